Source: an optimization exercise on an open RTL-to-GDS flow (aim: small area, a short achievable clock period and few clock cycles per item). Production flows keep margins and buffers that such runs may drop. RTL that was checked went through simulation tests only; none was proved equivalent to the original. Runs are listed by start time; runs that overlapped did not see each other's results, and the first one shown may already differ from the original design. Some runs may be left out. An edit can pass the tests and still lose a function that they never use. No functional check of the RTL was part of runs 1 to 3. Power figures rest on the tool's default switching activity, not on a simulated workload.

### design/flow/run.sh
#!/bin/bash
# synth_recipe.tcl (not shown) runs the flow's synth.tcl, then flattens the netlist and writes it again
# the make line also repeats each setting of config.mk as NAME=value (left out here)
make -C /OpenROAD-flow-scripts/flow DESIGN_CONFIG=/design/flow/config.mk WORK_HOME=/design/flow/orfs CLKGATE_MAP_FILE= SYNTH_SCRIPT=/design/flow/synth_recipe.tcl finish
### design/flow/config.mk
export PLATFORM = sky130hd
export DESIGN_NAME = cobbler_xu
export DESIGN_NICKNAME = cobbler_xu
export VERILOG_FILES = /design/flow/design.v
export SDC_FILE = /design/flow/constraint.sdc
export NUM_CORES = 4
export LEC_CHECK = 0
export CAP_MARGIN = 30
export CORE_MARGIN = 2
export CORE_UTILIZATION = 30
export SLEW_MARGIN = 30
### design/flow/constraint.sdc
create_clock -name core_clock -period 12.0 [get_ports {clk}]
set_input_delay 2.4000 -clock core_clock [delete_from_list [all_inputs] [get_ports {clk}]]
set_output_delay 2.4000 -clock core_clock [all_outputs]
set_load 0.01 [all_outputs]
### design/flow/design.v
module cobbler_xu (
    input  wire        clk,
    input  wire        rst,
    input  wire        in_valid,
    output wire        in_ready,
    input  wire [31:0] in_insn,
    input  wire [31:0] in_pc,
    input  wire [31:0] in_a,
    input  wire [31:0] in_b,
    output wire        out_valid,
    input  wire        out_ready,
    output reg  [31:0] out_result,
    output reg         out_wen,
    output reg  [3:0]  out_rd,
    output reg  [31:0] out_npc,
    output reg         out_trap,
    output reg  [3:0]  out_cause,
    output reg  [31:0] out_eaddr
);
    localparam [1:0] S_IDLE = 2'd0, S_EXEC = 2'd1, S_DIV = 2'd2, S_DONE = 2'd3;
    localparam [3:0] CAUSE_ILLEGAL = 4'd1, CAUSE_ALIGN = 4'd3;
    localparam [5:0] OP_ALU = 6'h00, OP_ADDI = 6'h01, OP_ANDI = 6'h02, OP_ORI = 6'h03,
                     OP_XORI = 6'h04, OP_SLTI = 6'h05, OP_SHIFTI = 6'h06, OP_LUI = 6'h07,
                     OP_BEQ = 6'h10, OP_BNE = 6'h11, OP_BLT = 6'h12, OP_BGE = 6'h13,
                     OP_BLTU = 6'h14, OP_BGEU = 6'h15, OP_JAL = 6'h16, OP_JALR = 6'h17;
    localparam [13:0] FN_ADD = 14'd0, FN_SUB = 14'd1, FN_AND = 14'd2, FN_OR = 14'd3,
                      FN_XOR = 14'd4, FN_SHL = 14'd5, FN_SHR = 14'd6, FN_SRA = 14'd7,
                      FN_SLT = 14'd8, FN_SLTU = 14'd9, FN_MUL = 14'd10, FN_MULHU = 14'd11,
                      FN_MULHS = 14'd12, FN_DIVU = 14'd13, FN_REMU = 14'd14, FN_MIN = 14'd15,
                      FN_MAX = 14'd16, FN_CLZ = 14'd17, FN_POPC = 14'd18, FN_BSWAP = 14'd19;
    reg [1:0]  state;
    reg [31:0] insn_q, pc_q, a_q, b_q;
    assign in_ready  = (state == S_IDLE);
    assign out_valid = (state == S_DONE);
    wire [5:0]  op    = insn_q[31:26];
    wire [3:0]  rd    = insn_q[25:22];
    wire [3:0]  ra_f  = insn_q[21:18];
    wire [3:0]  rb_f  = insn_q[17:14];
    wire [13:0] fn    = insn_q[13:0];
    wire [17:0] imm18 = insn_q[17:0];
    wire [25:0] imm26 = insn_q[25:0];
    wire [31:0] simm  = {{14{imm18[17]}}, imm18};
    wire [31:0] zimm  = {14'd0, imm18};
    wire [31:0] boff  = {{12{imm18[17]}}, imm18, 2'b00};
    wire [31:0] joff  = {{4{imm26[25]}}, imm26, 2'b00};
    wire [31:0] pc4   = pc_q + 32'd4;
    wire signed [31:0] sa = a_q;
    wire signed [31:0] sb = b_q;
    wire [63:0] mul_uu = {32'd0, a_q} * {32'd0, b_q};
    wire signed [63:0] mul_ss = sa * sb;
    wire lt_s = (sa < sb);
    wire lt_u = (a_q < b_q);
    reg [5:0] clz;
    reg [5:0] popc;
    integer i;
    always @(*) begin
        clz = 6'd32;
        for (i = 0; i < 32; i = i + 1)
            if (a_q[i]) clz = 6'd31 - i[5:0];
        popc = 6'd0;
        for (i = 0; i < 32; i = i + 1)
            popc = popc + {5'd0, a_q[i]};
    end
    wire [1:0] shkind = imm18[6:5];
    wire [4:0] shamt  = imm18[4:0];
    reg [31:0] div_rem, div_quo;
    reg [5:0]  div_cnt;
    wire [32:0] div_part  = {div_rem, div_quo[31]};
    wire [33:0] div_trial = {1'b0, div_part} - {2'b00, b_q};
    wire        div_fits  = ~div_trial[33];
    reg        x_illegal;
    reg        x_align;
    reg        x_wen;
    reg [3:0]  x_rd;
    reg [31:0] x_result;
    reg [31:0] x_npc;
    reg        x_is_div;
    reg        x_taken;
    reg [31:0] x_target;
    always @(*) begin
        x_illegal = 1'b0;
        x_align   = 1'b0;
        x_wen     = 1'b0;
        x_rd      = rd;
        x_result  = 32'd0;
        x_npc     = pc4;
        x_is_div  = 1'b0;
        x_taken   = 1'b0;
        x_target  = pc_q + boff;
        case (op)
            OP_ALU: begin
                x_wen = 1'b1;
                case (fn)
                    FN_ADD:   x_result = a_q + b_q;
                    FN_SUB:   x_result = a_q - b_q;
                    FN_AND:   x_result = a_q & b_q;
                    FN_OR:    x_result = a_q | b_q;
                    FN_XOR:   x_result = a_q ^ b_q;
                    FN_SHL:   x_result = a_q << b_q[4:0];
                    FN_SHR:   x_result = a_q >> b_q[4:0];
                    FN_SRA:   x_result = sa >>> b_q[4:0];
                    FN_SLT:   x_result = {31'd0, lt_s};
                    FN_SLTU:  x_result = {31'd0, lt_u};
                    FN_MUL:   x_result = mul_uu[31:0];
                    FN_MULHU: x_result = mul_uu[63:32];
                    FN_MULHS: x_result = mul_ss[63:32];
                    FN_DIVU:  x_is_div = 1'b1;
                    FN_REMU:  x_is_div = 1'b1;
                    FN_MIN:   x_result = lt_s ? a_q : b_q;
                    FN_MAX:   x_result = lt_s ? b_q : a_q;
                    FN_CLZ:   begin x_result = {26'd0, clz};  x_illegal = (rb_f != 4'd0); end
                    FN_POPC:  begin x_result = {26'd0, popc}; x_illegal = (rb_f != 4'd0); end
                    FN_BSWAP: begin
                        x_result  = {a_q[7:0], a_q[15:8], a_q[23:16], a_q[31:24]};
                        x_illegal = (rb_f != 4'd0);
                    end
                    default:  x_illegal = 1'b1;
                endcase
            end
            OP_ADDI: begin x_wen = 1'b1; x_result = a_q + simm; end
            OP_ANDI: begin x_wen = 1'b1; x_result = a_q & zimm; end
            OP_ORI:  begin x_wen = 1'b1; x_result = a_q | zimm; end
            OP_XORI: begin x_wen = 1'b1; x_result = a_q ^ zimm; end
            OP_SLTI: begin x_wen = 1'b1; x_result = {31'd0, (sa < $signed(simm))}; end
            OP_SHIFTI: begin
                x_wen = 1'b1;
                x_illegal = (imm18[17:7] != 11'd0) || (shkind == 2'd3);
                case (shkind)
                    2'd0:    x_result = a_q << shamt;
                    2'd1:    x_result = a_q >> shamt;
                    default: x_result = sa >>> shamt;
                endcase
            end
            OP_LUI: begin
                x_wen = 1'b1;
                x_result = {imm18, 14'd0};
                x_illegal = (ra_f != 4'd0);
            end
            OP_BEQ:  x_taken = (a_q == b_q);
            OP_BNE:  x_taken = (a_q != b_q);
            OP_BLT:  x_taken = lt_s;
            OP_BGE:  x_taken = ~lt_s;
            OP_BLTU: x_taken = lt_u;
            OP_BGEU: x_taken = ~lt_u;
            OP_JAL: begin
                x_wen    = 1'b1;
                x_rd     = 4'd15;
                x_result = pc4;
                x_taken  = 1'b1;
                x_target = pc_q + joff;
            end
            OP_JALR: begin
                x_wen    = 1'b1;
                x_result = pc4;
                x_taken  = 1'b1;
                x_target = a_q + simm;
                x_align  = (x_target[1:0] != 2'b00);
            end
            default: x_illegal = 1'b1;
        endcase
        if (x_taken)
            x_npc = x_target;
        if (x_rd == 4'd0)
            x_wen = 1'b0;
    end
    always @(posedge clk) begin
        if (rst) begin
            state <= S_IDLE;
        end else begin
            case (state)
                S_IDLE: begin
                    if (in_valid) begin
                        insn_q <= in_insn;
                        pc_q   <= in_pc;
                        a_q    <= in_a;
                        b_q    <= in_b;
                        state  <= S_EXEC;
                    end
                end
                S_EXEC: begin
                    if (x_is_div) begin
                        div_rem <= 32'd0;
                        div_quo <= a_q;
                        div_cnt <= 6'd0;
                        state   <= S_DIV;
                    end else begin
                        state <= S_DONE;
                    end
                end
                S_DIV: begin
                    if (div_fits) begin
                        div_rem <= div_trial[31:0];
                        div_quo <= {div_quo[30:0], 1'b1};
                    end else begin
                        div_rem <= div_part[31:0];
                        div_quo <= {div_quo[30:0], 1'b0};
                    end
                    div_cnt <= div_cnt + 6'd1;
                    if (div_cnt == 6'd31)
                        state <= S_DONE;
                end
                S_DONE: begin
                    if (out_ready)
                        state <= S_IDLE;
                end
            endcase
        end
    end
    wire load_out = (state == S_EXEC && !x_is_div) || (state == S_DIV && div_cnt == 6'd31);
    wire [31:0] div_rem_next = div_fits ? div_trial[31:0] : div_part[31:0];
    wire [31:0] div_quo_next = {div_quo[30:0], div_fits};
    always @(posedge clk) begin
        if (load_out) begin
            out_wen   <= x_wen & ~x_illegal & ~x_align;
            out_rd    <= x_rd;
            out_trap  <= x_illegal | x_align;
            out_cause <= x_illegal ? CAUSE_ILLEGAL : (x_align ? CAUSE_ALIGN : 4'd0);
            out_eaddr <= x_illegal ? insn_q : (x_align ? x_target : 32'd0);
            out_npc   <= (x_illegal | x_align) ? pc_q : x_npc;
            if (state == S_DIV)
                out_result <= (fn == FN_DIVU) ? ((b_q == 32'd0) ? 32'hFFFF_FFFF : div_quo_next)
                                              : ((b_q == 32'd0) ? a_q : div_rem_next);
            else
                out_result <= (x_illegal | x_align) ? 32'd0 : x_result;
        end
    end
endmodule
==> results_dict.tcl, run 1 <==
set metrics [dict create \
    status "timing/DRC/antenna clean" \
    yosys-top-cells-area "fa_1 (35%), edfxtp_1 (11%), ha_1 (9.5%)" \
    ant_nets 0 \
    grt_pass1_wl_um 585000 \
    die-height_um 535 \
    async_flop_share_pct 0 \
    drv_slew 0 \
    post_cts_buffers 0 \
    core_um2 280000 \
    grt_pass1_vias 76300 \
    finalSetupViolCount 0 \
    clk_pin_slew_worst_paths_ps 70 \
    drt_pass1_iterations 10 \
    rows 194 \
    yosys-top-cells-count "inv_1 (1665), fa_1 (1500), nor2_1 (1051)" \
    crit_fanout 15 \
    vias 78800 \
    antenna_found_initial 47 \
    gp_congestion 1.09 \
    synth_comb_area_leader "adder cells" \
    cp-start-kind "flop" \
    wl_met1_um 163000 \
    wirelength_um 417000 \
    holdBufCountCts 0 \
    top_layer "met5" \
    final_core_utilization_pct 33.4 \
    period_needed_ps 10810 \
    synth-edff-count 302 \
    yosys.area_share.adder_pct 45.0 \
    tightest_slew_ps 1280 \
    yosysWarnings 1 \
    synthXorXnorAreaFrac_pct 2.18 \
    grt-ovfl-total 0 \
    fmax_mhz 92.5 \
    crit_type "flop to flop" \
    htreeDepth 2 \
    synth-main-ff-cell "edfxtp_1" \
    root_buffer "clkbuf_16" \
    die-area_um2 286000 \
    grt_start_max_net_pins 75 \
    fp.dieW_um 535 \
    wl_met2_um 167000 \
    cp.arrival_ps 11250 \
    io_buffers 237 \
    ios 240 \
    fin_skew_ps 40.7 \
    cts_sinks 304 \
    wl_met3_um 57900 \
    synthSimpleGateAreaFrac_pct 13.8 \
    netlist.area_leader.share_pct 35.5 \
    yosys.area.top_type "fa_1" \
    cts_max_path_buffers 3 \
    hold_viol_final 0 \
    finalSetupTns_ps 0 \
    postSynthCellCount 9745 \
    hpwlAfterDp_um 328000 \
    grt.total_usage_pct 28.6 \
    crit_slowest_cell "inv_1" \
    ys_types 99 \
    via_per_inst 5.81 \
    dp.cells 13400 \
    drive_gt1_share_pct 5.92 \
    period_share_pct 90.1 \
    slowest_delay_ps 720 \
    synth_seq_area_share_pct 10.8 \
    crit_top_cell "fa_1" \
    rsz0062_at_grt "no" \
    cts_resized 0 \
    synth-compound-area-share_pct 14.7 \
    cts_inserted_buffers 43 \
    ys_ff_latch 304 \
    wl_per_cell_um 30.8 \
    relSlewSlack_pct 15.0 \
    synthMuxAreaShare_pct 3.35 \
    clk-insertion-delay-late_ps 710 \
    initial_core_util_pct 30.2 \
    area_delta_synth_final_pct 10.6 \
    setup.worst_path.end_class "flop" \
    post-route-drc-count 0 \
    cts_tree "done" \
    critPathRequiredTime_ps 12440 \
    drt_iter0_drc 11800 \
    yosysMostFrequentCell "inv_1" \
    hold_class "flop to flop" \
    syn-cell-area_um2 84600 \
    preCtsSetupSlack_ps 1520 \
    layout.nets 12000 \
    timing.final.ws_setup_ps 1190 \
    avgSynthCellArea_um2 8.68 \
    drv_cap 0 \
    stdcell_count 13600 \
]
-- metrics by stage --
stage	instance area, um^2	hold slack, ps
6_report	93500	541
5_1_grt	93400	585
4_1_cts	93400	545
3_5_place_dp	91900	530
3_3_place_gp	91800	530
2_1_floorplan	84600	488
-- path summary, 6_finish.rpt --
kind                                            start                  endpoint  slack [ps]  cells after the start
worst max-delay path                b_q[11]$_DFFE_PP_  out_result[16]$_DFFE_PP_        1190                     28
worst min-delay path            state[0]$_SDFFE_PP0P_     state[0]$_SDFFE_PP0P_         540                      2
worst max register to register      b_q[11]$_DFFE_PP_  out_result[16]$_DFFE_PP_        1190                     28
worst min register to register  state[0]$_SDFFE_PP0P_     state[0]$_SDFFE_PP0P_         540                      2
-- metal layers --
| layer | up-vias | global-route usage, % |
|---|---|---|
| li1 | 32100 | - |
| met5 | - | 0.566 |
| met4 | 34 | 16.2 |
| met3 | 1240 | 10.7 |
| met1 | 39700 | 37.8 |
| met2 | 5668 | 39.9 |
-- sequential cells by signal, indices dropped and copies added (netlist names) --
name and flops:
out_wen 1, div_quo 32, out_cause 2, div_rem 32
pc_q 32, a_q 32, out_result 32, out_eaddr 32
out_rd 4, out_npc 32, div_cnt 6, insn_q 32
b_q 32, state 2, out_trap 1
-- cells in the final DEF (no fill, tap or decap), types with 71 or more instances in the layout --
master              n
a211oi_1           82
buf_4             299
a21o_1            109
a21oi_1           507
nor2_1           1049
xnor2_1           131
nand2_1           980
nor3_1            128
edfxtp_1          302
clkdlybuf4s50_1   237
o211ai_1           71
nand4_1            71
fa_1             1500
a221oi_1           76
nand3_1           117
ha_1              639
mux2i_1           102
xor2_1             80
o21ai_0           442
inv_1            1650
-- cell type report --
| class | count | area [um^2] |
|---|---|---|
| sequential | 304 | 9110 |
| fill | 29200 | 186000 |
| clock buffer | 48 | 1090 |
| clock inverter | 31 | 402 |
| inverter | 1698 | 6380 |
| multi-input combinational | 7155 | 67000 |
| timing repair buffer | 547 | 4780 |
| antenna | 43 | 108 |
| tap | 3724 | 4660 |
-- cell families after synthesis --
group / Yosys count
and+or+nand+nor: 2713
buffers and inverters: 2287
adders and majority gates: 2140
AOI/OAI and AO/OA: 1893
DFF: 304
xor gates and xnor gates: 211
muxes: 196
other: 1
-- critical path: cells and delay by family (launching register included) --
family                     cells  cell delay, ps
DFF                            1             710
xor gates and xnor gates       1             180
AOI/OAI and AO/OA              6            1920
adders and majority gates      9            4490
buffers and inverters          6            1340
and+or+nand+nor                6            1890
Power of run 1 is left out: the tool's default activity adds up to more than one toggle a clock period on the data nets, which glitch-free logic cannot reach.
==> run 2: changes to the inputs <==
==> design/flow/design.v (replaced) <==
module cobbler_xu (
    input  wire        clk,
    input  wire        rst,
    input  wire        in_valid,
    output wire        in_ready,
    input  wire [31:0] in_insn,
    input  wire [31:0] in_pc,
    input  wire [31:0] in_a,
    input  wire [31:0] in_b,
    output wire        out_valid,
    input  wire        out_ready,
    output wire [31:0] out_result,
    output wire        out_wen,
    output wire [3:0]  out_rd,
    output wire [31:0] out_npc,
    output wire        out_trap,
    output wire [3:0]  out_cause,
    output wire [31:0] out_eaddr
);
    localparam [1:0] M_IDLE = 2'd0, M_MUL = 2'd1, M_DINIT = 2'd2, M_DITER = 2'd3;
    reg        ov_q;           
    reg        trap_q, wen_q, align_q;
    reg [3:0]  rd_q;
    reg [31:0] r_q;            
    reg [31:0] n_q;            
    reg [1:0]  mode_q;         
    reg [4:0]  cnt_q;          
    reg        dneg_q;         
    assign out_valid  = ov_q;
    assign out_trap   = trap_q;
    assign out_wen    = wen_q;
    assign out_rd     = rd_q;
    assign out_result = r_q;
    assign out_eaddr  = r_q;
    assign out_npc    = n_q;
    assign out_cause  = {2'b00, align_q, 1'b1};
    wire [5:0]  op    = in_insn[31:26];
    wire [3:0]  rd    = in_insn[25:22];
    wire [3:0]  ra_f  = in_insn[21:18];
    wire [3:0]  rb_f  = in_insn[17:14];
    wire [13:0] fn    = in_insn[13:0];
    wire [17:0] imm18 = in_insn[17:0];
    wire [25:0] imm26 = in_insn[25:0];
    wire [31:0] a = in_a;
    wire [31:0] b = in_b;
    wire [31:0] pc = in_pc;
    wire op_alu   = (op == 6'h00);
    wire op_addi  = (op == 6'h01);
    wire op_andi  = (op == 6'h02);
    wire op_ori   = (op == 6'h03);
    wire op_xori  = (op == 6'h04);
    wire op_slti  = (op == 6'h05);
    wire op_shfti = (op == 6'h06);
    wire op_lui   = (op == 6'h07);
    wire op_br    = (op[5:3] == 3'b010) && (op[2:1] != 2'b11);
    wire op_jal   = (op == 6'h16);
    wire op_jalr  = (op == 6'h17);
    wire fn_hi0   = (fn[13:5] == 9'd0);
    wire [4:0] f  = fn[4:0];
    wire f_add  = fn_hi0 && f == 5'd0;
    wire f_sub  = fn_hi0 && f == 5'd1;
    wire f_and  = fn_hi0 && f == 5'd2;
    wire f_or   = fn_hi0 && f == 5'd3;
    wire f_xor  = fn_hi0 && f == 5'd4;
    wire f_shl  = fn_hi0 && f == 5'd5;
    wire f_shr  = fn_hi0 && f == 5'd6;
    wire f_sra  = fn_hi0 && f == 5'd7;
    wire f_slt  = fn_hi0 && f == 5'd8;
    wire f_sltu = fn_hi0 && f == 5'd9;
    wire f_mul  = fn_hi0 && f == 5'd10;
    wire f_mulh = fn_hi0 && (f == 5'd11 || f == 5'd12);
    wire f_mulhs = fn_hi0 && f == 5'd12;
    wire f_divu = fn_hi0 && f == 5'd13;
    wire f_div  = fn_hi0 && (f == 5'd13 || f == 5'd14);
    wire f_min  = fn_hi0 && f == 5'd15;
    wire f_max  = fn_hi0 && f == 5'd16;
    wire f_clz  = fn_hi0 && f == 5'd17;
    wire f_popc = fn_hi0 && f == 5'd18;
    wire f_bswp = fn_hi0 && f == 5'd19;
    wire f_bad  = !fn_hi0 || f > 5'd19;
    wire is_mul = op_alu && (f_mul || f_mulh);
    wire is_div = op_alu && f_div;
    wire [31:0] simm = {{14{imm18[17]}}, imm18};
    wire [31:0] zimm = {14'd0, imm18};
    wire        use_b = op_alu || op_br;
    wire [31:0] opnd  = use_b ? b : simm;
    wire        do_sub = !(op_alu && f_add) && !op_addi && !op_jalr;
    wire [32:0] sum   = {1'b0, a} + {1'b0, do_sub ? ~opnd : opnd} + {32'd0, do_sub};
    wire        lt_u  = !sum[32];
    wire        lt_s  = (a[31] ^ opnd[31]) ? a[31] : sum[31];
    wire        eq    = (a == b);
    wire        div_init = (mode_q == M_DINIT);
    wire [1:0]  shk   = op_alu ? (f_shl ? 2'd0 : (f_shr ? 2'd1 : 2'd2)) : imm18[6:5];
    wire        sh_l  = !div_init && shk == 2'd0;
    wire        sh_a  = !div_init && shk == 2'd2;
    wire [4:0]  shamt = div_init ? cnt_q : (op_alu ? b[4:0] : imm18[4:0]);
    reg  [31:0] a_rev, sh_out;
    integer i;
    always @(*) begin
        for (i = 0; i < 32; i = i + 1)
            a_rev[i] = a[31 - i];
    end
    wire [31:0] sh_in  = sh_l ? a_rev : a;
    wire [32:0] sh_x   = {sh_a & a[31], sh_in};
    wire [32:0] sh_r   = $signed(sh_x) >>> shamt;
    always @(*) begin
        for (i = 0; i < 32; i = i + 1)
            sh_out[i] = sh_l ? sh_r[31 - i] : sh_r[i];
    end
    reg [5:0] clz_a, clz_b, popc;
    always @(*) begin
        clz_a = 6'd32;
        for (i = 0; i < 32; i = i + 1)
            if (a[i]) clz_a = 6'd31 - i[5:0];
        clz_b = 6'd32;
        for (i = 0; i < 32; i = i + 1)
            if (b[i]) clz_b = 6'd31 - i[5:0];
        popc = 6'd0;
        for (i = 0; i < 32; i = i + 1)
            popc = popc + {5'd0, a[i]};
    end
    wire [31:0] pc4   = pc + 32'd4;
    wire [31:0] boff  = op_jal ? {{4{imm26[25]}}, imm26, 2'b00} : {{12{imm18[17]}}, imm18, 2'b00};
    wire [31:0] ptgt  = pc + boff;
    wire [31:0] lopnd = op_alu ? b : zimm;
    wire [31:0] l_and = a & lopnd;
    wire [31:0] l_or  = a | lopnd;
    wire [31:0] l_xor = a ^ lopnd;
    reg        illegal, wr, taken;
    reg [31:0] res;
    always @(*) begin
        illegal = 1'b0;
        wr      = 1'b1;
        taken   = 1'b0;
        res     = 32'd0;
        if (op_alu) begin
            if (f_add | f_sub)      res = sum[31:0];
            if (f_and)              res = l_and;
            if (f_or)               res = l_or;
            if (f_xor)              res = l_xor;
            if (f_shl|f_shr|f_sra)  res = sh_out;
            if (f_slt)              res = {31'd0, lt_s};
            if (f_sltu)             res = {31'd0, lt_u};
            if (f_min)              res = lt_s ? a : b;
            if (f_max)              res = lt_s ? b : a;
            if (f_clz)              res = {26'd0, clz_a};
            if (f_popc)             res = {26'd0, popc};
            if (f_bswp)             res = {a[7:0], a[15:8], a[23:16], a[31:24]};
            if ((f_clz | f_popc | f_bswp) && rb_f != 4'd0) illegal = 1'b1;
            if (f_bad) illegal = 1'b1;
        end else if (op_addi) res = sum[31:0];
        else if (op_andi) res = l_and;
        else if (op_ori)  res = l_or;
        else if (op_xori) res = l_xor;
        else if (op_slti) res = {31'd0, lt_s};
        else if (op_shfti) begin
            res = sh_out;
            illegal = (imm18[17:7] != 11'd0) || (imm18[6:5] == 2'd3);
        end else if (op_lui) begin
            res = {imm18, 14'd0};
            illegal = (ra_f != 4'd0);
        end else if (op_br) begin
            wr = 1'b0;
            case (op[2:0])
                3'd0: taken = eq;
                3'd1: taken = !eq;
                3'd2: taken = lt_s;
                3'd3: taken = !lt_s;
                3'd4: taken = lt_u;
                default: taken = !lt_u;
            endcase
        end else if (op_jal | op_jalr) begin
            res = pc4;
            taken = 1'b1;
        end else begin
            illegal = 1'b1;
        end
    end
    wire        align  = op_jalr && (sum[1:0] != 2'b00);
    wire        trap   = illegal | align;
    wire [3:0]  rd_eff = op_jal ? 4'd15 : rd;
    wire [31:0] tgt    = op_jalr ? sum[31:0] : ptgt;
    wire [31:0] npc    = trap ? pc : (taken ? tgt : pc4);
    wire [31:0] rval   = illegal ? in_insn : (align ? sum[31:0] : res);
    wire        m_busy  = (mode_q == M_MUL);
    wire        m_last  = m_busy && cnt_q[2:0] == 3'd7;
    wire [3:0]  m_dig   = m_busy ? n_q[3:0] : b[3:0];
    wire [31:0] m_acc   = m_busy ? r_q : 32'd0;
    wire        m_sgn   = f_mulhs;
    wire signed [32:0] m_a   = {m_sgn & a[31], a};
    wire signed [4:0]  m_d   = {m_last & m_sgn & m_dig[3], m_dig};
    wire signed [32:0] m_accx = {m_sgn & m_acc[31], m_acc};
    wire signed [37:0] m_s   = m_accx + m_a * m_d;
    wire [31:0] m_lo    = {m_s[3:0], m_busy ? n_q[31:4] : b[31:4]};
    wire [31:0] m_res   = f_mul ? m_lo : m_s[35:4];
    wire        d_iter  = (mode_q == M_DITER);
    wire [5:0]  d_s     = clz_b - clz_a;
    wire        b_zero  = (b == 32'd0);
    wire [32:0] d_part  = d_iter ? {r_q, a[cnt_q]} : {1'b0, sh_out};
    wire [33:0] d_trial = {1'b0, d_part} - {2'b00, b};
    wire        d_fits  = !d_trial[33];
    wire [31:0] d_rem   = d_fits ? d_trial[31:0] : d_part[31:0];
    wire [31:0] d_quo   = {n_q[30:0], d_fits};
    wire        d_quick = div_init && (b_zero || dneg_q);
    wire        d_last  = (div_init || d_iter) && (d_quick || cnt_q == 5'd0);
    wire [31:0] d_qres  = d_quick ? (b_zero ? 32'hFFFF_FFFF : 32'd0) : (div_init ? {31'd0, d_fits} : d_quo);
    wire [31:0] d_rres  = d_quick ? a : d_rem;
    wire [31:0] d_res   = f_divu ? d_qres : d_rres;
    wire idle    = (mode_q == M_IDLE);
    wire free    = !ov_q || out_ready;
    wire multi   = is_mul || is_div;
    assign in_ready = idle ? (free && !multi) : (m_last || d_last);
    wire accept  = in_valid && in_ready;
    wire start   = in_valid && idle && free && multi;
    always @(posedge clk) begin
        if (rst) begin
            ov_q   <= 1'b0;
            mode_q <= M_IDLE;
        end else begin
            if (accept)
                ov_q <= 1'b1;
            else if (out_ready)
                ov_q <= 1'b0;
            if (accept)
                mode_q <= M_IDLE;
            else if (start)
                mode_q <= is_mul ? M_MUL : M_DINIT;
            else if (div_init)
                mode_q <= M_DITER;
        end
    end
    always @(posedge clk) begin
        if (start) begin
            cnt_q  <= is_mul ? 5'd1 : d_s[4:0];
            dneg_q <= d_s[5];
        end else begin
            cnt_q  <= m_busy ? cnt_q + 5'd1 : cnt_q - 5'd1;
        end
        if (idle ? free : (m_last || d_last)) begin
            trap_q  <= trap;
            align_q <= !illegal;
            wen_q   <= wr && !trap && (rd_eff != 4'd0);
            rd_q    <= rd_eff;
        end
        if (m_busy || (idle && is_mul && free)) begin
            r_q     <= m_last ? m_res : m_s[35:4];
            n_q     <= m_last ? npc : m_lo;
        end else if (!idle) begin
            r_q     <= d_last ? d_res : d_rem;
            n_q     <= d_last ? npc : (div_init ? {31'd0, d_fits} : d_quo);
        end else if (free) begin
            r_q     <= rval;
            n_q     <= npc;
        end
    end
endmodule
==> run 2 against run 1 <==
  * Still clean
  * Sequential share of layout area down 3.5 points
  * Fmax down 0.31%
  * First-iteration DRC count down 40%
  * Clock skew down 24 ps
  * Flip-flop and latch count down 224
  * Register-to-register slack better by 2300 ps
  * Wire length down 40%
  * Via count down 46%
  * Global-route usage up 17 points
  * Cell area down 60%
  * Worst hold slack better by 230 ps
  * Synthesized cell count down 54%
  * Critical path type is now input pin to flop
==> results_dict.tcl, run 2 <==
set metrics [dict create \
    r2r_cells 31 \
    critPathRequiredTime_ps 12260 \
    clk-insertion-delay-late_ps 400 \
    ys_types 107 \
    yosysMostFrequentCell "nand2_1" \
    rows 118 \
    clk_pin_slew_worst_paths_ps 80 \
    final_core_utilization_pct 35.9 \
    synth-main-ff-cell "edfxtp_1" \
    drive_gt1_share_pct 10.8 \
    holdPathEnd "cnt_q[4]$_DFF_P_" \
    ys_ff_latch 80 \
    cts_tree "done" \
    holdBufCountCts 0 \
    r2r_start "mode_q[0]$_SDFFE_PP0P_" \
    post_cts_buffers 0 \
    yosys-top-cells-area "fa_1 (10%), ha_1 (9.8%), a21oi_1 (7.4%)" \
    synth_seq_area_share_pct 7.38 \
    r2r_setup_slack_ps 3490 \
    vias 42500 \
    grt_pass1_vias 38700 \
    root_buffer "clkbuf_16" \
    relSlewSlack_pct 16.3 \
    ant_nets 0 \
    nFillCells 11200 \
    drv_cap 0 \
    hpwlAfterDp_um 192000 \
    yosysWarnings 1 \
    grt_pass1_wl_um 337000 \
    timing.rr.end "r_q[30]$_DFFE_PP_" \
    area_delta_synth_final_pct 18.3 \
    cts_resized 0 \
    crit_type "input pin to flop" \
    yosys.area.top_type "fa_1" \
    crit_fanout 31 \
    die-height_um 328 \
    via_per_inst 6.96 \
    grt-ovfl-total 0 \
    hold_class "flop to flop" \
    core_um2 104000 \
    grt_start_max_net_pins 64 \
    status "timing/DRC/antenna clean" \
    synth-edff-count 72 \
    layout.nets 5219 \
    rsz0062_at_grt "no" \
    layout_common_cells "nand2_1 (540), a21oi_1 (466), nor2_1 (380), buf_4 (322), o21ai_0 (293)" \
    min_from "cnt_q[4]$_DFF_P_" \
    finalSetupTns_ps 0 \
    cp.arrival_ps 11110 \
    tightest_slew_ps 1260 \
    avgSynthCellArea_um2 7.03 \
    grt.total_usage_pct 45.5 \
    multi_input_area_um2 26800 \
    drt_pass1_iterations 10 \
    post-route-drc-count 0 \
    cts_max_path_buffers 2 \
    drt_iter0_drc 7024 \
    period_share_pct 90.4 \
    seqCellArea_um2 2320 \
    fp.dieW_um 328 \
    fin_skew_ps 16.3 \
    ios 240 \
    die-area_um2 107000 \
    postSynthCellCount 4472 \
    syn-cell-area_um2 31500 \
    initial_core_util_pct 30.3 \
    drv_slew 0 \
    gp_congestion 1.14 \
    cts_inserted_buffers 9 \
    io_buffers 236 \
    period_needed_ps 10840 \
    pwr_density_cell_nw_per_um2 95.8 \
    cts_sinks 80 \
    wl_per_cell_um 41.3 \
    antenna_found_initial 39 \
    fmax_mhz 92.2 \
    hold_viol_final 0 \
    setup.worst_path.end_class "flop" \
    htreeDepth 3 \
    ir_drop_uv 99.4 \
    async_flop_share_pct 0 \
    cp-start-kind "input pin" \
    netlist.area_leader.share_pct 10.1 \
    hold_depth 3 \
    reg_top3 "n_q: 32 flops, r_q: 32 flops, cnt_q: 5 flops" \
    wirelength_um 252000 \
    p_leak_uw 0.0151 \
    yosys-top-cells-count "nand2_1 (544), a21oi_1 (467), nor2_1 (387)" \
    place_area_um2 36700 \
    design_area_um2 37200 \
    finalSetupViolCount 0 \
    final_common_cell "nand2_1" \
]
run 2: cell count changes in the layout (fill, tap and decap cells not counted), moves of 37 or more:
cell / previous run / this run
nor3_1: 128 / 76
edfxtp_1: 302 / 72
mux2i_1: 102 / 65
mux4_2: 67 / 14
nand2_1: 980 / 540
o21ai_0: 442 / 293
a21oi_1: 507 / 466
inv_1: 1650 / 255
a211oi_1: 82 / 121
ha_1: 639 / 246
fa_1: 1500 / 158
nor2_1: 1049 / 380
run 2: critical path: stages:
cell	delay [ps]
clkdlybuf4s50_1	780
nor3_1	600
nand2_1	310
nor3_1	520
nand2_1	270
nor2_1	610
and3_1	290
buf_4	360
nand2_1	130
fa_1	480
fa_1	510
inv_1	50
fa_1	440
ha_1	290
ha_1	320
a21oi_1	240
nor2b_1	100
o31ai_1	480
o211a_1	330
o211ai_1	150
a31oi_1	290
o21ai_0	160
or2_2	310
nor4_1	180
nor3_1	100
nor3_1	200
o32a_1	170
run 2: cells by family after synthesis:
family	Yosys count	synth area share [%]
compound gates	1619	34.0
other cells	2	0.0239
flops	80	7.38
simple gates	1414	20.4
mux	110	4.24
buf+inv	632	8.24
fa+ha+maj	404	19.8
xor+xnor	211	5.88
run 2: per-layer routing:
| metal | wire length (um) | up-vias | global-route usage [%] |
|---|---|---|---|
| li1 | - | 16800 | - |
| met4 | 27100 | 16 | 37.7 |
| met3 | 36400 | 1260 | 20.4 |
| met2 | 97500 | 3916 | 62.7 |
| met1 | 90700 | 20400 | 54.0 |
| met5 | 106 | - | 0 |
run 2: area by class of cell:
cell class	instances	area share, %
clock inverters	7	0.293
repair buffers	565	13.2
inverters	266	2.68
flip-flops and latches	80	6.24
clock buffers	9	0.605
well taps	1380	4.64
multi-input cells	3761	72.1
diodes	36	0.242
run 2: worst max-delay path by stage:
stage | startpoint | end | slack (ps)
6_report | in_insn[8] | r_q[30]$_DFFE_PP_ | 1160
4_1_cts | in_insn[8] | r_q[30]$_DFFE_PP_ | 1490
2_1_floorplan | in_insn[8] | r_q[27]$_DFFE_PP_ | 2990
5_1_grt | in_b[0] | r_q[30]$_DFFE_PP_ | 870
3_3_place_gp | in_insn[8] | r_q[30]$_DFFE_PP_ | 1140
3_5_place_dp | in_insn[8] | r_q[30]$_DFFE_PP_ | 1090
run 2: power by group:
group / switching [uW] / internal, uW / total (uW)
logic: 1830 / 945 / 2770
clock network: 178 / 189 / 367
registers: 84.3 / 341 / 425
run 2: through the flow:
stage                     std cells  total power (uW)  hold slack, ps  worst slack (ps)
after global routing           6071              3650             814               870
final                          6104              3560             776              1160
after detailed placement       6051              2990             733              1090
after global placement         6050              2990             739              1140
after CTS                      6067              3360             752              1490
after floorplan                4473              1810             644              2990
==> run 3: changes to the inputs <==
--- a/design/flow/design.v
+++ b/design/flow/design.v
@@ -19,9 +19,13 @@
 );
     localparam [1:0] M_IDLE = 2'd0, M_MUL = 2'd1, M_DINIT = 2'd2, M_DITER = 2'd3;
-    reg        ov_q;           
-    reg        trap_q, wen_q, align_q;
+    reg        v1_q;
+    reg [31:0] insn_q, pc_q, a_q, b_q;
+    reg        ov_q, trap_q, wen_q, align_q;
     reg [3:0]  rd_q;
     reg [31:0] r_q;            
     reg [31:0] n_q;            
+    reg        kv_q, ktrap_q, kwen_q, kalign_q;
+    reg [3:0]  krd_q;
+    reg [31:0] kr_q, kn_q;
     reg [1:0]  mode_q;         
     reg [4:0]  cnt_q;          
@@ -35,14 +39,14 @@
     assign out_npc    = n_q;
     assign out_cause  = {2'b00, align_q, 1'b1};
-    wire [5:0]  op    = in_insn[31:26];
-    wire [3:0]  rd    = in_insn[25:22];
-    wire [3:0]  ra_f  = in_insn[21:18];
-    wire [3:0]  rb_f  = in_insn[17:14];
-    wire [13:0] fn    = in_insn[13:0];
-    wire [17:0] imm18 = in_insn[17:0];
-    wire [25:0] imm26 = in_insn[25:0];
-    wire [31:0] a = in_a;
-    wire [31:0] b = in_b;
-    wire [31:0] pc = in_pc;
+    wire [5:0]  op    = insn_q[31:26];
+    wire [3:0]  rd    = insn_q[25:22];
+    wire [3:0]  ra_f  = insn_q[21:18];
+    wire [3:0]  rb_f  = insn_q[17:14];
+    wire [13:0] fn    = insn_q[13:0];
+    wire [17:0] imm18 = insn_q[17:0];
+    wire [25:0] imm26 = insn_q[25:0];
+    wire [31:0] a  = a_q;
+    wire [31:0] b  = b_q;
+    wire [31:0] pc = pc_q;
     wire op_alu   = (op == 6'h00);
     wire op_addi  = (op == 6'h01);
@@ -182,15 +186,14 @@
     wire [31:0] tgt    = op_jalr ? sum[31:0] : ptgt;
     wire [31:0] npc    = trap ? pc : (taken ? tgt : pc4);
-    wire [31:0] rval   = illegal ? in_insn : (align ? sum[31:0] : res);
+    wire [31:0] rval   = illegal ? insn_q : (align ? sum[31:0] : res);
     wire        m_busy  = (mode_q == M_MUL);
     wire        m_last  = m_busy && cnt_q[2:0] == 3'd7;
-    wire [3:0]  m_dig   = m_busy ? n_q[3:0] : b[3:0];
     wire [31:0] m_acc   = m_busy ? r_q : 32'd0;
     wire        m_sgn   = f_mulhs;
     wire signed [32:0] m_a   = {m_sgn & a[31], a};
-    wire signed [4:0]  m_d   = {m_last & m_sgn & m_dig[3], m_dig};
+    wire signed [4:0]  m_d   = {m_last & m_sgn & b[3], b[3:0]};
     wire signed [32:0] m_accx = {m_sgn & m_acc[31], m_acc};
     wire signed [37:0] m_s   = m_accx + m_a * m_d;
-    wire [31:0] m_lo    = {m_s[3:0], m_busy ? n_q[31:4] : b[31:4]};
+    wire [31:0] m_lo    = {m_s[3:0], b[31:4]};
     wire [31:0] m_res   = f_mul ? m_lo : m_s[35:4];
     wire        d_iter  = (mode_q == M_DITER);
@@ -207,20 +210,27 @@
     wire [31:0] d_rres  = d_quick ? a : d_rem;
     wire [31:0] d_res   = f_divu ? d_qres : d_rres;
+    wire        x_trap  = trap;
+    wire        x_align = !illegal;
+    wire        x_wen   = wr && !trap && (rd_eff != 4'd0);
+    wire [3:0]  x_rd    = rd_eff;
+    wire [31:0] x_r     = m_busy ? m_res : ((div_init || d_iter) ? d_res : rval);
+    wire [31:0] x_n     = npc;
     wire idle    = (mode_q == M_IDLE);
-    wire free    = !ov_q || out_ready;
     wire multi   = is_mul || is_div;
-    assign in_ready = idle ? (free && !multi) : (m_last || d_last);
-    wire accept  = in_valid && in_ready;
-    wire start   = in_valid && idle && free && multi;
+    wire deq     = ov_q && out_ready;
+    wire done    = idle ? !multi : (m_last || d_last);
+    wire move    = v1_q && done && !kv_q;
+    wire start   = v1_q && idle && multi && !kv_q && (!ov_q || out_ready);
+    assign in_ready = !v1_q || move;
     always @(posedge clk) begin
         if (rst) begin
+            v1_q   <= 1'b0;
             ov_q   <= 1'b0;
+            kv_q   <= 1'b0;
             mode_q <= M_IDLE;
         end else begin
-            if (accept)
-                ov_q <= 1'b1;
-            else if (out_ready)
-                ov_q <= 1'b0;
-            if (accept)
+            if (in_ready)
+                v1_q <= in_valid;
+            if (move)
                 mode_q <= M_IDLE;
             else if (start)
@@ -228,7 +238,22 @@
             else if (div_init)
                 mode_q <= M_DITER;
+            if (move) begin
+                ov_q <= 1'b1;
+                kv_q <= ov_q && !out_ready;
+            end else if (deq) begin
+                ov_q <= kv_q;
+                kv_q <= 1'b0;
+            end
         end
     end
     always @(posedge clk) begin
+        if (in_ready) begin
+            insn_q <= in_insn;
+            pc_q   <= in_pc;
+            a_q    <= in_a;
+            b_q    <= in_b;
+        end else if (start && is_mul || m_busy) begin
+            b_q    <= m_lo;
+        end
         if (start) begin
             cnt_q  <= is_mul ? 5'd1 : d_s[4:0];
@@ -237,19 +262,24 @@
             cnt_q  <= m_busy ? cnt_q + 5'd1 : cnt_q - 5'd1;
         end
-        if (idle ? free : (m_last || d_last)) begin
-            trap_q  <= trap;
-            align_q <= !illegal;
-            wen_q   <= wr && !trap && (rd_eff != 4'd0);
-            rd_q    <= rd_eff;
-        end
-        if (m_busy || (idle && is_mul && free)) begin
-            r_q     <= m_last ? m_res : m_s[35:4];
-            n_q     <= m_last ? npc : m_lo;
-        end else if (!idle) begin
-            r_q     <= d_last ? d_res : d_rem;
-            n_q     <= d_last ? npc : (div_init ? {31'd0, d_fits} : d_quo);
-        end else if (free) begin
-            r_q     <= rval;
-            n_q     <= npc;
+        if (move) begin
+            ktrap_q  <= x_trap;
+            kalign_q <= x_align;
+            kwen_q   <= x_wen;
+            krd_q    <= x_rd;
+            kr_q     <= x_r;
+            kn_q     <= x_n;
+        end
+        if (move && (!ov_q || out_ready) || deq && kv_q) begin
+            trap_q  <= kv_q ? ktrap_q  : x_trap;
+            align_q <= kv_q ? kalign_q : x_align;
+            wen_q   <= kv_q ? kwen_q   : x_wen;
+            rd_q    <= kv_q ? krd_q    : x_rd;
+            r_q     <= kv_q ? kr_q     : x_r;
+            n_q     <= kv_q ? kn_q     : x_n;
+        end else if (start && is_mul || m_busy) begin
+            r_q     <= m_s[35:4];
+        end else if (div_init || d_iter) begin
+            r_q     <= d_rem;
+            n_q     <= div_init ? {31'd0, d_fits} : d_quo;
         end
     end
==> run 3 against run 2 <==
  * Non-clock buffer count is 96 lower
  * Combinational power rose by 77%
  * Clock skew is 32 ps higher
  * Count of clock-buffer cells in the layout up 34
  * Via count increased by 8.3%
  * Flip-flop and latch count grew 201
  * Highest routed layer unchanged
==> results_dict.tcl, run 3 <==
set metrics [dict create \
    final_common_cell "nand2_1" \
    timing.rr.end "r_q[15]$_DFFE_PP_" \
    drv_slew 0 \
    post-route-drc-count 0 \
    yosys-top-cells-area "edfxtp_1 (21%), fa_1 (8.1%), ha_1 (8.0%)" \
    nFillCells 13600 \
    crit_start "insn_q[10]$_DFFE_PN_" \
    root_buffer "clkbuf_16" \
    syn-cell-area_um2 39000 \
    synth-main-ff-cell "edfxtp_1" \
    gp_congestion 1.11 \
    r2r_cells 25 \
    hold_depth 1 \
    p_leak_uw 0.0180 \
    setup.worst_path.end_class "flop" \
    crit_fanout 42 \
    p_sw_uw 4100 \
    r2r_start "insn_q[10]$_DFFE_PN_" \
    critPathRequiredTime_ps 12370 \
    cp.arrival_ps 10740 \
    rsz0062_at_grt "no" \
    hold_viol_final 0 \
    initial_core_util_pct 30.2 \
    netlist.area_leader.share_pct 20.9 \
    holdBufCountCts 0 \
    drt_iter0_drc 7109 \
    period_needed_ps 10380 \
    r2r_setup_slack_ps 1620 \
    cts_sinks 281 \
    seqCellArea_um2 8340 \
    grt_start_max_net_pins 61 \
    p_int_uw 3480 \
    fp.dieW_um 365 \
    io_buffers 236 \
    multi_input_area_um2 28200 \
    grt_pass1_wl_um 386000 \
    layout_common_cells "nand2_1 (638), a21oi_1 (439), nor2_1 (370), o21ai_0 (337), inv_1 (283)" \
    period_share_pct 86.5 \
    pwr_density_cell_nw_per_um2 167 \
    hpwlAfterDp_um 224000 \
    rows 132 \
    cts_resized 0 \
    finalSetupViolCount 0 \
    antenna_found_initial 37 \
    grt_pass1_vias 42600 \
    status "timing/DRC/antenna clean" \
    pwr-share-clk_pct 16.4 \
    holdPathEnd "wen_q$_DFFE_PN_" \
    ios 240 \
    htreeDepth 2 \
    ys_ff_latch 281 \
    ant_nets 0 \
    via_per_inst 6.69 \
    combPwrFrac_pct 64.5 \
    yosysWarnings 1 \
    wl_per_cell_um 42.9 \
    ys_types 110 \
    vias 46000 \
    yosysMostFrequentCell "nand2_1" \
    die-area_um2 133000 \
    tightest_slew_ps 1180 \
    finalSetupTns_ps 0 \
    drive_gt1_share_pct 9.34 \
    wirelength_um 295000 \
    clk-insertion-delay-late_ps 630 \
    core_um2 129000 \
    relSlewSlack_pct 19.0 \
    power_frac_seq_pct 19.1 \
    hold_class "flop to flop" \
    die-height_um 365 \
    final_core_utilization_pct 35.0 \
    yosys-top-cells-count "nand2_1 (641), a21oi_1 (443), nor2_1 (382)" \
    hold_ws_ps 557 \
    async_flop_share_pct 0 \
    avgSynthCellArea_um2 7.85 \
    synth_seq_area_share_pct 21.4 \
    grt-ovfl-total 0 \
    ir_drop_uv 174 \
    cts_inserted_buffers 37 \
    drt_pass1_iterations 9 \
    p_sw_share_pct 54.1 \
    yosys.area.top_type "edfxtp_1" \
    drv_cap 0 \
    fin_skew_ps 48.0 \
    layout.nets 5617 \
    fmax_mhz 96.4 \
    cts_tree "done" \
    postSynthCellCount 4973 \
    synth-edff-count 271 \
    post_cts_buffers 0 \
    cts_max_path_buffers 3 \
    crit_type "flop to flop" \
    clk_pin_slew_worst_paths_ps 60 \
    area_delta_synth_final_pct 16.2 \
    min_from "kwen_q$_DFFE_PP_" \
    grt.total_usage_pct 43.0 \
    cp-start-kind "flop" \
]
-- run 3: changes by cell type after synthesis, sizes merged, moves of 24 or more --
cell,before,now
a221oi,80,52
inv,260,288
nand3,112,148
and3,30,64
a21oi,471,445
nand2,545,641
o21ai,319,358
mux2i,69,93
edfxtp,72,271
-- run 3: kinds of logic after synthesis --
kind of cell / synth area share [%]
mux: 4.09
other cells: 0.0192
fa+ha+maj: 16.1
buf+inv: 7.44
compound gates: 28.1
simple gates: 18.2
flops: 21.4
xor+xnor: 4.71
-- run 3: how the worst max path moves through the flow --
stage	endpoint	slack, ps	depth (start not counted)
6_report	r_q[15]$_DFFE_PP_	1620	25
4_1_cts	r_q[18]$_DFFE_PP_	2250	26
5_1_grt	r_q[17]$_DFFE_PP_	1480	24
3_3_place_gp	r_q[18]$_DFFE_PP_	2110	25
3_5_place_dp	r_q[18]$_DFFE_PP_	2280	26
2_1_floorplan	in_ready	4220	13
-- run 3: area by class of cell --
type | count | share of cell area [%]
flip-flops and latches | 281 | 18.4
clock buffers | 43 | 2.09
clock inverters | 24 | 0.737
well taps | 1742 | 4.81
inverters | 300 | 2.49
diodes | 26 | 0.144
multi-input cells | 3990 | 62.2
repair buffers | 469 | 9.12
-- run 3: stage by stage --
step | setup slack (ps) | total power [uW] | instances | cell area, um^2
after floorplan | 4220 | 3930 | 4974 | 39000
after global placement | 2110 | 5990 | 6779 | 43700
after detailed placement | 2280 | 6040 | 6781 | 43900
after CTS | 2250 | 7300 | 6848 | 45200
after global routing | 1480 | 7790 | 6853 | 45300
final | 1620 | 7580 | 6875 | 45300
-- run 3: per-layer routing --
metal  up-vias  wire (um)  part of all wire, %  GRT usage [%]
li1      18400          -                    -              -
met1     22700     111000                   38           52.7
met2      3732     117000                   40           60.1
met3      1073      36400                   12           15.1
met4        18      30500                   10           35.9
met5         -        215                0.073          0.617
-- run 3: power groups by stage --
stage / Combinational [uW] / Sequential [uW] / Clock, uW
global route: 5070 / 1440 / 1280
global placement: 4540 / 1450 / 0
CTS: 4620 / 1430 / 1250
floorplan: 2600 / 1330 / 0
finish: 4890 / 1450 / 1240
detailed placement: 4590 / 1450 / 0
-- run 3: critical path: stages (launching register included) --
cell and delay [ps]:
edfxtp_1 630, nor4_4 610, nand4_2 500, a21oi_4 900
buf_4 640, mux4_2 390, nor2_1 100, a211o_1 140
o2111ai_1 290, o31ai_2 900, o21ai_0 280, ha_1 440
o21a_1 140, o31a_1 240, o21ai_0 240, o31ai_1 770
a21oi_1 310, o31ai_1 690, a211o_1 530, buf_4 300
nor2_1 110, a21oi_1 140, o21ai_0 160, o221ai_1 230
a41oi_1 160, a21o_1 220
==> run 4: changes to the inputs <==
==> design/flow/design.v (replaced) <==
module cobbler_xu (
    input  wire        clk,
    input  wire        rst,
    input  wire        in_valid,
    output wire        in_ready,
    input  wire [31:0] in_insn,
    input  wire [31:0] in_pc,
    input  wire [31:0] in_a,
    input  wire [31:0] in_b,
    output wire        out_valid,
    input  wire        out_ready,
    output wire [31:0] out_result,
    output wire        out_wen,
    output wire [3:0]  out_rd,
    output wire [31:0] out_npc,
    output wire        out_trap,
    output wire [3:0]  out_cause,
    output wire [31:0] out_eaddr
);
    integer i;
    wire [5:0]  i_op    = in_insn[31:26];
    wire [13:0] i_fn    = in_insn[13:0];
    wire [4:0]  i_f     = i_fn[4:0];
    wire        i_fok   = (i_fn[13:5] == 9'd0);
    wire        i_alu   = (i_op == 6'h00);
    wire        i_rb0   = (in_insn[17:14] == 4'd0);
    wire i_add   = i_alu && i_fok && i_f == 5'd0;
    wire i_sub   = i_alu && i_fok && i_f == 5'd1;
    wire i_and   = i_alu && i_fok && i_f == 5'd2;
    wire i_or    = i_alu && i_fok && i_f == 5'd3;
    wire i_xor   = i_alu && i_fok && i_f == 5'd4;
    wire i_shl   = i_alu && i_fok && i_f == 5'd5;
    wire i_shr   = i_alu && i_fok && i_f == 5'd6;
    wire i_sra   = i_alu && i_fok && i_f == 5'd7;
    wire i_slt   = i_alu && i_fok && i_f == 5'd8;
    wire i_sltu  = i_alu && i_fok && i_f == 5'd9;
    wire i_mul   = i_alu && i_fok && i_f == 5'd10;
    wire i_mulhu = i_alu && i_fok && i_f == 5'd11;
    wire i_mulhs = i_alu && i_fok && i_f == 5'd12;
    wire i_divu  = i_alu && i_fok && i_f == 5'd13;
    wire i_remu  = i_alu && i_fok && i_f == 5'd14;
    wire i_min   = i_alu && i_fok && i_f == 5'd15;
    wire i_max   = i_alu && i_fok && i_f == 5'd16;
    wire i_clz   = i_alu && i_fok && i_f == 5'd17;
    wire i_popc  = i_alu && i_fok && i_f == 5'd18;
    wire i_bswp  = i_alu && i_fok && i_f == 5'd19;
    wire i_addi  = (i_op == 6'h01);
    wire i_andi  = (i_op == 6'h02);
    wire i_ori   = (i_op == 6'h03);
    wire i_xori  = (i_op == 6'h04);
    wire i_slti  = (i_op == 6'h05);
    wire i_shfti = (i_op == 6'h06);
    wire i_lui   = (i_op == 6'h07);
    wire i_br    = (i_op[5:3] == 3'b010) && (i_op[2:1] != 2'b11);
    wire i_jal   = (i_op == 6'h16);
    wire i_jalr  = (i_op == 6'h17);
    wire [1:0] i_shk = in_insn[6:5];
    wire i_illegal =
        (i_alu && (!i_fok || i_f > 5'd19 || ((i_clz || i_popc || i_bswp) && !i_rb0))) ||
        (i_shfti && (in_insn[17:7] != 11'd0 || i_shk == 2'd3)) ||
        (i_lui && in_insn[21:18] != 4'd0) ||
        !(i_alu || i_addi || i_andi || i_ori || i_xori || i_slti || i_shfti || i_lui ||
          i_br || i_jal || i_jalr);
    wire [3:0] i_rd  = i_jal ? 4'd15 : in_insn[25:22];
    wire i_wen   = !i_br && (i_rd != 4'd0);
    reg [5:0] i_clza, i_clzb, i_popcnt;
    wire [5:0] i_dsh = i_clzb - i_clza;
    always @(*) begin
        i_clza = 6'd32;
        for (i = 0; i < 32; i = i + 1)
            if (in_a[i]) i_clza = 6'd31 - i[5:0];
        i_clzb = 6'd32;
        for (i = 0; i < 32; i = i + 1)
            if (in_b[i]) i_clzb = 6'd31 - i[5:0];
        i_popcnt = 6'd0;
        for (i = 0; i < 32; i = i + 1)
            i_popcnt = i_popcnt + {5'd0, in_a[i]};
    end
    reg        v1_q;
    reg [31:0] insn_q, pc_q, a_q, b_q;
    reg [3:0]  rd_d;
    reg        ill_d, wen_d;
    reg        mul_d, mulhs_d, mullo_d, div_d, divu_d;
    reg        sub_d, useb_d, logb_d;        
    reg        s_sum, s_and, s_or, s_xor, s_sh, s_slt, s_sltu, s_min, s_max;
    reg        s_clz, s_popc, s_bswp, s_lui, s_pc4;
    reg        sh_l_d, sh_a_d, shb_d;        
    reg        br_d, jal_d, jalr_d;
    reg [2:0]  brk_d;
    reg [5:0]  clza_d, popc_d, dsh_d;
    reg        bz_d, dq_d;             
    reg        ov_q, trap_q, wen_q, align_q;
    reg [3:0]  rd_q;
    reg [31:0] r_q;            
    reg [31:0] n_q;            
    assign out_valid  = ov_q;
    assign out_trap   = trap_q;
    assign out_wen    = wen_q;
    assign out_rd     = rd_q;
    assign out_result = r_q;
    assign out_eaddr  = r_q;
    assign out_npc    = n_q;
    assign out_cause  = {2'b00, align_q, 1'b1};
    localparam [1:0] M_IDLE = 2'd0, M_MUL = 2'd1, M_DITER = 2'd3;
    reg [1:0]  mode_q;         
    reg [4:0]  cnt_q;          
    reg        mx_q;           
    reg        mp_q;           
    wire [31:0] a  = a_q;
    wire [31:0] b  = b_q;
    wire [31:0] pc = pc_q;
    wire [17:0] imm18 = insn_q[17:0];
    wire [25:0] imm26 = insn_q[25:0];
    wire        d_iter  = (mode_q == M_DITER);
    wire [31:0] simm  = {{14{imm18[17]}}, imm18};
    wire [31:0] opnd  = useb_d ? b : simm;
    wire [32:0] add_a = d_iter ? {r_q, a[cnt_q]} : {1'b0, a};
    wire [33:0] sum   = {1'b0, add_a} + {1'b1, sub_d ? ~opnd : opnd} + {33'd0, sub_d};
    wire        lt_u  = !sum[33];
    wire        lt_s  = (a[31] ^ opnd[31]) ? a[31] : sum[31];
    wire        eq    = (a == b);
    wire [4:0]  shamt = div_d ? dsh_d[4:0] : (shb_d ? b[4:0] : imm18[4:0]);
    reg  [31:0] a_rev, sh_out;
    always @(*) begin
        for (i = 0; i < 32; i = i + 1)
            a_rev[i] = a[31 - i];
    end
    wire [31:0] sh_in  = sh_l_d ? a_rev : a;
    wire [32:0] sh_x   = {sh_a_d & a[31], sh_in};
    wire [32:0] sh_r   = $signed(sh_x) >>> shamt;
    always @(*) begin
        for (i = 0; i < 32; i = i + 1)
            sh_out[i] = sh_l_d ? sh_r[31 - i] : sh_r[i];
    end
    wire [31:0] pc4   = pc + 32'd4;
    wire [31:0] boff  = jal_d ? {{4{imm26[25]}}, imm26, 2'b00} : {{12{imm18[17]}}, imm18, 2'b00};
    wire [31:0] ptgt  = pc + boff;
    wire [31:0] lopnd = logb_d ? b : {14'd0, imm18};
    reg [31:0] res;
    always @(*) begin
        res = 32'd0;
        if (s_sum)  res = res | sum[31:0];
        if (s_and)  res = res | (a & lopnd);
        if (s_or)   res = res | (a | lopnd);
        if (s_xor)  res = res | (a ^ lopnd);
        if (s_sh)   res = res | sh_out;
        if (s_slt)  res = res | {31'd0, lt_s};
        if (s_sltu) res = res | {31'd0, lt_u};
        if (s_min)  res = res | (lt_s ? a : b);
        if (s_max)  res = res | (lt_s ? b : a);
        if (s_clz)  res = res | {26'd0, clza_d};
        if (s_popc) res = res | {26'd0, popc_d};
        if (s_bswp) res = res | {a[7:0], a[15:8], a[23:16], a[31:24]};
        if (s_lui)  res = res | {imm18, 14'd0};
        if (s_pc4)  res = res | pc4;
    end
    reg taken;
    always @(*) begin
        case (brk_d)
            3'd0: taken = eq;
            3'd1: taken = !eq;
            3'd2: taken = lt_s;
            3'd3: taken = !lt_s;
            3'd4: taken = lt_u;
            3'd5: taken = !lt_u;
            3'd6: taken = 1'b0;
            default: taken = 1'b1;
        endcase
    end
    wire        align  = jalr_d && (sum[1:0] != 2'b00);
    wire        trap   = ill_d | align;
    wire [31:0] tgt    = jalr_d ? sum[31:0] : ptgt;
    wire [31:0] npc    = trap ? pc : (taken ? tgt : pc4);
    wire [31:0] rval   = ill_d ? insn_q : (align ? sum[31:0] : res);
    localparam MW = 42;
    wire        m_busy  = (mode_q == M_MUL);
    wire        m_last  = m_busy && cnt_q[1:0] == 2'd3;
    wire        m_sgn   = mulhs_d;
    wire [32:0] m_a     = {m_sgn & a[31], a};
    wire [7:0]  m_bd    = b[7:0];
    wire [8:0]  m_bx    = {m_bd, mp_q};
    wire [32:0] m_acc   = m_busy ? {mx_q, r_q} : 33'd0;
    reg  [MW-1:0] m_rows [0:3];
    reg  [3:0]    m_neg;
    integer t;
    always @(*) begin
        for (t = 0; t < 4; t = t + 1) begin : m_row
            reg b0, b1, b2, one, two, neg;
            reg [34:0] m, v;
            b0  = m_bx[2*t];
            b1  = m_bx[2*t+1];
            b2  = m_bx[2*t+2];
            neg = b2 & !(b1 & b0);
            one = b1 ^ b0;
            two = (b2 & !b1 & !b0) | (!b2 & b1 & b0);
            m   = one ? {{2{m_a[32]}}, m_a} : (two ? {m_a[32], m_a, 1'b0} : 35'd0);
            v   = neg ? ~m : m;
            m_neg[t]  = neg;
            m_rows[t] = {{(MW-35){1'b0}}, ~v[34], v[33:0]} << (2*t);
            if (t > 0)
                m_rows[t][2*t-2] = m_neg[t-1];
        end
        m_rows[0][41] = 1'b1;
        m_rows[0][39] = 1'b1;
        m_rows[0][37] = 1'b1;
        m_rows[0][35] = 1'b1;
    end
    wire [MW-1:0] m_c   = {{(MW-35){1'b0}}, ~m_acc[32], m_acc[32], m_acc[32:0]};
    wire [MW-1:0] m_r16 = {((m_last & !m_sgn & m_bd[7]) ? {1'b0, m_a} : 34'd0), 1'b0, m_neg[3], 6'd0};
    wire [MW-1:0] m_s   = m_c + m_rows[0] + m_rows[1] + m_rows[2] + m_rows[3] + m_r16;
    wire [31:0] m_lo    = {m_s[7:0], b[31:8]};
    wire        d_fits  = sum[33];
    wire [31:0] d_rem   = d_fits ? sum[31:0] : add_a[31:0];
    wire [31:0] d_quo   = {n_q[30:0], d_fits};
    wire        d_last  = d_iter && cnt_q == 5'd0;
    wire [31:0] d_qres  = d_iter ? d_quo : (bz_d ? 32'hFFFF_FFFF : 32'd0);
    wire [31:0] d_rres  = d_iter ? d_rem : a;
    wire [31:0] d_res   = divu_d ? d_qres : d_rres;
    wire idle    = (mode_q == M_IDLE);
    wire multi   = mul_d || (div_d && !dq_d);
    wire free    = !ov_q || out_ready;
    wire move    = v1_q && free && (idle ? !multi : (m_last || d_last));
    wire start   = v1_q && idle && multi && free;
    wire m_iter  = m_busy || (start && mul_d);
    assign in_ready = !v1_q || move;
    wire        x_trap  = trap;
    wire        x_wen   = wen_d && !trap;
    always @(posedge clk) begin
        if (rst) begin
            v1_q   <= 1'b0;
            ov_q   <= 1'b0;
            mode_q <= M_IDLE;
        end else begin
            if (in_ready)
                v1_q <= in_valid;
            if (move)
                mode_q <= M_IDLE;
            else if (start)
                mode_q <= mul_d ? M_MUL : M_DITER;
            if (move)
                ov_q <= 1'b1;
            else if (out_ready)
                ov_q <= 1'b0;
        end
    end
    always @(posedge clk) begin
        if (in_ready) begin
            insn_q  <= in_insn;
            pc_q    <= in_pc;
            a_q     <= in_a;
            b_q     <= in_b;
            rd_d    <= i_rd;
            ill_d   <= i_illegal;
            wen_d   <= i_wen;
            mul_d   <= i_mul | i_mulhu | i_mulhs;
            mulhs_d <= i_mulhs;
            mullo_d <= i_mul;
            div_d   <= i_divu | i_remu;
            divu_d  <= i_divu;
            sub_d   <= !(i_add || i_addi || i_jalr);
            useb_d  <= i_alu || i_br;
            logb_d  <= i_alu;
            s_sum   <= i_add || i_sub || i_addi;
            s_and   <= i_and || i_andi;
            s_or    <= i_or || i_ori;
            s_xor   <= i_xor || i_xori;
            s_sh    <= i_shl || i_shr || i_sra || i_shfti;
            s_slt   <= i_slt || i_slti;
            s_sltu  <= i_sltu;
            s_min   <= i_min;
            s_max   <= i_max;
            s_clz   <= i_clz;
            s_popc  <= i_popc;
            s_bswp  <= i_bswp;
            s_lui   <= i_lui;
            s_pc4   <= i_jal || i_jalr;
            sh_l_d  <= i_shl || (i_shfti && i_shk == 2'd0);
            sh_a_d  <= i_sra || (i_shfti && i_shk == 2'd2);
            shb_d   <= i_alu;
            br_d    <= i_br;
            jal_d   <= i_jal;
            jalr_d  <= i_jalr;
            brk_d   <= i_br ? i_op[2:0] : ((i_jal || i_jalr) ? 3'd7 : 3'd6);
            clza_d  <= i_clza;
            popc_d  <= i_popcnt;
            dsh_d   <= i_dsh;
            bz_d    <= (in_b == 32'd0);
            dq_d    <= (in_b == 32'd0) || i_dsh[5];
        end else if (m_iter) begin
            b_q     <= m_lo;
        end
        if (start)
            cnt_q <= mul_d ? 5'd1 : dsh_d[4:0];
        else if (m_busy)
            cnt_q <= cnt_q + 5'd1;
        else if (d_iter)
            cnt_q <= cnt_q - 5'd1;
        mx_q <= m_s[40];
        mp_q <= m_iter && !m_last && m_bd[7];
        if (move) begin
            trap_q  <= x_trap;
            align_q <= !ill_d;
            wen_q   <= x_wen;
            rd_q    <= rd_d;
        end
        if (m_iter)
            r_q <= (m_last && mullo_d) ? m_lo : m_s[39:8];
        else if (move)
            r_q <= div_d ? d_res : rval;
        else if (start)
            r_q <= {1'b0, sh_out[31:1]};
        else if (d_iter)
            r_q <= d_rem;
        if (move)
            n_q <= npc;
        else if (start)
            n_q <= 32'd0;
        else if (d_iter)
            n_q <= d_quo;
    end
endmodule
--- a/design/flow/config.mk
+++ b/design/flow/config.mk
@@ -6,6 +6,7 @@
 export NUM_CORES = 4
 export LEC_CHECK = 0
-export CAP_MARGIN = 30
+export CAP_MARGIN = 10
 export CORE_MARGIN = 2
 export CORE_UTILIZATION = 30
-export SLEW_MARGIN = 30
+export SETUP_SLACK_MARGIN = 5
+export SLEW_MARGIN = 10
==> run 4 against run 3 <==
  * Flip-flop and latch count fell by 17
  * Worst hold slack lost 140 ps
  * Core utilization shrank 0.30 points
  * Critical endpoint is now r_q[12]$_DFFE_PP_
  * Largest cell class unchanged
==> results_dict.tcl, run 4 <==
set metrics [dict create \
    use_met2_pct 43.1 \
    critPathRequiredTime_ps 12360 \
    crit_type "flop to flop" \
    tightest_slew_ps 1350 \
    hold_depth 0 \
    clk-insertion-delay-late_ps 660 \
    synth-edff-count 258 \
    via_per_inst 6.06 \
    hold_class "flop to flop" \
    status "timing/DRC/antenna clean" \
    ant_nets 0 \
    cp-start-kind "flop" \
    cts_tree "done" \
    holdBufCountCts 0 \
    post-route-drc-count 0 \
    fmax_mhz 142 \
    use_met1_pct 39.9 \
    crit_fanout 16 \
    ios 240 \
    drv_slew 0 \
    wl_per_cell_um 31.6 \
    wirelength_um 191000 \
    rsz0062_at_grt "yes" \
    initial_core_util_pct 30.1 \
    ys_types 88 \
    cts_max_path_buffers 3 \
    relSlewSlack_pct 9.12 \
    hpwlAfterDp_um 142000 \
    fp.dieW_um 350 \
    drt_pass1_iterations 6 \
    avgSynthCellArea_um2 8.30 \
    cp.arrival_ps 7410 \
    rows 127 \
    cts_inserted_buffers 31 \
    hold_viol_final 0 \
    grt_pass1_wl_um 265000 \
    root_buffer "clkbuf_16" \
    cts_sinks 264 \
    grt_most_used_layer "met2" \
    vias 36600 \
    finalSetupTns_ps 0 \
    grt.total_usage_pct 30.1 \
    yosysWarnings 2 \
    die-height_um 350 \
    yosys-top-cells-count "nand2_1 (392), nor2_1 (341), inv_1 (335)" \
    drt_iter0_drc 5500 \
    yosys-top-cells-area "edfxtp_1 (22%), fa_1 (8.8%), ha_1 (7.0%)" \
    r2r_setup_slack_ps 4950 \
    drive_gt1_share_pct 8.81 \
    netlist.area_leader.share_pct 21.5 \
    syn-cell-area_um2 36000 \
    synth_seq_area_share_pct 21.9 \
    grt-ovfl-total 0 \
    period_needed_ps 7050 \
    grtUsageMet3_pct 8.84 \
    ys_ff_latch 264 \
    yosysMostFrequentCell "nand2_1" \
    area_delta_synth_final_pct 15.4 \
    clk_pin_slew_worst_paths_ps 60 \
    design_area_um2 41500 \
    die-area_um2 123000 \
    period_share_pct 58.7 \
    hold_ws_ps 421 \
    setup.worst_path.end_class "flop" \
    drv_cap 0 \
    r2r_cells 20 \
    place_area_um2 40000 \
    antenna_found_initial 11 \
    holdPathEnd "rd_q[1]$_DFFE_PP_" \
    postSynthCellCount 4333 \
    min_from "rd_d[1]$_DFFE_PP_" \
    async_flop_share_pct 0 \
    gp_congestion 1.06 \
    layout_common_cells "nand2_1 (391), nor2_1 (336), inv_1 (335), a21oi_1 (304), edfxtp_1 (258)" \
    io_buffers 236 \
    yosys.area.top_type "edfxtp_1" \
    grt_pass1_vias 34400 \
    timing.rr.end "r_q[12]$_DFFE_PP_" \
    finalSetupViolCount 0 \
    grt_start_max_net_pins 73 \
    final_common_cell "nand2_1" \
    synth-main-ff-cell "edfxtp_1" \
    core_um2 119000 \
    r2r_start "a_q[16]$_DFFE_PP_" \
    fin_skew_ps 23.8 \
    htreeDepth 1 \
    layout.nets 4894 \
]
-- run 4: worst max-delay path by stage --
stage	start	slack, ps	depth (start not counted)	endpoint
after floorplan	out_ready	5070	7	in_ready
after global placement	b_q[3]$_DFFE_PP_	4370	24	r_q[30]$_DFFE_PP_
after detailed placement	b_q[3]$_DFFE_PP_	4240	24	r_q[30]$_DFFE_PP_
after CTS	b_q[6]$_DFFE_PP_	4940	25	r_q[30]$_DFFE_PP_
after global routing	a_q[16]$_DFFE_PP_	4940	21	r_q[20]$_DFFE_PP_
final	a_q[16]$_DFFE_PP_	4950	20	r_q[12]$_DFFE_PP_
-- run 4: cell families (layout without fill, tap and decap cells) --
family          Yosys count  after routing  synth area share, %
buf+inv                 711            802                 7.96
xor+xnor                326            326                 7.96
simple gates           1148           1151                 14.5
other cells               2              9               0.0209
compound gates         1192           1192                 21.7
fa+ha+maj               359            359                 15.8
flops                   264            264                 21.9
mux                     331            331                 10.2
-- run 4: repair_timing --
action	in CTS	in global routing
pin swaps	2	3
gates cloned	2	1
setup buffers	10	10
endpoints found under the setup margin	48	48
gates resized for setup	19	23
-- run 4: layout make-up --
| type | instances | area [um^2] |
|---|---|---|
| fillers | 12600 | 78000 |
| multi-input cells | 3362 | 25500 |
| flip-flops and latches | 264 | 7870 |
| repair buffers | 402 | 3680 |
| well taps | 1612 | 2020 |
| inverters | 342 | 1280 |
| clock buffers | 36 | 795 |
| clock inverters | 22 | 338 |
| diodes | 6 | 15.0 |
-- run 4: worst max-delay path: stages (launching register included) --
cell,delay [ps]
edfxtp_1,330
buf_4,430
inv_1,540
o211ai_1,320
a31oi_1,180
a31oi_1,440
mux2_2,280
inv_1,70
fa_1,450
nand2b_1,190
a21oi_1,240
o31a_1,380
o31a_1,360
a21o_1,160
a21oi_1,70
xor2_1,640
o21ai_0,130
a2111oi_0,640
nand2_1,180
a221oi_1,570
a211oi_1,130
-- run 4: layer usage --
metal  vias to the layer above  wire (um)
met3                       562      25000
met5                         -         73
met1                     17800      75200
met4                        12      13900
li1                      15600          -
met2                      2708      76800
-- run 4: per-stage QoR --
stage          worst slack [ps]  utilization (%)  cells
3_3_place_gp               4370             33.5   5959
3_5_place_dp               4240             33.5   5959
6_report                   4950             34.7   6046
5_1_grt                    4940             34.7   6040
2_1_floorplan              5070                -   4334
4_1_cts                    4940             34.6   6029
Testbench counts for the RTL of run 4, summed over its fixed seeds: cycles 33,851, items 24,000.
Power of run 4 is not shown: the default activity estimate is doubtful for this run.
==> run 5: changes to the inputs <==
==> design/flow/flow/run.sh (new file) <==
#!/bin/bash
# The standard layout, with the port buffers that global placement adds
# taken as the smallest plain buffer instead of a delay cell.
set -euo pipefail
bash standard.sh "BUFFER_PORTS_ARGS=-buffer_cell sky130_fd_sc_hd__buf_1" finish > standard.log 2>&1
==> design/flow/standard.sh (new file) <==
#!/bin/bash
# synth_recipe.tcl (not shown) runs the flow's synth.tcl, then flattens the netlist and writes it again
# the make line also repeats each setting of config.mk as NAME=value (left out here)
make -C /OpenROAD-flow-scripts/flow DESIGN_CONFIG=/design/flow/config.mk WORK_HOME=/design/flow/orfs CLKGATE_MAP_FILE= SYNTH_SCRIPT=/design/flow/synth_recipe.tcl "${@:-finish}"
--- a/design/flow/config.mk
+++ b/design/flow/config.mk
@@ -6,4 +6,5 @@
 export NUM_CORES = 4
 export LEC_CHECK = 0
+export ABC_AREA = 1
 export CAP_MARGIN = 10
 export CORE_MARGIN = 2
removed: design/flow/run.sh
==> run 5 against run 4 <==
  * Now fails the layout checks on max-capacitance violations, max-slew violations
  * Non-clock buffer count down 53
  * Worst hold slack better by 4.7 ps
  * Critical path depth unchanged
  * Highest routed layer unchanged
==> results_dict.tcl, run 5 <==
set metrics [dict create \
    status "failed layout checks" \
    so.violations "max-capacitance violations, max-slew violations" \
    wl_met3_um 23100 \
    tightest_slew_ps 1490 \
    wl_met2_um 75500 \
    die-height_um 346 \
    yosys.area.top_type "edfxtp_1" \
    fp.dieW_um 346 \
    holdPathEnd "rd_q[2]$_DFFE_PP_" \
    drt_iter0_drc 5105 \
    fin_skew_ps 36.5 \
    die-area_um2 120000 \
    grt_start_max_net_pins 98 \
    dp.cells 6670 \
    cp-start-kind "flop" \
    top_layer "met5" \
    setup.worst_path.end_class "flop" \
    slowest_delay_ps 940 \
    final_core_utilization_pct 33.2 \
    yosysMostFrequentCell "nand2_1" \
    vias 37900 \
    drv_slew 1 \
    hold_ws_ps 425 \
    syn-cell-area_um2 35100 \
    cts_max_path_buffers 3 \
    drive_gt1_share_pct 5.15 \
    r2r_cells 20 \
    critPathRequiredTime_ps 12370 \
    cp_top_family "simple AND/OR/NAND/NOR gates" \
    period_share_pct 57.2 \
    ys_ff_latch 264 \
    ant_nets 0 \
    io_buffers 236 \
    min_from "rd_d[2]$_DFFE_PP_" \
    holdBufCountCts 0 \
    hpwlAfterDp_um 139000 \
    stdcell_count 6754 \
    r2r_setup_slack_ps 5140 \
    layout_common_cells "nand2_1 (1466), inv_1 (595), o21ai_0 (564), nor2_1 (290), a21oi_1 (283)" \
    via_per_inst 5.60 \
    clk_pin_slew_worst_paths_ps 70 \
    async_flop_share_pct 0 \
    finalSetupTns_ps 0 \
    finalSetupViolCount 0 \
    clk-insertion-delay-late_ps 640 \
    avgSynthCellArea_um2 6.83 \
    fmax_mhz 146 \
    ios 240 \
    synth-main-ff-cell "edfxtp_1" \
    wirelength_um 183000 \
    ys_types 63 \
    wl_met1_um 69700 \
    antenna_found_initial 10 \
    drt_pass1_iterations 7 \
    yosys-top-cells-count "nand2_1 (1469), inv_1 (598), o21ai_0 (568)" \
    crit_top_cell "nand2_1" \
    netlist.area_leader.share_pct 22.1 \
    grt_pass1_vias 34600 \
    core_um2 116000 \
    crit_slowest_cell "nor4_1" \
    path_cells "inv_1 > nor2_1 > a21oi_1 > xor2_1 > ha_1 > nand2_1 > nor3_1 > nand2_1 > nor4_1 > nand3_1 > nand2_1 > buf_4 > nand4_1 > nand3_2 > buf_4 > o21ai_0 > o21ai_1 > nand2_1 > nand2_1 > nand2_1" \
    nFillCells 12600 \
    drv_cap 1 \
    hold_depth 0 \
    rsz0062_at_grt "no" \
    gp_congestion 1.03 \
    timing.rr.end "n_q[29]$_DFFE_PP_" \
    grt-ovfl-total 0 \
    rows 125 \
    layout.nets 5694 \
    grt_pass1_wl_um 254000 \
    initial_core_util_pct 30.2 \
    period_needed_ps 6860 \
    post-route-drc-count 0 \
    area_delta_synth_final_pct 10.0 \
    synth_seq_area_share_pct 22.4 \
    worstSetupPathDepth 20 \
    cts_tree "done" \
    htreeDepth 1 \
    cts_sinks 264 \
    crit_type "flop to flop" \
    synth-edff-count 258 \
    wl_per_cell_um 27.1 \
    cp.arrival_ps 7230 \
    crit_start "insn_q[17]$_DFFE_PP_" \
    grt.total_usage_pct 29.2 \
    hold_viol_final 0 \
    root_buffer "clkbuf_16" \
    cts_inserted_buffers 29 \
    yosysWarnings 2 \
    final_common_cell "nand2_1" \
    r2r_start "insn_q[17]$_DFFE_PP_" \
    hold_class "flop to flop" \
    postSynthCellCount 5134 \
    yosys-top-cells-area "edfxtp_1 (22%), nand2_1 (16%), fa_1 (9.0%)" \
    crit_fanout 61 \
    path_buf_inv 3 \
    relSlewSlack_pct -0.505 \
]
==> run 5: per-stage QoR <==
step	setup slack (ps)	area, um^2
floorplan	5420	35100
global placement	4340	37200
detailed placement	4060	37200
CTS	5010	38200
global route	5000	38600
finish	5140	38600
==> run 5: repair_timing <==
action	4_1_cts	5_1_grt
setup endpoints to repair	24	16
pin swaps	0	3
setup buffers	0	23
resized for setup	9	39
gates cloned	1	2
==> run 5: worst max path at each step <==
stage	slack, ps	endpoint
after floorplan	5420	popc_d[4]$_DFFE_PP_
after global placement	4340	r_q[25]$_DFFE_PP_
after detailed placement	4060	r_q[25]$_DFFE_PP_
after CTS	5010	r_q[30]$_DFFE_PP_
after global routing	5000	r_q[24]$_DFFE_PP_
final	5140	n_q[29]$_DFFE_PP_
==> run 5: metal layers <==
layer	track usage (%)	up-vias
met2	43.2	2467
met5	0.0400	-
met4	19.0	10
li1	-	17000
met1	36.9	17800
met3	8.58	608
==> run 5: final cells by class <==
type / count / area, um^2 / share of cell area (%)
clock buffer: 30 / 729 / 1.89
clock inverter: 24 / 283 / 0.733
inverter: 644 / 2450 / 6.34
tap: 1524 / 1910 / 4.94
antenna: 4 / 10.0 / 0.0259
multi-input combinational: 3915 / 23500 / 61.0
timing repair buffer: 349 / 1800 / 4.67
sequential: 264 / 7870 / 20.4
==> run 5: logic make-up after synthesis <==
logic type | Yosys count | synth area share, %
and+or+nand+nor | 2050 | 23.5
AOI/OAI and AO/OA | 1193 | 19.2
buffers and inverters | 959 | 11.0
adders and majority gates | 359 | 16.2
xor gates and xnor gates | 297 | 7.42
DFF | 264 | 22.4
muxes | 10 | 0.285
other | 2 | 0.0214
Power of run 5 is not shown: the default activity estimate is doubtful for this run.
==> run 6: changes to the inputs <==
--- a/design/flow/config.mk
+++ b/design/flow/config.mk
@@ -6,5 +6,4 @@
 export NUM_CORES = 4
 export LEC_CHECK = 0
-export ABC_AREA = 1
 export CAP_MARGIN = 10
 export CORE_MARGIN = 2
==> run 6 against run 5 <==
  * The run now finishes clean
  * Area after synthesis rose by 2.6%
  * Core utilization rose by 0.13 points
  * Fmax fell by 1.1%
  * Wire length rose by 2.5%
  * Flip-flop and latch count did not move
  * Worst setup slack got worse by 77 ps
  * Non-clock buffer count rose by 53
  * Synthesized cell count fell by 16%
  * Register-to-register slack got worse by 80 ps
  * Critical endpoint is now r_q[31]$_DFFE_PP_
  * Critical path depth fell by 2
  * Final cell count fell by 11%
  * Clock skew fell by 18 ps
==> results_dict.tcl, run 6 <==
set metrics [dict create \
    wl_per_cell_um 31.1 \
    ys_ff_latch 264 \
    netlist.area_leader.share_pct 21.5 \
    critPathRequiredTime_ps 12350 \
    drt_iter0_drc 5538 \
    core_um2 119000 \
    root_buffer "clkbuf_16" \
    gp_congestion 1.06 \
    layout_common_cells "nand2_1 (391), nor2_1 (336), inv_1 (334), a21oi_1 (304), edfxtp_1 (258)" \
    yosys-top-cells-area "edfxtp_1 (22%), fa_1 (8.8%), ha_1 (7.0%)" \
    tightest_slew_ps 1290 \
    final_common_cell "nand2_1" \
    io_buffers 236 \
    r2r_start "mode_q[1]$_SDFFE_PP0P_" \
    postSynthCellCount 4333 \
    yosys.area.top_type "edfxtp_1" \
    yosys-top-cells-count "nand2_1 (392), nor2_1 (341), inv_1 (335)" \
    synth_seq_area_share_pct 21.9 \
    cts_inserted_buffers 30 \
    grt-ovfl-total 0 \
    clk_pin_slew_worst_paths_ps 70 \
    rows 127 \
    fmax_mhz 144 \
    ant_nets 0 \
    hpwlAfterDp_um 140000 \
    avgSynthCellArea_um2 8.30 \
    timing.rr.end "r_q[31]$_DFFE_PP_" \
    crit_fanout 59 \
    drive_gt1_share_pct 8.59 \
    drv_cap 0 \
    synth-main-ff-cell "edfxtp_1" \
    cp.arrival_ps 7290 \
    grt_start_max_net_pins 72 \
    syn-cell-area_um2 36000 \
    finalSetupTns_ps 0 \
    die-height_um 350 \
    yosysMostFrequentCell "nand2_1" \
    yosysWarnings 2 \
    antenna_found_initial 15 \
    wirelength_um 188000 \
    grt.total_usage_pct 29.7 \
    finalSetupViolCount 0 \
    crit_start "mode_q[1]$_SDFFE_PP0P_" \
    initial_core_util_pct 30.1 \
    ys_types 88 \
    clk-insertion-delay-late_ps 630 \
    cp-start-kind "flop" \
    synth-edff-count 258 \
    crit_end "r_q[31]$_DFFE_PP_" \
    cts_max_path_buffers 3 \
    hold_depth 0 \
    post-route-drc-count 0 \
    area_delta_synth_final_pct 10.8 \
    r2r_cells 18 \
    ios 240 \
    cts_tree "done" \
    hold_class "flop to flop" \
    grt_pass1_vias 34100 \
    vias 36200 \
    drt_pass1_iterations 8 \
    hold_ws_ps 422 \
    cts_sinks 264 \
    hold_viol_final 0 \
    die-area_um2 123000 \
    r2r_setup_slack_ps 5060 \
    period_share_pct 57.8 \
    layout.nets 4890 \
    relSlewSlack_pct 13.3 \
    grt_pass1_wl_um 262000 \
    fin_skew_ps 18.4 \
    crit_type "flop to flop" \
    setup.worst_path.end_class "flop" \
    fp.dieW_um 350 \
    async_flop_share_pct 0 \
    htreeDepth 1 \
    period_needed_ps 6940 \
    drv_slew 0 \
    holdBufCountCts 0 \
    rsz0062_at_grt "yes" \
    via_per_inst 6.00 \
    status "timing/DRC/antenna clean" \
]
==> run 6: through the flow <==
stage | cell area, um^2 | worst slack [ps] | utilization, % | std cells
after CTS | 39700 | 5010 | 33.2 | 6024
after floorplan | 36000 | 5070 | - | 4334
after global routing | 39900 | 4920 | 33.4 | 6035
after global placement | 38600 | 4530 | 32.3 | 5964
after detailed placement | 38600 | 4340 | 32.3 | 5964
final | 39900 | 5060 | 33.4 | 6039
==> run 6: worst min-delay path by stage <==
| stage | from | to |
|---|---|---|
| after global placement | rd_d[0]$_DFFE_PP_ | rd_q[0]$_DFFE_PP_ |
| final | rd_d[1]$_DFFE_PP_ | rd_q[1]$_DFFE_PP_ |
| after floorplan | rd_d[0]$_DFFE_PP_ | rd_q[0]$_DFFE_PP_ |
| after CTS | rd_d[1]$_DFFE_PP_ | rd_q[1]$_DFFE_PP_ |
| after detailed placement | rd_d[0]$_DFFE_PP_ | rd_q[0]$_DFFE_PP_ |
| after global routing | rd_d[1]$_DFFE_PP_ | rd_q[1]$_DFFE_PP_ |
==> run 6: layer usage <==
layer	part of all wire [%]	up-vias	routed length, um	GRT usage [%]
met1	39	17600	73500	39.1
met2	40	2537	75500	42.3
met4	7.5	16	14100	18.2
li1	-	15500	-	-
met5	0.098	-	183	0
met3	13	577	24400	9.21
==> run 6: final cells by class <==
| class | instances | area (um^2) |
|---|---|---|
| fill | 12700 | 79600 |
| multi-input combinational | 3359 | 25500 |
| sequential | 264 | 7870 |
| timing repair buffer | 402 | 2210 |
| tap | 1612 | 2020 |
| inverter | 342 | 1290 |
| clock buffer | 32 | 758 |
| clock inverter | 23 | 251 |
| antenna | 5 | 12.5 |
==> run 6: cell families after synthesis <==
logic type	after synthesis	share of synthesized area, %
other cells	2	0.0209
mux	331	10.2
compound gates	1192	21.7
simple gates	1148	14.5
flops	264	21.9
buf+inv	711	7.96
xor+xnor	326	7.96
fa+ha+maj	359	15.8
==> run 6: repair_timing <==
item | in CTS | in global routing
setup buffers | 5 | 10
setup endpoints to repair | 12 | 41
pin swaps | 0 | 0
endpoints found under the hold margin | 0 | 0
cloned | 0 | 0
resized for setup | 16 | 21
==> run 6: worst max-delay path: stages, from the launching register on <==
cell	delay (ps)
dfxtp_1	480
and2_4	280
buf_4	550
buf_4	560
a21o_1	280
ha_1	380
a211oi_1	350
o21bai_1	180
o2111ai_1	450
a21oi_1	140
o21a_1	280
o31ai_2	540
nand2_1	490
buf_4	420
nor2_1	160
a21oi_1	120
a221o_1	360
a211oi_1	450
a211oi_1	100
Power of run 6 is not shown: the default activity estimate is doubtful for this run.
==> run 7: changes to the inputs <==
--- a/design/flow/config.mk
+++ b/design/flow/config.mk
@@ -6,7 +6,9 @@
 export NUM_CORES = 4
 export LEC_CHECK = 0
-export CAP_MARGIN = 10
+export ABC_AREA = 1
+export CAP_MARGIN = 20
 export CORE_MARGIN = 2
-export CORE_UTILIZATION = 30
+export CORE_UTILIZATION = 50
+export PLACE_DENSITY = 0.7
 export SETUP_SLACK_MARGIN = 5
-export SLEW_MARGIN = 10
+export SLEW_MARGIN = 20
==> run 7 against run 6 <==
  * Worst hold slack better by 10 ps
  * Worst setup slack gained 1.2 ps
  * Register-to-register slack about the same
  * Flip-flop and latch count is the same
  * Fmax hardly changed
  * Critical endpoint is now n_q[17]$_DFFE_PP_
  * Still clean
  * Core utilization increased by 21 points
  * Cell area fell by 5.2%
  * Clock skew is 17 ps higher
==> results_dict.tcl, run 7 <==
set metrics [dict create \
    clk-insertion-delay-late_ps 580 \
    syn-cell-area_um2 35100 \
    finalSetupTns_ps 0 \
    core_um2 69800 \
    hpwlAfterDp_um 135000 \
    path_buf_inv 6 \
    ys_types 63 \
    dp.cells 6090 \
    critPathRequiredTime_ps 12320 \
    cts_sinks 264 \
    crit_type "flop to flop" \
    multi_input_area_um2 23400 \
    seqCellArea_um2 7870 \
    stdcell_count 6170 \
    netlist.area_leader.share_pct 22.1 \
    crit_fanout 61 \
    slowest_delay_ps 920 \
    period_share_pct 57.8 \
    antenna_found_initial 23 \
    synth-main-ff-cell "edfxtp_1" \
    fin_skew_ps 35.5 \
    post-route-drc-count 0 \
    via_per_inst 6.28 \
    yosysWarnings 2 \
    wl_per_cell_um 29.0 \
    synth-edff-count 258 \
    nFillCells 7024 \
    gp_congestion 1.09 \
    yosys-top-cells-count "nand2_1 (1469), inv_1 (598), o21ai_0 (568)" \
    grt-ovfl-total 0 \
    vias 38700 \
    relSlewSlack_pct 4.89 \
    drive_gt1_share_pct 4.81 \
    grt_pass1_vias 34700 \
    root_buffer "clkbuf_16" \
    hold_ws_ps 432 \
    wirelength_um 179000 \
    hold_viol_final 0 \
    yosys-top-cells-area "edfxtp_1 (22%), nand2_1 (16%), fa_1 (9.0%)" \
    crit_top_cell "nand2_1" \
    initial_core_util_pct 50.2 \
    drt_pass1_iterations 7 \
    drt_iter0_drc 6218 \
    fp.dieW_um 269 \
    cts_tree "done" \
    tightest_slew_ps 1410 \
    layout_common_cells "nand2_1 (1467), inv_1 (596), o21ai_0 (567), nor2_1 (293), a21oi_1 (285)" \
    rsz0062_at_grt "no" \
    grt_start_max_net_pins 150 \
    grt_pass1_wl_um 248000 \
    postSynthCellCount 5134 \
    cp_top_family "simple AND/OR/NAND/NOR gates" \
    ant_nets 0 \
    yosys.area.top_type "edfxtp_1" \
    drv_cap 0 \
    io_buffers 236 \
    layout.nets 5686 \
    ios 240 \
    avgSynthCellArea_um2 6.83 \
    die-height_um 269 \
    holdBufCountCts 0 \
    final_common_cell "nand2_1" \
    cts_max_path_buffers 3 \
    synth_seq_area_share_pct 22.4 \
    setup.worst_path.end_class "flop" \
    fmax_mhz 144 \
    finalSetupViolCount 0 \
    area_delta_synth_final_pct 7.85 \
    cts_inserted_buffers 35 \
    crit_slowest_cell "nor2_1" \
    async_flop_share_pct 0 \
    path_cells "inv_1 > nor2_1 > a21oi_1 > xor2_1 > ha_1 > nand2_1 > nor2_1 > inv_1 > nor4_2 > nand3_1 > nand2_1 > buf_4 > inv_1 > buf_4 > nand4_1 > o2111ai_1 > a21oi_1 > nand3_2 > buf_4 > o211ai_1 > nand2_1 > nand2_1 > nand2_1" \
    hold_class "flop to flop" \
    clk_pin_slew_worst_paths_ps 60 \
    yosysMostFrequentCell "nand2_1" \
    period_needed_ps 6930 \
    cp.arrival_ps 7250 \
    grt.total_usage_pct 48.4 \
    ys_ff_latch 264 \
    cp-start-kind "flop" \
    htreeDepth 2 \
    die-area_um2 72300 \
    rows 97 \
    drv_slew 0 \
    status "timing/DRC/antenna clean" \
]
==> run 7: kinds of logic (layout without fill, tap and decap cells) <==
| family | after synthesis | after routing | synth area share (%) |
|---|---|---|---|
| AOI/OAI and AO/OA | 1193 | 1193 | 19.2 |
| xor gates and xnor gates | 297 | 297 | 7.42 |
| adders and majority gates | 359 | 359 | 16.2 |
| buffers and inverters | 959 | 1043 | 11.0 |
| DFF | 264 | 264 | 22.4 |
| muxes | 10 | 10 | 0.285 |
| other | 2 | 13 | 0.0214 |
| and+or+nand+nor | 2050 | 2051 | 23.5 |
==> run 7: final timing paths <==
| path | startpoint | end | slack (ps) | depth (start not counted) |
|---|---|---|---|---|
| setup / recovery | insn_q[17]$_DFFE_PP_ | n_q[17]$_DFFE_PP_ | 5070 | 23 |
| hold / removal | rd_d[0]$_DFFE_PP_ | rd_q[0]$_DFFE_PP_ | 430 | 0 |
| setup reg to reg | insn_q[17]$_DFFE_PP_ | n_q[17]$_DFFE_PP_ | 5070 | 23 |
| hold reg to reg | rd_d[0]$_DFFE_PP_ | rd_q[0]$_DFFE_PP_ | 430 | 0 |
==> run 7: timing repair <==
| item | in CTS | in global routing |
|---|---|---|
| setup buffers | 1 | 6 |
| setup endpoints to repair | 3 | 37 |
| pin swaps | 0 | 0 |
| gates resized for setup | 1 | 25 |
| gates cloned | 0 | 1 |
==> run 7: area by class of cell <==
cell class	count	share of cell area [%]
diodes	10	0.0662
clock buffers	42	2.49
clock inverters	20	0.582
inverters	644	6.42
multi-input cells	3913	62.0
flip-flops and latches	264	20.8
well taps	940	3.11
repair buffers	337	4.52
==> run 7: metal layers <==
metal / GRT usage [%] / vias to the layer above / part of all wire [%]
met2: 65.4 / 3077 / 39
met5: 0.135 / - / 0.11
li1: - / 16900 / -
met1: 61.9 / 17900 / 37
met4: 33.8 / 26 / 8.6
met3: 20.4 / 753 / 16
==> run 7: stage by stage <==
step | setup slack [ps] | instance area (um^2) | utilization, %
after detailed placement | 4930 | 36500 | 52.3
after global placement | 5110 | 36500 | 52.3
final | 5070 | 37800 | 54.2
after global routing | 4990 | 37800 | 54.2
after floorplan | 5420 | 35100 | -
after CTS | 5050 | 37600 | 53.9
Power of run 7 is not shown: the default activity estimate is doubtful for this run.
==> run 8: changes to the inputs <==
--- a/design/flow/config.mk
+++ b/design/flow/config.mk
@@ -7,8 +7,8 @@
 export LEC_CHECK = 0
 export ABC_AREA = 1
-export CAP_MARGIN = 20
+export CAP_MARGIN = 10
 export CORE_MARGIN = 2
 export CORE_UTILIZATION = 50
 export PLACE_DENSITY = 0.7
 export SETUP_SLACK_MARGIN = 5
-export SLEW_MARGIN = 20
+export SLEW_MARGIN = 10
==> run 8 against run 7 <==
  * Still clean on timing, DRC and antenna
  * Die area unchanged
  * Critical path depth unchanged
  * Worst setup slack unchanged
  * Critical path type unchanged
  * Critical endpoint unchanged
==> results_dict.tcl, run 8 <==
set metrics [dict create \
    yosys.area.top_type "edfxtp_1" \
    yosys-top-cells-count "nand2_1 (1469), inv_1 (598), o21ai_0 (568)" \
    cp.arrival_ps 7250 \
    ys_ff_latch 264 \
    ys_types 63 \
    crit_top_cell "nand2_1" \
    drv_cap 0 \
    async_flop_share_pct 0 \
    drt_pass1_iterations 7 \
    period_share_pct 57.8 \
    cp_top_family "simple AND/OR/NAND/NOR gates" \
    yosys-top-cells-area "edfxtp_1 (22%), nand2_1 (16%), fa_1 (9.0%)" \
    netlist.area_leader.share_pct 22.1 \
    avgSynthCellArea_um2 6.83 \
    path_buf_inv 6 \
    critPathRequiredTime_ps 12320 \
    gp_congestion 1.09 \
    relSlewSlack_pct 4.89 \
    path_cells "inv_1 > nor2_1 > a21oi_1 > xor2_1 > ha_1 > nand2_1 > nor2_1 > inv_1 > nor4_2 > nand3_1 > nand2_1 > buf_4 > inv_1 > buf_4 > nand4_1 > o2111ai_1 > a21oi_1 > nand3_2 > buf_4 > o211ai_1 > nand2_1 > nand2_1 > nand2_1" \
    hpwlAfterDp_um 135000 \
    postSynthCellCount 5134 \
    cts_max_path_buffers 3 \
    rsz0062_at_grt "no" \
    grt_start_max_net_pins 150 \
    setup.worst_path.end_class "flop" \
    fmax_mhz 144 \
    grt.total_usage_pct 48.4 \
    status "timing/DRC/antenna clean" \
    finalSetupTns_ps 0 \
    via_per_inst 6.28 \
    wl_per_cell_um 29.0 \
    preCtsSetupSlack_ps 4930 \
    syn-cell-area_um2 35100 \
    fin_skew_ps 35.5 \
    crit_type "flop to flop" \
    final_core_utilization_pct 54.2 \
    drive_gt1_share_pct 4.81 \
    layout.nets 5686 \
    hold_class "flop to flop" \
    initial_core_util_pct 50.2 \
    rows 97 \
    period_needed_ps 6930 \
    synth_seq_area_share_pct 22.4 \
    synth-main-ff-cell "edfxtp_1" \
    wirelength_um 179000 \
    cts_sinks 264 \
    tightest_slew_ps 1410 \
    die-area_um2 72300 \
    holdBufCountCts 0 \
    root_buffer "clkbuf_16" \
    fp.dieW_um 269 \
    hold_viol_final 0 \
    grt_pass1_wl_um 248000 \
    timing.final.ws_setup_ps 5070 \
    cts_tree "done" \
    slowest_delay_ps 920 \
    hold_ws_ps 432 \
    drt_iter0_drc 6218 \
    die-height_um 269 \
    grt_pass1_vias 34700 \
    cts_inserted_buffers 35 \
    ant_nets 0 \
    drv_slew 0 \
    post-route-drc-count 0 \
    yosysWarnings 2 \
    area_delta_synth_final_pct 7.85 \
    vias 38700 \
    yosysMostFrequentCell "nand2_1" \
    clk-insertion-delay-late_ps 580 \
    core_um2 69800 \
    ios 240 \
    cp-start-kind "flop" \
    final_common_cell "nand2_1" \
    antenna_found_initial 23 \
    io_buffers 236 \
    finalSetupViolCount 0 \
    synth-edff-count 258 \
    htreeDepth 2 \
    clk_pin_slew_worst_paths_ps 60 \
    crit_slowest_cell "nor2_1" \
    grt-ovfl-total 0 \
    layout_common_cells "nand2_1 (1467), inv_1 (596), o21ai_0 (567), nor2_1 (293), a21oi_1 (285)" \
    crit_fanout 61 \
]
run 8: stage by stage:
| stage | cells | cell area [um^2] |
|---|---|---|
| 3_5_place_dp | 6090 | 36500 |
| 2_1_floorplan | 5135 | 35100 |
| 4_1_cts | 6153 | 37600 |
| 6_report | 6170 | 37800 |
| 3_3_place_gp | 6090 | 36500 |
| 5_1_grt | 6161 | 37800 |
run 8: layer usage:
layer,vias up,wire (um),global-route usage (%),share of wire (%)
met5,-,195,0.135,0.11
met4,26,15400,33.8,8.6
met3,753,28100,20.4,16
met2,3077,69200,65.4,39
met1,17900,66200,61.9,37
li1,16900,-,-,-
run 8: repair_timing:
action	in CTS	in global routing
gates cloned	0	1
endpoints found under the setup margin	3	37
resized for setup	1	25
setup buffers	1	6
run 8: cell families after synthesis:
family / Yosys count / synth area share, %
compound gates: 1193 / 19.2
xor+xnor: 297 / 7.42
fa+ha+maj: 359 / 16.2
buf+inv: 959 / 11.0
flops: 264 / 22.4
mux: 10 / 0.285
other cells: 2 / 0.0214
simple gates: 2050 / 23.5
run 8: area by class of cell:
class                   instances  area [um^2]
flip-flops and latches        264         7870
diodes                         10         25.0
multi-input cells            3913        23400
inverters                     644         2430
repair buffers                337         1710
well taps                     940         1180
clock inverters                20          220
clock buffers                  42          943
fillers                      7024        32000
run 8: worst paths after layout:
kind | slack [ps] | from | cells past startpoint | to
setup / recovery | 5070 | insn_q[17]$_DFFE_PP_ | 23 | n_q[17]$_DFFE_PP_
hold reg to reg | 430 | rd_d[0]$_DFFE_PP_ | 0 | rd_q[0]$_DFFE_PP_
hold / removal | 430 | rd_d[0]$_DFFE_PP_ | 0 | rd_q[0]$_DFFE_PP_
setup reg to reg | 5070 | insn_q[17]$_DFFE_PP_ | 23 | n_q[17]$_DFFE_PP_
Power of run 8 is not shown: the default activity estimate is doubtful for this run.
==> run 9: changes to the inputs <==
--- a/design/flow/design.v
+++ b/design/flow/design.v
@@ -83,8 +83,8 @@
     reg        mul_d, mulhs_d, mullo_d, div_d, divu_d;
     reg        sub_d, useb_d, logb_d;        
-    reg        s_sum, s_and, s_or, s_xor, s_sh, s_slt, s_sltu, s_min, s_max;
+    reg        s_sum, s_and, s_or, s_xor, s_sh, s_slt, s_sltu, s_mm, mmx_d;
     reg        s_clz, s_popc, s_bswp, s_lui, s_pc4;
     reg        sh_l_d, sh_a_d, shb_d;        
-    reg        br_d, jal_d, jalr_d;
+    reg        jal_d, jalr_d;
     reg [2:0]  brk_d;
     reg [5:0]  clza_d, popc_d, dsh_d;
@@ -119,5 +119,5 @@
     wire        lt_u  = !sum[33];
     wire        lt_s  = (a[31] ^ opnd[31]) ? a[31] : sum[31];
-    wire        eq    = (a == b);
+    wire        eq    = (sum[31:0] == 32'd0);     
     wire [4:0]  shamt = div_d ? dsh_d[4:0] : (shb_d ? b[4:0] : imm18[4:0]);
     reg  [31:0] a_rev, sh_out;
@@ -147,6 +147,5 @@
         if (s_slt)  res = res | {31'd0, lt_s};
         if (s_sltu) res = res | {31'd0, lt_u};
-        if (s_min)  res = res | (lt_s ? a : b);
-        if (s_max)  res = res | (lt_s ? b : a);
+        if (s_mm)   res = res | ((lt_s ^ mmx_d) ? a : b);
         if (s_clz)  res = res | {26'd0, clza_d};
         if (s_popc) res = res | {26'd0, popc_d};
@@ -268,6 +267,6 @@
             s_slt   <= i_slt || i_slti;
             s_sltu  <= i_sltu;
-            s_min   <= i_min;
-            s_max   <= i_max;
+            s_mm    <= i_min || i_max;
+            mmx_d   <= i_max;
             s_clz   <= i_clz;
             s_popc  <= i_popc;
@@ -278,5 +277,4 @@
             sh_a_d  <= i_sra || (i_shfti && i_shk == 2'd2);
             shb_d   <= i_alu;
-            br_d    <= i_br;
             jal_d   <= i_jal;
             jalr_d  <= i_jalr;
--- a/design/flow/config.mk
+++ b/design/flow/config.mk
@@ -6,8 +6,8 @@
 export NUM_CORES = 4
 export LEC_CHECK = 0
-export ABC_AREA = 1
 export CAP_MARGIN = 10
 export CORE_MARGIN = 2
 export CORE_UTILIZATION = 50
+export CTS_BUF_LIST = sky130_fd_sc_hd__clkbuf_8
 export PLACE_DENSITY = 0.7
 export SETUP_SLACK_MARGIN = 5
==> run 9 against run 8 <==
  * Register-to-register slack lost 140 ps
  * Wire length grew 0.48%
  * Critical path depth is the same
  * Worst hold slack lost 12 ps
  * Area after synthesis grew 0.53%
  * Die area grew 0.53%
  * Synthesized cell count shrank 19%
  * Via count shrank 7.0%
  * Flip-flop and latch count is the same
  * Worst setup slack lost 140 ps
  * Clock skew grew 24 ps
==> results_dict.tcl, run 9 <==
set metrics [dict create \
    status "timing/DRC/antenna clean" \
    grt.total_usage_pct 48.2 \
    die-area_um2 72600 \
    yosysMostFrequentCell "nand2_1" \
    area_delta_synth_final_pct 10.2 \
    finalSetupTns_ps 0 \
    syn-cell-area_um2 35300 \
    crit_slowest_cell "nor4b_1" \
    cts_max_path_buffers 3 \
    layout_common_cells "nand2_1 (404), inv_1 (357), nor2_1 (332), a21oi_1 (283), edfxtp_1 (258)" \
    clk_pin_slew_worst_paths_ps 60 \
    drv_slew 0 \
    cts_tree "done" \
    cp-start-kind "flop" \
    drv_cap 0 \
    yosys.area.top_type "edfxtp_1" \
    rsz0062_at_grt "yes" \
    io_buffers 236 \
    wirelength_um 180000 \
    slowest_delay_ps 720 \
    timing.final.ws_setup_ps 4930 \
    synthSimpleGateAreaFrac_pct 15.5 \
    ant_nets 0 \
    holdBufCountCts 0 \
    vias 36000 \
    root_buffer "clkbuf_8" \
    synth-compound-area-share_pct 19.6 \
    nFillCells 6552 \
    hpwlAfterDp_um 134000 \
    hold_class "flop to flop" \
    synth-edff-count 258 \
    finalSetupViolCount 0 \
    initial_core_util_pct 50.4 \
    final_common_cell "nand2_1" \
    async_flop_share_pct 0 \
    postSynthCellCount 4166 \
    critPathRequiredTime_ps 12540 \
    tightest_slew_ps 1370 \
    via_per_inst 6.81 \
    htreeDepth 2 \
    setup.worst_path.end_class "flop" \
    preCtsSetupSlack_ps 3590 \
    synth-main-ff-cell "edfxtp_1" \
    period_share_pct 58.9 \
    core_um2 69900 \
    grt_pass1_vias 33500 \
    period_needed_ps 7070 \
    gp_congestion 1.06 \
    layout.nets 4782 \
    hold_viol_final 0 \
    cp_top_family "compound AO/OA/AOI/OAI gates" \
    fp.dieW_um 270 \
    wl_per_cell_um 34.0 \
    ys_types 100 \
    cts_inserted_buffers 49 \
    grt_pass1_wl_um 251000 \
    avgSynthCellArea_um2 8.46 \
    grt-ovfl-total 0 \
    rows 97 \
    yosys.area_share.adder_pct 16.1 \
    antenna_found_initial 31 \
    grt_start_max_net_pins 117 \
    relSlewSlack_pct 8.43 \
    synthXorXnorAreaFrac_pct 7.20 \
    synthMuxAreaShare_pct 11.5 \
    path_buf_inv 4 \
    ys_ff_latch 264 \
    yosys-top-cells-count "nand2_1 (405), inv_1 (345), nor2_1 (335)" \
    cp.arrival_ps 7610 \
    fmax_mhz 141 \
    crit_fanout 57 \
    crit_type "flop to flop" \
    yosys-top-cells-area "edfxtp_1 (22%), fa_1 (9.0%), mux2i_1 (7.3%)" \
    clk-insertion-delay-late_ps 710 \
    die-height_um 270 \
    synth_comb_area_leader "compound AO/OA/AOI/OAI gates" \
    ios 240 \
    drive_gt1_share_pct 9.60 \
    path_cells "buf_4 > mux2_1 > a222oi_1 > buf_4 > a21oi_1 > a211o_2 > inv_2 > fa_1 > nand2b_1 > a21oi_4 > nor3_1 > o21ai_2 > a211o_1 > nand3_1 > nor4b_1 > nand4_1 > a2111oi_4 > a32o_2 > nor2_4 > buf_12 > or4_1 > a21oi_1 > a221o_1" \
    drt_iter0_drc 5894 \
    netlist.area_leader.share_pct 22.0 \
    drt_pass1_iterations 9 \
    synth_seq_area_share_pct 22.3 \
    fin_skew_ps 59.8 \
    cts_sinks 264 \
    yosysWarnings 2 \
    post-route-drc-count 0 \
]
==> run 9: cell count changes after synthesis, sizes merged, moves of 123 or more <==
cell,delta
nand2,-1073
o21ai,-421
inv,-287
mux2i,+247
xor2,-132
xnor2,+123
==> run 9: what timing repair did <==
item                       in CTS  in global routing
resized for setup              25                 27
setup buffers                  14                 19
pin swaps                       3                  4
setup endpoints to repair      58                 49
==> run 9: area by class of cell <==
cell class                      instances  area [um^2]  share of cell area, %
Timing Repair Buffer                  396         2210                   5.70
Clock inverter                         39          417                   1.07
Clock buffer                           53          729                   1.88
Tap cell                              940         1180                   3.03
Inverter                              352         1340                   3.44
Sequential cell                       264         7870                   20.3
Antenna cell                           19         47.5                  0.122
Multi-Input combinational cell       3228        25000                   64.5
==> run 9: metrics by stage <==
step	instances	util (%)	hold slack, ps	area, um^2
after floorplan	4167	-	400	35300
after global placement	5147	53.1	403	37100
after detailed placement	5147	53.1	406	37100
after CTS	5253	55.1	421	38500
after global routing	5275	55.5	434	38800
final	5291	55.6	420	38800
==> run 9: path summary, 6_finish.rpt <==
kind / slack [ps] / depth (start not counted) / end / start
setup / recovery: 4930 / 23 / n_q[21]$_DFFE_PP_ / a_q[27]$_DFFE_PP_
hold / removal: 420 / 0 / rd_q[1]$_DFFE_PP_ / rd_d[1]$_DFFE_PP_
setup reg to reg: 4930 / 23 / n_q[21]$_DFFE_PP_ / a_q[27]$_DFFE_PP_
hold reg to reg: 420 / 0 / rd_q[1]$_DFFE_PP_ / rd_d[1]$_DFFE_PP_
==> run 9: worst reg2reg max path, stage by stage (launching register included) <==
cell,delay (ps)
edfxtp_1,370
buf_4,260
mux2_1,370
a222oi_1,340
buf_4,180
a21oi_1,80
a211o_2,460
inv_2,230
fa_1,330
nand2b_1,230
a21oi_4,120
nor3_1,280
o21ai_2,180
a211o_1,290
nand3_1,450
nor4b_1,730
nand4_1,260
a2111oi_4,350
a32o_2,360
nor2_4,70
buf_12,200
or4_1,430
a21oi_1,200
a221o_1,150
==> run 9: metal layers <==
layer / routed length, um / vias to the layer above / global-route usage, %
met2: 72700 / 2799 / 68.3
met1: 67000 / 17400 / 61.6
met4: 15800 / 16 / 33.8
met5: 95 / - / 0
met3: 24400 / 709 / 16.1
li1: - / 15100 / -
==> run 9: logic make-up (layout without fill, tap and decap cells) <==
kind of cell	after synthesis	count (layout)
xor+xnor	288	288
buf+inv	675	840
mux	354	354
simple gates	1180	1180
other cells	2	22
fa+ha+maj	359	359
flops	264	264
compound gates	1044	1044
Testbench counts for the RTL of run 9, summed over its fixed seeds: cycles 33,851, items 24,000.
Power of run 9 is not shown: the default activity estimate is doubtful for this run.
==> run 10: changes to the inputs <==
--- a/design/flow/config.mk
+++ b/design/flow/config.mk
@@ -6,5 +6,6 @@
 export NUM_CORES = 4
 export LEC_CHECK = 0
-export CAP_MARGIN = 10
+export ABC_AREA = 1
+export CAP_MARGIN = 30
 export CORE_MARGIN = 2
 export CORE_UTILIZATION = 50
@@ -12,3 +13,3 @@
 export PLACE_DENSITY = 0.7
 export SETUP_SLACK_MARGIN = 5
-export SLEW_MARGIN = 10
+export SLEW_MARGIN = 30
==> run 10 against run 9 <==
  * Still clean on timing, DRC and antenna
  * Final cell count increased by 18%
  * Global-route usage increased by 2.7 points
  * Die area decreased by 0.24%
  * Largest cell class unchanged
==> results_dict.tcl, run 10 <==
set metrics [dict create \
    status "timing/DRC/antenna clean" \
    ant_nets 0 \
    grt.total_usage_pct 50.9 \
    drt_pass1_iterations 9 \
    die-area_um2 72500 \
    fmax_mhz 143 \
    gp_congestion 1.16 \
    crit_type "flop to flop" \
    antenna_found_initial 19 \
    drt_iter0_drc 7210 \
    synth-main-ff-cell "edfxtp_1" \
    cts_max_path_buffers 3 \
    io_buffers 236 \
    async_flop_share_pct 0 \
    area_delta_synth_final_pct 8.26 \
    rsz0062_at_grt "yes" \
    syn-cell-area_um2 35200 \
    ys_types 67 \
    yosysMostFrequentCell "nand2_1" \
    drv_cap 0 \
    drv_slew 0 \
    yosys-top-cells-count "nand2_1 (1352), inv_1 (657), o21ai_0 (622)" \
    drive_gt1_share_pct 5.68 \
    critPathRequiredTime_ps 12410 \
    avgSynthCellArea_um2 6.84 \
    grt_pass1_wl_um 263000 \
    initial_core_util_pct 50.4 \
    wirelength_um 192000 \
    setup.worst_path.end_class "flop" \
    layout_common_cells "nand2_1 (1350), inv_1 (666), o21ai_0 (607), nor2_1 (283), nand3_1 (273)" \
    ys_ff_latch 264 \
    fp.dieW_um 269 \
    cp.arrival_ps 7400 \
    yosys-top-cells-area "edfxtp_1 (22%), nand2_1 (14%), fa_1 (9.0%)" \
    grt_start_max_net_pins 102 \
    yosys.area.top_type "edfxtp_1" \
    synth_seq_area_share_pct 22.4 \
    crit_top_cell "nand2_1" \
    tightest_slew_ps 1300 \
    layout.nets 5732 \
    hpwlAfterDp_um 148000 \
    hold_class "flop to flop" \
    ios 240 \
    wl_per_cell_um 30.8 \
    hold_viol_final 0 \
    yosysWarnings 2 \
    postSynthCellCount 5143 \
    period_share_pct 58.3 \
    htreeDepth 2 \
    relSlewSlack_pct 12.7 \
    synth-edff-count 258 \
    cts_inserted_buffers 49 \
    core_um2 69800 \
    grt_pass1_vias 36000 \
    die-height_um 269 \
    cts_tree "done" \
    post-route-drc-count 0 \
    cts_sinks 264 \
    crit_slowest_cell "edfxtp_1" \
    finalSetupViolCount 0 \
    cp-start-kind "flop" \
    crit_fanout 34 \
    period_needed_ps 7000 \
    holdBufCountCts 0 \
    slowest_delay_ps 920 \
    via_per_inst 6.38 \
    fin_skew_ps 67.7 \
    root_buffer "clkbuf_8" \
    vias 39700 \
    finalSetupTns_ps 0 \
    final_common_cell "nand2_1" \
    rows 97 \
    clk-insertion-delay-late_ps 700 \
    netlist.area_leader.share_pct 22.0 \
    grt-ovfl-total 0 \
    clk_pin_slew_worst_paths_ps 60 \
]
[run 10: changes by cell type after synthesis, moves of 121 or more]
| cell | previous run | this run |
|---|---|---|
| inv_1 | 345 | 657 |
| mux2i_1 | 257 | 10 |
| nand2_1 | 405 | 1352 |
| nand3_1 | 65 | 276 |
| o21ai_0 | 195 | 622 |
| xnor2_1 | 177 | 44 |
| xor2_1 | 109 | 230 |
[run 10: layout make-up]
cell class | instances | area, um^2
well taps | 940 | 1180
repair buffers | 350 | 1880
flip-flops and latches | 264 | 7870
multi-input cells | 3873 | 23500
clock inverters | 41 | 299
clock buffers | 49 | 674
fillers | 7132 | 31700
diodes | 11 | 27.5
inverters | 703 | 2650
[run 10: repair_timing]
item / 4_1_cts / 5_1_grt
setup buffers: 2 / 15
endpoints found under the setup margin: 10 / 42
pin swaps: 0 / 2
gates cloned: 0 / 3
gates resized for setup: 19 / 33
[run 10: logic make-up after synthesis]
group	share of synthesized area, %
xor+xnor	6.82
compound gates	18.9
mux	0.285
buf+inv	11.4
fa+ha+maj	16.1
simple gates	24.1
other cells	0.0214
flops	22.4
[run 10: critical path: cells and delay by family (launching register included)]
family	cells	cell delay (ps)
buf+inv	2	570
flops	1	920
xor+xnor	1	920
fa+ha+maj	1	470
compound gates	2	420
simple gates	26	3350
[run 10: routing by layer]
metal | GRT usage, % | up-vias | wire length [um]
met1 | 63.9 | 18300 | 69200
met3 | 21.8 | 879 | 31100
met5 | 1.25 | - | 185
met4 | 35.9 | 10 | 17300
li1 | - | 17100 | -
met2 | 69.7 | 3432 | 74200
[run 10: metrics by stage]
| stage | area [um^2] | utilization [%] | hold slack [ps] | setup slack (ps) | instances |
|---|---|---|---|---|---|
| floorplan | 35200 | - | 400 | 5380 | 5144 |
| global placement | 36600 | 52.5 | 401 | 4510 | 6109 |
| detailed placement | 36600 | 52.5 | 406 | 4370 | 6109 |
| CTS | 37700 | 54.0 | 420 | 5050 | 6201 |
| global route | 38100 | 54.5 | 438 | 4970 | 6224 |
| finish | 38100 | 54.6 | 419 | 5000 | 6231 |
[run 10: worst paths after layout]
| path | start | end | slack [ps] | cells after the start |
|---|---|---|---|---|
| max reg2reg | a_q[11]$_DFFE_PP_ | n_q[16]$_DFFE_PP_ | 5000 | 32 |
| min | rd_d[1]$_DFFE_PP_ | rd_q[1]$_DFFE_PP_ | 420 | 0 |
| max | a_q[11]$_DFFE_PP_ | n_q[16]$_DFFE_PP_ | 5000 | 32 |
| min reg2reg | rd_d[1]$_DFFE_PP_ | rd_q[1]$_DFFE_PP_ | 420 | 0 |
Power of run 10 is not shown: the default activity estimate is doubtful for this run.
==> run 11: changes to the inputs <==
--- a/design/flow/config.mk
+++ b/design/flow/config.mk
@@ -10,5 +10,4 @@
 export CORE_MARGIN = 2
 export CORE_UTILIZATION = 50
-export CTS_BUF_LIST = sky130_fd_sc_hd__clkbuf_8
 export PLACE_DENSITY = 0.7
 export SETUP_SLACK_MARGIN = 5
==> run 11 against run 10 <==
  * Die area unchanged
  * Wire length about the same
  * Non-clock buffer count rose by 4
  * Clock skew shrank 19 ps
  * Register-to-register slack worse by 90 ps
  * Via count shrank 0.46%
  * Critical endpoint unchanged
==> results_dict.tcl, run 11 <==
set metrics [dict create \
    status "timing/DRC/antenna clean" \
    fmax_mhz 141 \
    cts_max_path_buffers 3 \
    hold_class "flop to flop" \
    via_per_inst 6.37 \
    period_needed_ps 7080 \
    timing.final.ws_setup_ps 4920 \
    core_um2 69800 \
    cts_tree "done" \
    critPathRequiredTime_ps 12390 \
    crit_fanout 34 \
    root_buffer "clkbuf_16" \
    drt_pass1_iterations 9 \
    final_common_cell "nand2_1" \
    avgSynthCellArea_um2 6.84 \
    finalSetupViolCount 0 \
    netlist.area_leader.share_pct 22.0 \
    vias 39600 \
    cp.arrival_ps 7470 \
    fp.dieW_um 269 \
    synth_seq_area_share_pct 22.4 \
    synth-compound-area-share_pct 18.9 \
    hold_ws_ps 423 \
    ant_nets 0 \
    gp_congestion 1.16 \
    area_delta_synth_final_pct 8.70 \
    synthXorXnorAreaFrac_pct 6.82 \
    postSynthCellCount 5143 \
    finalSetupTns_ps 0 \
    crit_slowest_cell "xor2_1" \
    io_buffers 236 \
    synth_comb_area_leader "simple AND/OR/NAND/NOR gates" \
    design_area_um2 38200 \
    min_from "rd_d[1]$_DFFE_PP_" \
    wirelength_um 192000 \
    syn-cell-area_um2 35200 \
    die-height_um 269 \
    fin_skew_ps 48.8 \
    hpwlAfterDp_um 148000 \
    grt_pass1_wl_um 263000 \
    synth-edff-count 258 \
    seqCellArea_um2 7870 \
    layout_common_cells "nand2_1 (1350), inv_1 (652), o21ai_0 (607), nor2_1 (283), nand3_1 (273)" \
    grt-ovfl-total 0 \
    period_share_pct 59.0 \
    clk_pin_slew_worst_paths_ps 60 \
    crit_type "flop to flop" \
    drt_iter0_drc 7465 \
    htreeDepth 1 \
    holdPathEnd "rd_q[1]$_DFFE_PP_" \
    initial_core_util_pct 50.4 \
    ios 240 \
    drv_cap 0 \
    antenna_found_initial 23 \
    r2r_start "a_q[23]$_DFFE_PP_" \
    grt_start_max_net_pins 102 \
    crit_top_cell "nand2_1" \
    worstSetupPathDepth 32 \
    rsz0062_at_grt "no" \
    holdBufCountCts 0 \
    r2r_cells 32 \
    setup.worst_path.end_class "flop" \
    r2r_setup_slack_ps 4920 \
    slowest_delay_ps 1000 \
    nFillCells 7101 \
    layout.nets 5718 \
    cp-start-kind "flop" \
    yosys.area_share.adder_pct 16.1 \
    synthMuxAreaShare_pct 0.285 \
    crit_start "a_q[23]$_DFFE_PP_" \
    rows 97 \
    grt_pass1_vias 35700 \
    timing.rr.end "n_q[16]$_DFFE_PP_" \
    die-area_um2 72500 \
    clk-insertion-delay-late_ps 670 \
    yosys-top-cells-area "edfxtp_1 (22%), nand2_1 (14%), fa_1 (9.0%)" \
    path_buf_inv 2 \
    post-route-drc-count 0 \
    multi_input_area_um2 23500 \
    ys_ff_latch 264 \
    synthSimpleGateAreaFrac_pct 24.1 \
    preCtsSetupSlack_ps 4370 \
    yosys-top-cells-count "nand2_1 (1352), inv_1 (657), o21ai_0 (622)" \
    yosysMostFrequentCell "nand2_1" \
    async_flop_share_pct 0 \
    relSlewSlack_pct 16.6 \
    tightest_slew_ps 1250 \
    cts_inserted_buffers 31 \
    hold_depth 0 \
    grt.total_usage_pct 50.8 \
    hold_viol_final 0 \
    wl_per_cell_um 30.9 \
    drive_gt1_share_pct 5.54 \
    yosys.area.top_type "edfxtp_1" \
    cp_top_family "simple AND/OR/NAND/NOR gates" \
    cts_sinks 264 \
    place_area_um2 36600 \
    yosysWarnings 2 \
    synth-main-ff-cell "edfxtp_1" \
    ys_types 67 \
    drv_slew 0 \
]
## run 11: per-stage QoR
stage	util [%]	cells
after CTS	54.2	6169
after global routing	54.7	6197
after detailed placement	52.5	6109
after global placement	52.5	6109
final	54.8	6206
after floorplan	-	5144
## run 11: how the worst max path moves through the flow
| stage | endpoint | slack, ps |
|---|---|---|
| global route | r_q[29]$_DFFE_PP_ | 4980 |
| finish | n_q[16]$_DFFE_PP_ | 4920 |
| detailed placement | r_q[29]$_DFFE_PP_ | 4370 |
| global placement | r_q[29]$_DFFE_PP_ | 4510 |
| CTS | r_q[29]$_DFFE_PP_ | 5040 |
| floorplan | in_ready | 5380 |
## run 11: routing by layer
layer | part of all wire (%) | global-route usage (%)
met3 | 16 | 21.2
met2 | 39 | 69.9
met5 | 0.10 | 1.18
met4 | 8.9 | 35.3
met1 | 36 | 63.9
## run 11: final cells by class
class                           count  share of cell area, %
Inverter                          703                   6.93
Antenna cell                       14                 0.0917
Clock inverter                     26                  0.818
Sequential cell                   264                   20.6
Tap cell                          940                   3.08
Timing Repair Buffer              354                   5.00
Clock buffer                       32                   2.04
Multi-Input combinational cell   3873                   61.5
## run 11: logic make-up (layout without fill, tap and decap cells)
| family | after synthesis | count (layout) |
|---|---|---|
| AND/OR/NAND/NOR | 2060 | 2060 |
| AO/OA/AOI/OAI | 1167 | 1167 |
| buffers and inverters | 1007 | 1115 |
| adder cells (fa/ha/maj) | 359 | 359 |
| XOR/XNOR | 274 | 274 |
| flip-flops | 264 | 264 |
| multiplexers | 10 | 10 |
| other | 2 | 17 |
## run 11: repair_timing
| action | in CTS | in global routing |
|---|---|---|
| cloned | 0 | 3 |
| setup buffers | 2 | 19 |
| endpoints found under the setup margin | 10 | 41 |
| pin swaps | 0 | 2 |
| resized for setup | 16 | 35 |
Power of run 11 is not shown: the default activity estimate is doubtful for this run.

[static timing again, ports no longer ideal]
The results above use ideal ports. As a check the final layouts listed here were re-extracted and re-timed, cells and wires unchanged.
Step 1, drivers: a clkbuf_16 drives clk and a buf_2 each remaining input, both assumed.
Step 2 also shifts input and output timing later by t, the mid clock arrival at the registers, as if the neighbouring blocks saw the same clock.
Slacks: ideal / step 1 / step 2; pairs: ideal / step 1.
| run | shift t [ns] | setup WS [ns] | slew at the worst register clock pin (ns) | worst slew at a driven data input, ns | pins driven straight from the clock port |
|---|---|---|---|---|---|
| run 1 | 0.783 | 1.190 / 1.190 / 1.190 | 0.08 / 0.08 | 0.10 | 1 |
| run 2 | 0.466 | 1.157 / 1.203 / 0.738 | 0.10 / 0.10 | 0.09 | 1 |
| run 3 | 0.675 | 1.623 / 1.623 / 1.623 | 0.09 / 0.09 | 0.13 | 1 |
| run 4 | 0.717 | 4.952 / 4.952 / 4.580 | 0.09 / 0.09 | 0.15 | 1 |
| run 5 | 0.689 | 5.141 / 5.141 / 4.958 | 0.09 / 0.09 | 0.06 | 1 |
| run 6 | 0.688 | 5.064 / 5.064 / 4.915 | 0.08 / 0.08 | 0.13 | 1 |
| run 7 | 0.627 | 5.065 / 5.065 / 4.986 | 0.06 / 0.06 | 0.09 | 1 |
| run 8 | 0.627 | 5.065 / 5.065 / 4.986 | 0.06 / 0.06 | 0.09 | 1 |
| run 9 | 0.750 | 4.927 / 4.927 / 4.815 | 0.09 / 0.09 | 0.06 | 1 |
| run 10 | 0.737 | 5.003 / 5.003 / 4.924 | 0.09 / 0.09 | 0.09 | 1 |
| run 11 | 0.712 | 4.916 / 4.916 / 4.891 | 0.08 / 0.08 | 0.10 | 1 |
The setup slack of run 2, which loses most, moves by +0.046 ns with the drivers and by -0.419 ns with both steps.
